This design comes from an exercise in tuning for small area, a short achievable clock period and few clock cycles per item on the open sky130 flow, not from production work. RTL that was checked went through simulation tests only; none was proved equivalent to the original. Runs are listed by start time; runs that overlapped did not see each other's results, and the first one shown may already differ from the original design. Some runs may be left out. An edit can pass the tests and still lose a function that they never use. No functional check of the RTL was part of run 2. Power and IR drop assume default switching activity.

File: flow/constraint.sdc
create_clock -name core_clock -period 40.0 [get_ports {clk}]
set_input_delay 8.0000 -clock core_clock [delete_from_list [all_inputs] [get_ports {clk}]]
set_output_delay 8.0000 -clock core_clock [all_outputs]
set_load 0.01 [all_outputs]
File: flow/design.v
module le_task_unit (
    input  wire        clk,
    input  wire        rst,
    input  wire        start,
    input  wire [3:0]  typ,
    input  wire        en,
    input  wire        first,
    input  wire [4:0]  sh_a,
    input  wire [4:0]  sh_b,
    input  wire [4:0]  sh_c,
    input  wire [4:0]  sh_s,
    input  wire [5:0]  exp0,
    input  wire [5:0]  exp1,
    input  wire [23:0] k0,
    input  wire [23:0] k1,
    input  wire [23:0] k2,
    input  wire [23:0] k3,
    input  wire [23:0] k4,
    input  wire [23:0] k5,
    input  wire [23:0] k6,
    input  wire [23:0] k7,
    input  wire [47:0] src_a,
    input  wire [47:0] src_b,
    input  wire [47:0] src_c,
    input  wire [47:0] src_s,
    input  wire [23:0] st_out0,
    input  wire [23:0] st_out1,
    input  wire [31:0] st_w2,
    input  wire [31:0] st_w3,
    input  wire [31:0] st_w4,
    input  wire [31:0] st_w5,
    output reg         done,
    output reg  [23:0] out0,
    output reg  [23:0] out1,
    output reg  [31:0] w2_o,
    output reg  [31:0] w3_o,
    output reg  [31:0] w4_o,
    output reg  [31:0] w5_o,
    output reg         cfg_err,
    output reg         acc_sat,
    output reg         res_sat,
    output reg  [2:0]  sat_cnt
);
    localparam T_PID = 4'h1, T_FF = 4'h2, T_BIQUAD = 4'h4, T_LIMIT = 4'h7, T_GEAR = 4'h8;
    localparam signed [23:0] SIG_MAX = 24'sh7FFFFF;
    localparam signed [23:0] SIG_MIN = -24'sh7FFFFF;
    localparam signed [47:0] ACC_MAX = 48'sh7FFF_FFFF_FFFF;
    localparam signed [47:0] ACC_MIN = -48'sh7FFF_FFFF_FFFF;
    function signed [23:0] sat24;
        input signed [25:0] v;
        begin
            if (v > $signed({{2{1'b0}}, SIG_MAX}))
                sat24 = SIG_MAX;
            else if (v < $signed({{2{1'b1}}, SIG_MIN}))
                sat24 = SIG_MIN;
            else
                sat24 = v[23:0];
        end
    endfunction
    function signed [65:0] clamp66;
        input signed [81:0] v;
        begin
            if (v > 82'sh1_FFFF_FFFF_FFFF_FFFF)
                clamp66 = 66'sh1_FFFF_FFFF_FFFF_FFFF;
            else if (v < -82'sh2_0000_0000_0000_0000)
                clamp66 = -66'sh2_0000_0000_0000_0000;
            else
                clamp66 = v[65:0];
        end
    endfunction
    function signed [49:0] clamp50;
        input signed [81:0] v;
        begin
            if (v > 82'sh0_0000_0001_FFFF_FFFF_FFFF)
                clamp50 = 50'sh1_FFFF_FFFF_FFFF;
            else if (v < -82'sh0_0000_0002_0000_0000_0000)
                clamp50 = -50'sh2_0000_0000_0000;
            else
                clamp50 = v[49:0];
        end
    endfunction
    reg        busy;
    reg [3:0]  step;
    wire signed [23:0] c0 = k0, c1 = k1, c2 = k2, c3 = k3, c4 = k4, c6 = k6, c7 = k7;
    wire signed [5:0]  e0 = exp0;
    wire signed [5:0]  e1 = exp1;
    wire signed [4:0]  sha = sh_a, shb = sh_b, shc = sh_c, shs = sh_s;
    wire [1:0]         lim_mode = k5[1:0];
    wire clr_st = first && (typ == T_PID || typ == T_BIQUAD);
    wire signed [23:0] s2 = clr_st ? 24'sd0 : st_w2[23:0];
    wire signed [23:0] s3 = clr_st ? 24'sd0 : st_w3[23:0];
    wire signed [23:0] s4 = clr_st ? 24'sd0 : st_w4[23:0];
    wire signed [23:0] s5 = clr_st ? 24'sd0 : st_w5[23:0];
    wire signed [47:0] pid_i = clr_st ? 48'sd0 : {st_w3[15:0], st_w2};
    reg signed [23:0] r_e;       
    reg signed [23:0] r_b;       
    reg signed [23:0] r_pk;      
    reg signed [23:0] r_dk;      
    reg signed [23:0] r_d;       
    reg signed [47:0] r_i;       
    reg signed [47:0] acc;
    reg signed [48:0] r_plo;     
    reg signed [80:0] r_v;       
    reg signed [63:0] r_d0;      
    reg               f_acc, f_res, f_cfg;
    reg        [2:0]  n_sat;
    reg  signed [24:0] ma, mb;
    wire signed [49:0] prod = ma * mb;
    reg  signed [65:0] rx;
    reg         [5:0]  rn;
    wire        [65:0] rx_mag = rx[65] ? -rx : rx;
    wire        [65:0] rx_half = (rn == 6'd0) ? 66'd0 : (66'd1 << (rn - 6'd1));
    wire        [66:0] rx_rnd = ({1'b0, rx_mag} + {1'b0, rx_half}) >> rn;
    wire               rsr_ovf = rx_rnd > 67'h7FFFFF;
    wire        [23:0] rsr_mag = rsr_ovf ? 24'h7FFFFF : rx_rnd[23:0];
    wire signed [23:0] rsr_q = rx[65] ? -rsr_mag : rsr_mag;
    function [5:0] conv_n;
        input signed [4:0] sh;
        begin
            conv_n = 6'd24 - {{1{sh[4]}}, sh};
        end
    endfunction
    function [5:0] mac_n;
        input signed [5:0] e;
        begin
            mac_n = 6'd31 - e;
        end
    endfunction
    wire signed [65:0] a_q32 = {{2{src_a[47]}}, src_a, 16'd0};
    wire signed [65:0] b_q32 = {{2{src_b[47]}}, src_b, 16'd0};
    wire signed [65:0] s_q32 = {{2{src_s[47]}}, src_s, 16'd0};
    wire signed [81:0] pid_ab = ({{34{src_a[47]}}, src_a} - {{34{src_b[47]}}, src_b}) <<< 16;
    wire        [4:0]  pid_csh = 5'd16 + sh_c;
    wire signed [81:0] pid_cx = {{34{src_c[47]}}, src_c} <<< pid_csh;
    wire signed [81:0] pid_sum = pid_ab + pid_cx;
    wire signed [6:0]  ie_s = {e0[5], e0} + 7'sd1;
    wire signed [47:0] ie_p = prod[47:0];
    wire        [47:0] ie_mag = ie_p[47] ? -ie_p : ie_p;
    wire        [5:0]  ie_rn = -ie_s[5:0];
    wire        [47:0] ie_half = (ie_rn == 6'd0) ? 48'd0 : (48'd1 << (ie_rn - 6'd1));
    wire        [48:0] ie_rmag = ({1'b0, ie_mag} + {1'b0, ie_half}) >> ie_rn;
    wire signed [82:0] ie_right = ie_p[47] ? -$signed({34'd0, ie_rmag}) : $signed({34'd0, ie_rmag});
    wire signed [82:0] ie_left = $signed({{35{ie_p[47]}}, ie_p}) <<< ie_s[5:0];
    wire signed [82:0] ie = ie_s[6] ? ie_right : ie_left;
    wire signed [82:0] i_sum = $signed({{35{pid_i[47]}}, pid_i}) + ie;
    wire signed [47:0] i_lo = {c6, 24'd0};
    wire signed [47:0] i_hi = {c7, 24'd0};
    wire               lim_bad = c6 > c7;
    wire signed [47:0] i_new = lim_bad ? 48'sd0 :
                               (i_sum < $signed({{35{i_lo[47]}}, i_lo})) ? i_lo :
                               (i_sum > $signed({{35{i_hi[47]}}, i_hi})) ? i_hi : i_sum[47:0];
    wire        [47:0] ri_mag = r_i[47] ? -r_i : r_i;
    wire        [24:0] ri_rmag = (ri_mag + 48'h80_0000) >> 24;
    wire signed [25:0] ri = r_i[47] ? -$signed({1'b0, ri_rmag}) : $signed({1'b0, ri_rmag});
    reg                acc_first;    
    wire signed [49:0] acc_add = (acc_first ? 50'sd0 : {{2{acc[47]}}, acc}) + prod;
    wire               acc_hi = acc_add > $signed({{2{1'b0}}, ACC_MAX});
    wire               acc_lo = acc_add < $signed({{2{1'b1}}, ACC_MIN});
    wire               acc_ovf = acc_hi || acc_lo;
    wire signed [47:0] acc_next = acc_hi ? ACC_MAX : acc_lo ? ACC_MIN : acc_add[47:0];
    wire signed [65:0] acc_q = {{10{acc[47]}}, acc, 8'd0};
    wire signed [65:0] prod_q = {{10{prod[47]}}, prod[47:0], 8'd0};
    wire signed [72:0] g_p = ({{23{prod[49]}}, prod} <<< 24) + {{24{r_plo[48]}}, r_plo};
    wire signed [6:0]  g_s = {e0[5], e0} - 7'sd23;
    wire signed [80:0] g_pw = {{8{g_p[72]}}, g_p};
    wire signed [80:0] g_sh = g_s[6] ? (g_pw >>> (-g_s)) : (g_pw <<< g_s);
    wire signed [80:0] g_v = g_sh - {{33{src_b[47]}}, src_b};
    wire signed [63:0] g_d0 = first ? r_v[63:0] : {st_w3, st_w2};
    wire signed [81:0] g_diff = {r_v[80], r_v} - {{18{g_d0[63]}}, g_d0};
    wire signed [65:0] g_diff_q = {clamp50(g_diff), 16'd0};
    always @(*) begin
        ma = 25'sd0;
        mb = 25'sd0;
        rx = 66'sd0;
        rn = 6'd0;
        acc_first = 1'b0;
        case (typ)
            T_PID: case (step)
                4'd0: begin rx = clamp66(pid_sum); rn = conv_n(sha); end
                4'd1: begin ma = c0; mb = r_e; rx = prod_q; rn = mac_n(e0); end
                4'd2: begin ma = c2; mb = sat24({{2{r_e[23]}}, r_e} - {{2{s5[23]}}, s5}); rx = prod_q; rn = mac_n(e0); end
                4'd3: begin ma = c1; mb = r_e; end
                4'd4: begin ma = c3; mb = sat24({{2{r_dk[23]}}, r_dk} - {{2{s4[23]}}, s4}); rx = prod_q; rn = mac_n(e1); end
                4'd5: begin rx = s_q32; rn = conv_n(shs); end
                default: ;
            endcase
            T_FF: case (step)
                4'd0: begin rx = a_q32; rn = conv_n(sha); end
                4'd1: begin ma = c0; mb = r_e; acc_first = 1'b1; rx = b_q32; rn = conv_n(shb); end
                4'd2: begin ma = c1; mb = r_b; end
                4'd3: begin rx = acc_q; rn = mac_n(e0); end
                4'd4: begin rx = s_q32; rn = conv_n(shs); end
                default: ;
            endcase
            T_BIQUAD: case (step)
                4'd0: begin rx = a_q32; rn = conv_n(sha); end
                4'd1: begin ma = c0; mb = r_e; acc_first = 1'b1; end
                4'd2: begin ma = c1; mb = s2; end
                4'd3: begin ma = c2; mb = s3; end
                4'd4: begin ma = -c3; mb = s4; end
                4'd5: begin ma = -c4; mb = s5; end
                4'd6: begin rx = acc_q; rn = mac_n(e0); end
                4'd7: begin rx = s_q32; rn = conv_n(shs); end
                default: ;
            endcase
            T_LIMIT: case (step)
                4'd0: begin rx = a_q32; rn = conv_n(sha); end
                4'd1: begin rx = s_q32; rn = conv_n(shs); end
                4'd2: begin rx = b_q32; rn = conv_n(shb); end
                4'd3: begin ma = c4; mb = r_b; rx = prod_q; rn = mac_n(e0); end
                default: ;
            endcase
            T_GEAR: case (step)
                4'd0: begin ma = c0; mb = $signed({1'b0, src_a[23:0]}); end
                4'd1: begin ma = c0; mb = $signed(src_a[47:24]); end
                4'd2: begin rx = g_diff_q; rn = conv_n(sha); end
                4'd3: begin rx = s_q32; rn = conv_n(shs); end
                default: ;
            endcase
            default: ;
        endcase
    end
    wire known = (typ == T_PID) || (typ == T_FF) || (typ == T_BIQUAD) ||
                 (typ == T_LIMIT) || (typ == T_GEAR);
    task finish_keep;
        input cfg;
        begin
            out0    <= st_out0;
            out1    <= st_out1;
            w2_o    <= st_w2;
            w3_o    <= st_w3;
            w4_o    <= st_w4;
            w5_o    <= st_w5;
            cfg_err <= cfg;
            acc_sat <= 1'b0;
            res_sat <= 1'b0;
            sat_cnt <= 3'd0;
        end
    endtask
    wire signed [23:0] lim_c = (r_pk < c0) ? c0 : r_pk;         
    wire signed [23:0] lim_o = (lim_c > c1) ? c1 : lim_c;       
    wire signed [24:0] lim_r = c2[23] ? -{c2[23], c2} : {c2[23], c2};
    wire signed [24:0] lim_prev = {st_w2[23], st_w2[23:0]};
    wire signed [25:0] lim_up = lim_prev + lim_r;
    wire signed [25:0] lim_dn = lim_prev - lim_r;
    wire signed [25:0] lim_ox = {{2{lim_o[23]}}, lim_o};
    wire signed [25:0] lim_o1 = (lim_ox > lim_up) ? lim_up : lim_ox;
    wire signed [25:0] lim_o2 = (lim_o1 < lim_dn) ? lim_dn : lim_o1;
    wire signed [23:0] lim_out = (c2 != 24'sd0 && !first) ? lim_o2[23:0] : lim_o;
    wire signed [23:0] lim_abs = r_pk[23] ? -r_pk : r_pk;
    wire signed [23:0] lim_split0 = (lim_abs > c1) ? c1 : lim_abs;
    wire signed [23:0] lim_lead = sat24(r_pk[23] ? -{{2{c3[23]}}, c3} : {{2{c3[23]}}, c3});
    wire signed [23:0] pid_o1 = sat24({{2{r_pk[23]}}, r_pk} + ri);
    wire signed [23:0] pid_o2 = sat24({{2{pid_o1[23]}}, pid_o1} + {{2{r_d[23]}}, r_d});
    wire signed [23:0] pid_o3 = sat24({{2{pid_o2[23]}}, pid_o2} + {{2{rsr_q[23]}}, rsr_q});
    always @(posedge clk) begin
        if (rst) begin
            busy <= 1'b0;
            step <= 4'd0;
            done <= 1'b0;
        end else begin
            done <= 1'b0;
            if (!busy) begin
                if (start) begin
                    busy  <= 1'b1;
                    step  <= 4'd0;
                    f_acc <= 1'b0;
                    f_res <= 1'b0;
                    f_cfg <= 1'b0;
                    n_sat <= 3'd0;
                end
            end else begin
                step <= step + 4'd1;
                if (!en) begin
                    finish_keep(1'b0);
                    busy <= 1'b0;
                    done <= 1'b1;
                end else if (!known) begin
                    finish_keep(1'b1);
                    busy <= 1'b0;
                    done <= 1'b1;
                end else case (typ)
                    T_PID: case (step)
                        4'd0: r_e <= rsr_q;
                        4'd1: begin
                            r_pk <= rsr_q;
                            if (rsr_ovf) begin f_res <= 1'b1; n_sat <= n_sat + 3'd1; end
                        end
                        4'd2: begin
                            r_dk <= rsr_q;
                            if (rsr_ovf) begin f_res <= 1'b1; n_sat <= n_sat + 3'd1; end
                        end
                        4'd3: begin
                            r_i <= i_new;
                            if (lim_bad) f_cfg <= 1'b1;
                        end
                        4'd4: begin
                            r_d <= sat24({{2{s4[23]}}, sat24({{2{s4[23]}}, s4})} + {{2{rsr_q[23]}}, rsr_q});
                            if (rsr_ovf) begin f_res <= 1'b1; n_sat <= n_sat + 3'd1; end
                        end
                        default: begin
                            out0    <= pid_o3;
                            out1    <= st_out1;
                            w2_o    <= r_i[31:0];
                            w3_o    <= {16'd0, r_i[47:32]};
                            w4_o    <= {8'd0, r_d};
                            w5_o    <= {8'd0, r_e};
                            cfg_err <= f_cfg;
                            acc_sat <= f_acc;
                            res_sat <= f_res;
                            sat_cnt <= n_sat;
                            busy    <= 1'b0;
                            done    <= 1'b1;
                        end
                    endcase
                    T_FF: case (step)
                        4'd0: r_e <= rsr_q;
                        4'd1: begin acc <= acc_next; r_b <= rsr_q; end
                        4'd2: begin
                            acc <= acc_next;
                            if (acc_ovf) begin f_acc <= 1'b1; n_sat <= n_sat + 3'd1; end
                        end
                        4'd3: begin
                            r_pk <= rsr_q;
                            if (rsr_ovf) begin f_res <= 1'b1; n_sat <= n_sat + 3'd1; end
                        end
                        default: begin
                            out0    <= sat24({{2{r_pk[23]}}, r_pk} + {{2{rsr_q[23]}}, rsr_q});
                            out1    <= st_out1;
                            w2_o    <= st_w2;
                            w3_o    <= st_w3;
                            w4_o    <= st_w4;
                            w5_o    <= st_w5;
                            cfg_err <= 1'b0;
                            acc_sat <= f_acc;
                            res_sat <= f_res;
                            sat_cnt <= n_sat;
                            busy    <= 1'b0;
                            done    <= 1'b1;
                        end
                    endcase
                    T_BIQUAD: case (step)
                        4'd0: r_e <= rsr_q;
                        4'd1, 4'd2, 4'd3, 4'd4, 4'd5: begin
                            acc <= acc_next;
                            if (acc_ovf) begin f_acc <= 1'b1; n_sat <= n_sat + 3'd1; end
                        end
                        4'd6: begin
                            r_pk <= rsr_q;
                            if (rsr_ovf) begin f_res <= 1'b1; n_sat <= n_sat + 3'd1; end
                        end
                        default: begin
                            out0    <= sat24({{2{r_pk[23]}}, r_pk} + {{2{rsr_q[23]}}, rsr_q});
                            out1    <= st_out1;
                            w2_o    <= {8'd0, r_e};
                            w3_o    <= {8'd0, s2};
                            w4_o    <= {8'd0, r_pk};
                            w5_o    <= {8'd0, s4};
                            cfg_err <= 1'b0;
                            acc_sat <= f_acc;
                            res_sat <= f_res;
                            sat_cnt <= n_sat;
                            busy    <= 1'b0;
                            done    <= 1'b1;
                        end
                    endcase
                    T_LIMIT: case (step)
                        4'd0: begin
                            if (lim_mode[1]) begin
                                finish_keep(1'b1);
                                busy <= 1'b0;
                                done <= 1'b1;
                            end
                            r_e <= rsr_q;
                        end
                        4'd1: r_pk <= sat24({{2{r_e[23]}}, r_e} + {{2{rsr_q[23]}}, rsr_q});
                        4'd2: begin
                            r_b <= rsr_q;
                            if (!lim_mode[0]) begin
                                out0    <= lim_out;
                                out1    <= st_out1;
                                w2_o    <= {8'd0, lim_out};
                                w3_o    <= st_w3;
                                w4_o    <= st_w4;
                                w5_o    <= st_w5;
                                cfg_err <= 1'b0;
                                acc_sat <= 1'b0;
                                res_sat <= 1'b0;
                                sat_cnt <= 3'd0;
                                busy    <= 1'b0;
                                done    <= 1'b1;
                            end
                        end
                        default: begin
                            out0    <= lim_split0;
                            out1    <= sat24({{2{lim_lead[23]}}, lim_lead} + {{2{rsr_q[23]}}, rsr_q});
                            w2_o    <= st_w2;
                            w3_o    <= st_w3;
                            w4_o    <= st_w4;
                            w5_o    <= st_w5;
                            cfg_err <= 1'b0;
                            acc_sat <= 1'b0;
                            res_sat <= rsr_ovf;
                            sat_cnt <= rsr_ovf ? 3'd1 : 3'd0;
                            busy    <= 1'b0;
                            done    <= 1'b1;
                        end
                    endcase
                    T_GEAR: case (step)
                        4'd0: r_plo <= prod[48:0];
                        4'd1: r_v <= g_v;
                        4'd2: begin
                            r_e  <= rsr_q;
                            r_d0 <= g_d0;
                        end
                        default: begin
                            out0    <= sat24({{2{r_e[23]}}, r_e} + {{2{rsr_q[23]}}, rsr_q});
                            out1    <= st_out1;
                            w2_o    <= r_d0[31:0];
                            w3_o    <= r_d0[63:32];
                            w4_o    <= st_w4;
                            w5_o    <= st_w5;
                            cfg_err <= 1'b0;
                            acc_sat <= 1'b0;
                            res_sat <= 1'b0;
                            sat_cnt <= 3'd0;
                            busy    <= 1'b0;
                            done    <= 1'b1;
                        end
                    endcase
                    default: ;
                endcase
            end
        end
    end
endmodule
File: flow/run.sh
#!/bin/bash
# synth_recipe.tcl (not shown) runs the flow's synth.tcl, then flattens the netlist and writes it again
# the make line also repeats each setting of config.mk as NAME=value (left out here)
make -C /OpenROAD-flow-scripts/flow DESIGN_CONFIG=/design/flow/config.mk WORK_HOME=/design/flow/orfs CLKGATE_MAP_FILE= SYNTH_SCRIPT=/design/flow/synth_recipe.tcl finish
File: flow/config.mk
export PLATFORM = sky130hd
export DESIGN_NAME = le_task_unit
export DESIGN_NICKNAME = le_task_unit
export VERILOG_FILES = /design/flow/design.v
export SDC_FILE = /design/flow/constraint.sdc
export NUM_CORES = 4
export LEC_CHECK = 0
export CAP_MARGIN = 20
export CORE_MARGIN = 2
export CORE_UTILIZATION = 25
export PLACE_DENSITY = 0.4
export SLEW_MARGIN = 20
==> results of run 1 <==
==> power by group through the flow <==
stage	combinational (uW)	clock [uW]	sequential [uW]
2_1_floorplan	1580	0	753
3_3_place_gp	2800	0	749
3_5_place_dp	2790	0	749
4_1_cts	2810	892	736
5_1_grt	3050	906	736
6_report	2880	872	736
==> state kept, by name, indices dropped and copies added, names as in the netlist, 3 cells and up <==
name,count
out0,24
step,4
r_i,48
r_b,24
w4_o,32
r_e,24
w2_o,32
w3_o,32
out1,24
r_pk,24
r_plo,49
w5_o,32
r_v,81
acc,48
r_dk,24
r_d,24
r_d0,64
sat_cnt,3
n_sat,3
==> metrics by stage <==
| step | power, uW | cells | hold slack [ns] | utilization, % |
|---|---|---|---|---|
| 3_3_place_gp | 3550 | 27300 | 0.530 | 29.4 |
| 6_report | 4490 | 27600 | 0.548 | 30.0 |
| 2_1_floorplan | 2330 | 18900 | 0.452 | - |
| 5_1_grt | 4690 | 27600 | 0.560 | 30.0 |
| 4_1_cts | 4430 | 27500 | 0.548 | 30.0 |
| 3_5_place_dp | 3540 | 27300 | 0.533 | 29.4 |
==> cells in the final DEF (no fill, tap or decap), types with 285 or more instances in the layout <==
cell,instances
nand3_1,332
buf_4,1223
a21o_1,356
ha_1,1260
mux2i_1,510
a21oi_1,1678
and2_1,285
nand2_1,2250
inv_1,1459
nor2_1,1602
edfxtp_1,598
o21ai_0,1451
xor2_1,287
xnor2_1,709
fa_1,678
clkdlybuf4s50_1,744
==> path summary, 6_finish.rpt <==
| path | from | endpoint | cells after the start |
|---|---|---|---|
| worst max-delay path | typ[0] | r_i[30]$_SDFFCE_PP0P_ | 123 |
| worst min register to register | r_d0[62]$_DFFE_PP_ | w3_o[30]$_DFFE_PP_ | 1 |
| worst max register to register | r_e[2]$_DFFE_PP_ | r_i[30]$_SDFFCE_PP0P_ | 114 |
| worst min-delay path | r_d0[62]$_DFFE_PP_ | w3_o[30]$_DFFE_PP_ | 1 |
==> kinds of logic (layout without fill, tap and decap cells) <==
kind of cell | count (synthesis) | count (layout) | synth area share, %
compound gates | 5997 | 5997 | 27.4
xor+xnor | 1055 | 1055 | 6.60
fa+ha+maj | 1943 | 1943 | 21.0
buf+inv | 2498 | 3644 | 6.74
flops | 604 | 604 | 12.9
mux | 662 | 662 | 5.17
other cells | 2 | 131 | 0.00536
simple gates | 6107 | 6107 | 20.2
==> metal layers <==
layer  track usage, %  vias up  wire, um
met5                0        -       437
met4             19.8       66     70100
met3             5.88     1521     73300
met2             48.2     7160    400000
met1             41.7    77600    398000
li1                 -    70300         -
==> area by class of cell <==
class | count | area [sq um] | area share, %
Inverter | 1470 | 5530 | 3.30
Clock inverter | 59 | 644 | 0.385
Timing Repair Buffer | 2007 | 17200 | 10.3
Multi-Input combinational cell | 15800 | 114000 | 68.1
Tap cell | 7452 | 9320 | 5.57
Clock buffer | 108 | 2390 | 1.43
Antenna cell | 127 | 318 | 0.190
Sequential cell | 604 | 18100 | 10.8
==> critical path: cells and delay by family <==
family,cells,cell delay [ns]
AO/OA/AOI/OAI,57,14.32
XOR/XNOR,5,0.97
adder cells (fa/ha/maj),13,5.82
buffers and inverters,24,4.49
multiplexers,1,0.14
AND/OR/NAND/NOR,23,4.91
==> timing repair <==
action                                  in CTS  in global routing
setup buffers                                0                  2
gates resized for setup                      0                 12
endpoints found under the setup margin       0                 61
==> flow_summary_export.csv, run 1 <==
group,metric,value,unit
critical_path,critical_path.max_fanout,52,
global_routing,grt_pass1_vias,149000,
yosys,synth_top_area_share,12.8,%
global_routing,antenna_found_initial,179,
yosys,ys_top_cells_by_area,"edfxtp_1 (13%), ha_1 (11%), fa_1 (9.7%)",
global_routing,grt-ovfl-total,0,
yosys,synth_cells,18900,
yosys,syn_avg_cell_area,7.42,sq um
detailed_routing,drt.antenna.violating_nets,0,
floorplanning,start_util,25.1,%
critical_path,critPathCaptureType,"flop",
sta,finalHoldViolCount,0,
floorplanning,ios,784,
detailed_routing,vias,157000,
sta,fmax,26.2,MHz
yosys,ys_ff_latch,604,
critical_path,required,40.70,ns
power_and_ir_drop,seqPwrFrac,16.4,%
detailed_routing,vias_per_cell,5.67,
critical_path,reg2reg_slack,10.03,ns
yosys,async_flop_share,0,%
layout,nFillCells,61400,
yosys,synth_ff_type,"edfxtp_1",
cts,cts_root_buffer,"clkbuf_16",
cts,path_clk_slew,0.06,ns
critical_path,worstPathArrival,38.80,ns
yosys,yosysTopAreaCell,"edfxtp_1",
power_and_ir_drop,power.share.clock,19.4,%
yosys,synth_edf_count,598,
critical_path,slowest_stage,"a221oi_4",
job,maxCapViolCount,0,
global_routing,grt_max_degree,116,
sta,skew,0.0952,ns
critical_path,crit_type,"primary input to flop",
power_and_ir_drop,leakage,0.0715,uW
power_and_ir_drop,combPwrFrac,64.2,%
global_routing,grtUsageTotal,31.8,%
yosys,syn_area,0.140,sq mm
worst_hold_path,hold_path.class,"flop to flop",
status,outcome,"no timing/DRC/antenna violations",
power_and_ir_drop,swShare,51.0,%
power_and_ir_drop,p_int,2200,uW
power_and_ir_drop,ir_drop,0.0369,mV
yosys,synth.most_common_cell,"nand2_1",
sta,tns,0,ns
detailed_routing,first_pass_iters,9,
detailed_routing,routedWlPerCell,34.1,um
sta,worst_slack,1.90,ns
global_routing,grt_pass1_wl,1270000,um
place,gp_congestion,1.04,
sta,setup_viol,0,
floorplanning,die-width,753,um
sta,post-route-min-period,38.10,ns
floorplanning,rows,274,
sta,slew_violations,0,
cts,cts_buffer_depth,4,
detailed_routing,drt_iter0_drc,18500,
critical_path,slowest_delay,0.92,ns
cts,cts_tree,"built",
power_and_ir_drop,p_sw,2290,uW
detailed_routing,routed_wirelength,941000,um
sta,slew-limit-headroom,10.3,%
power_and_ir_drop,powerDensity,26.8,mW/mm^2
floorplanning,core-area,0.557,sq mm
yosys,ys_types,123,
floorplanning,dieArea,0.566,sq mm
yosys,yosys-top-cells-count,"nand2_1 (2,258), a21oi_1 (1,687), nor2_1 (1,624)",
sta,tightest_slew,1.34,ns
sta,finalCritPeriodShare,95.3,%
place,dp.final_hpwl,786000,um
layout,drive_above_1_share,9.77,%
yosys,ys_seq_area_share,12.9,%
cts,cts.hold.buffers_added,0,
place,place_area,0.164,sq mm
cts,cts-buffers-inserted,93,
cts,clkLatencyLatePin,0.91,ns
sta,rsz0062_at_grt,"false",
place,io_buffers,761,
yosys,yosys_warnings,1,
layout,area_growth,19.6,%
critical_path,startpoint_type,"primary input",
cts,h-tree-depth,3,
layout,stdcell_area,0.167,sq mm
detailed_routing,drc,0,
place,place_ws,0.532,ns
floorplanning,die_h,753,um
cts,clock_sinks,604,
layout,nNetsFinal,22500,
Testbench counts, summed over its fixed seeds: cycles 42,050, items 6,400.
==> run 2, diff against run 1 <==
==> flow/design.v (replaced) <==
module le_task_unit (
    input  wire        clk,
    input  wire        rst,
    input  wire        start,
    input  wire [3:0]  typ,
    input  wire        en,
    input  wire        first,
    input  wire [4:0]  sh_a,
    input  wire [4:0]  sh_b,
    input  wire [4:0]  sh_c,
    input  wire [4:0]  sh_s,
    input  wire [5:0]  exp0,
    input  wire [5:0]  exp1,
    input  wire [23:0] k0,
    input  wire [23:0] k1,
    input  wire [23:0] k2,
    input  wire [23:0] k3,
    input  wire [23:0] k4,
    input  wire [23:0] k5,
    input  wire [23:0] k6,
    input  wire [23:0] k7,
    input  wire [47:0] src_a,
    input  wire [47:0] src_b,
    input  wire [47:0] src_c,
    input  wire [47:0] src_s,
    input  wire [23:0] st_out0,
    input  wire [23:0] st_out1,
    input  wire [31:0] st_w2,
    input  wire [31:0] st_w3,
    input  wire [31:0] st_w4,
    input  wire [31:0] st_w5,
    output reg         done,
    output reg  [23:0] out0,
    output reg  [23:0] out1,
    output reg  [31:0] w2_o,
    output reg  [31:0] w3_o,
    output reg  [31:0] w4_o,
    output reg  [31:0] w5_o,
    output reg         cfg_err,
    output reg         acc_sat,
    output reg         res_sat,
    output reg  [2:0]  sat_cnt
);
    localparam [3:0] T_PID = 4'h1, T_FF = 4'h2, T_BIQUAD = 4'h4, T_LIMIT = 4'h7, T_GEAR = 4'h8;
    function [23:0] sat24;
        input [25:0] v;
        begin
            if (!v[25] && v[24:23] != 2'b00)
                sat24 = 24'h7FFFFF;
            else if (v[25] && (v[24:23] != 2'b11 || v[22:0] == 23'd0))
                sat24 = 24'h800001;
            else
                sat24 = v[23:0];
        end
    endfunction
    function [25:0] sx26;
        input [23:0] v;
        begin
            sx26 = {{2{v[23]}}, v};
        end
    endfunction
    reg        busy;
    reg [2:0]  step;
    reg        ty_pid, ty_ff, ty_bq, ty_lim0, ty_lim1, ty_gear, ty_keep, ty_cfg;
    wire in_pid  = en && typ == T_PID;
    wire in_ff   = en && typ == T_FF;
    wire in_bq   = en && typ == T_BIQUAD;
    wire in_lim0 = en && typ == T_LIMIT && k5[1:0] == 2'd0;
    wire in_lim1 = en && typ == T_LIMIT && k5[1:0] == 2'd1;
    wire in_gear = en && typ == T_GEAR;
    wire in_keep = !(in_pid || in_ff || in_bq || in_lim0 || in_lim1 || in_gear);
    wire s1 = step == 3'd1;
    wire s2 = step == 3'd2;
    wire s3 = step == 3'd3;
    wire s4 = step == 3'd4;
    wire s5 = step == 3'd5;
    wire s6 = step == 3'd6;
    wire s7 = step == 3'd7;
    wire clr_st = first && (ty_pid || ty_bq);
    wire [23:0] x1 = clr_st ? 24'd0 : st_w2[23:0];
    wire [23:0] x2 = clr_st ? 24'd0 : st_w3[23:0];
    wire [23:0] y1 = clr_st ? 24'd0 : st_w4[23:0];
    wire [23:0] y2 = clr_st ? 24'd0 : st_w5[23:0];
    wire [47:0] pid_i = clr_st ? 48'd0 : {st_w3[15:0], st_w2};
    reg  [24:0] kr, xr;         
    reg  [57:0] acc;            
    reg  [23:0] accx;           
    reg         stk;            
    reg  [1:0]  rs;             
    reg  [5:0]  rk;             
    reg         rse;            
    reg  [5:0]  wk;             
    wire [5:0] k_sha  = 6'd16 - {sh_a[4], sh_a};
    wire [5:0] k_shb  = 6'd16 - {sh_b[4], sh_b};
    wire [5:0] k_shs  = 6'd16 - {sh_s[4], sh_s};
    wire [5:0] k_pide = 6'd24 - {sh_a[4], sh_a};
    wire [5:0] k_e0   = 6'd31 - exp0;
    wire [5:0] k_e1   = 6'd31 - exp1;
    reg  [57:0] rsr_v;
    wire [1:0]  rsel   = busy ? rs : 2'd0;
    wire [5:0]  rsr_k  = busy ? rk : k_sha;
    wire        rsr_st = busy && rse && stk;
    always @(*) begin
        case (rsel)
            2'd0: rsr_v = {{10{src_a[47]}}, src_a};
            2'd1: rsr_v = {{10{src_b[47]}}, src_b};
            2'd2: rsr_v = {{10{src_s[47]}}, src_s};
            default: rsr_v = acc;
        endcase
    end
    wire        r_neg = rsr_v[57];
    wire [66:0] r_x0 = {rsr_v, 9'd0};
    wire [66:0] r_y5 = rsr_k[5] ? {{32{r_neg}}, r_x0[66:32]} : r_x0;
    wire [56:0] r_x1 = r_y5[56:0];
    wire        r_o1 = !(&r_y5[66:56] || !(|r_y5[66:56]));
    wire        r_t1 = rsr_k[5] && (|r_x0[31:0]);
    wire [56:0] r_y4 = rsr_k[4] ? {{16{r_neg}}, r_x1[56:16]} : r_x1;
    wire [40:0] r_x2 = r_y4[40:0];
    wire        r_o2 = !(&r_y4[56:40] || !(|r_y4[56:40]));
    wire        r_t2 = rsr_k[4] && (|r_x1[15:0]);
    wire [40:0] r_y3 = rsr_k[3] ? {{8{r_neg}}, r_x2[40:8]} : r_x2;
    wire [32:0] r_x3 = r_y3[32:0];
    wire        r_o3 = !(&r_y3[40:32] || !(|r_y3[40:32]));
    wire        r_t3 = rsr_k[3] && (|r_x2[7:0]);
    wire [32:0] r_y2 = rsr_k[2] ? {{4{r_neg}}, r_x3[32:4]} : r_x3;
    wire [28:0] r_x4 = r_y2[28:0];
    wire        r_o4 = !(&r_y2[32:28] || !(|r_y2[32:28]));
    wire        r_t4 = rsr_k[2] && (|r_x3[3:0]);
    wire [28:0] r_y1 = rsr_k[1] ? {{2{r_neg}}, r_x4[28:2]} : r_x4;
    wire [26:0] r_x5 = r_y1[26:0];
    wire        r_o5 = !(&r_y1[28:26] || !(|r_y1[28:26]));
    wire        r_t5 = rsr_k[1] && (|r_x4[1:0]);
    wire [26:0] r_y0 = rsr_k[0] ? {r_neg, r_x5[26:1]} : r_x5;
    wire [25:0] r_q = r_y0[25:0];
    wire        r_o6 = r_y0[26] != r_y0[25];
    wire        r_t6 = rsr_k[0] && r_x5[0];
    wire        r_ovf0 = r_o1 || r_o2 || r_o3 || r_o4 || r_o5 || r_o6;
    wire        r_c = r_neg && !rsr_st && !(r_t1 || r_t2 || r_t3 || r_t4 || r_t5 || r_t6);
    wire [26:0] r_qq = {r_q[25], r_q} + {26'd0, !r_c};
    wire [25:0] r_r = r_qq[26:1];
    wire        r_big = (!r_r[25] && r_r[24:23] != 2'b00) ||
                        (r_r[25] && (r_r[24:23] != 2'b11 || r_r[22:0] == 23'd0));
    wire        rsr_ovf = r_ovf0 || r_big;
    wire [23:0] rsr_q = rsr_ovf ? (r_neg ? 24'h800001 : 24'h7FFFFF) : r_r[23:0];
    reg  [1:0] n_rs;
    reg  [5:0] n_rk;
    reg        n_rse;
    always @(*) begin
        n_rs  = 2'd3;
        n_rk  = k_e0;
        n_rse = 1'b0;
        if (!busy) begin
            if (in_ff || in_lim1) begin
                n_rs = 2'd1; n_rk = k_shb;
            end else if (in_lim0 || in_gear) begin
                n_rs = 2'd2; n_rk = k_shs;
            end else if (in_pid) begin
                n_rk = k_pide; n_rse = 1'b1;
            end
        end else begin
            if ((ty_ff && s1) || (ty_bq && s4) || (ty_lim1 && s1) || (ty_pid && s1)) begin
                n_rs = 2'd2; n_rk = k_shs;
            end else if (ty_gear && s3) begin
                n_rk = k_sha;
            end else if (ty_pid && s4) begin
                n_rk = k_e1;
            end
        end
    end
    wire        p_neg = (kr[24] ^ xr[24]) && (|kr) && (|xr);     
    wire        c_rnd = exp0[5] && exp0 != 6'h3F;                  
    wire [4:0]  c_pos = 5'd30 - exp0[4:0];                         
    wire [30:0] c_one = 31'd1 << c_pos;
    wire [30:0] c_msk = ~({31{1'b1}} << c_pos);
    wire [30:0] c_pid = !c_rnd ? 31'd0 : p_neg ? c_msk : c_one;
    wire sel_acc = (ty_ff && s2) || (ty_bq && (s2 || s3 || s4 || s5));
    wire sel_hi  = ty_gear && s2;
    wire sel_pid = ty_pid && s3;
    wire [49:0] m_add = sel_acc ? {{2{acc[47]}}, acc[47:0]} :
                        sel_hi  ? {{26{acc[47]}}, acc[47:24]} :
                        sel_pid ? {19'd0, c_pid} : 50'd0;
    wire signed [49:0] m_sum = $signed(kr) * $signed(xr) + $signed(m_add);
    wire        m_hi = !m_sum[49] && (m_sum[48:47] != 2'b00);
    wire        m_lo = m_sum[49] && (m_sum[48:47] != 2'b11 || m_sum[46:0] == 47'd0);
    wire        m_ovf = m_hi || m_lo;
    wire [47:0] m_next = m_hi ? 48'h7FFF_FFFF_FFFF : m_lo ? 48'h8000_0000_0001 : m_sum[47:0];
    wire [57:0] m_acc = {{10{m_next[47]}}, m_next};
    wire        w_neg = acc[47];
    wire [79:0] w_x0 = {acc[47:0], accx, 8'd0};
    wire [79:0] w_x1 = wk[5] ? {{32{w_neg}}, w_x0[79:32]} : w_x0;
    wire [79:0] w_x2 = wk[4] ? {{16{w_neg}}, w_x1[79:16]} : w_x1;
    wire [79:0] w_y3 = wk[3] ? {{8{w_neg}}, w_x2[79:8]} : w_x2;
    wire [72:0] w_x3 = w_y3[72:0];
    wire        w_o3 = !(&w_y3[79:72] || !(|w_y3[79:72]));
    wire [72:0] w_y2 = wk[2] ? {{4{w_neg}}, w_x3[72:4]} : w_x3;
    wire [68:0] w_x4 = w_y2[68:0];
    wire        w_o4 = !(&w_y2[72:68] || !(|w_y2[72:68]));
    wire [68:0] w_y1 = wk[1] ? {{2{w_neg}}, w_x4[68:2]} : w_x4;
    wire [66:0] w_x5 = w_y1[66:0];
    wire        w_o5 = !(&w_y1[68:66] || !(|w_y1[68:66]));
    wire [66:0] w_y0 = wk[0] ? {w_neg, w_x5[66:1]} : w_x5;
    wire [65:0] ws_f = w_y0[65:0];
    wire        w_o6 = w_y0[66] != w_y0[65];
    wire        ws_ovf = w_o3 || w_o4 || w_o5 || w_o6;
    wire [48:0] p_dab = {src_a[47], src_a} - {src_b[47], src_b};
    wire [4:0]  p_csh = sh_c + 5'd16;
    wire signed [78:0] p_y = $signed({{31{src_c[47]}}, src_c}) <<< p_csh;
    wire [70:0] p_y8 = p_y[78:8];
    wire        p_stk = |p_y[7:0];
    wire        p_yov = !(&p_y8[70:59] || !(|p_y8[70:59]));
    wire [59:0] p_yc = p_yov ? (p_y8[70] ? {1'b1, 59'd0} : {1'b0, {59{1'b1}}}) : p_y8[59:0];
    wire [60:0] p_sum = {{4{p_dab[48]}}, p_dab, 8'd0} + {p_yc[59], p_yc};
    wire        p_sov = !(&p_sum[60:57] || !(|p_sum[60:57]));
    wire [57:0] p_x = p_sov ? (p_sum[60] ? {1'b1, 56'd0, 1'b1} : {1'b0, {57{1'b1}}}) : p_sum[57:0];
    wire [49:0] i_ie = ws_ovf ? (w_neg ? {1'b1, 49'd0} : {1'b0, {49{1'b1}}}) :
                       (!(&ws_f[65:49] || !(|ws_f[65:49])) ? (ws_f[65] ? {1'b1, 49'd0} : {1'b0, {49{1'b1}}})
                                                          : ws_f[49:0]);
    wire [47:0] i_lo = {k6, 24'd0};
    wire [47:0] i_hi = {k7, 24'd0};
    wire signed [50:0] i_lom = $signed({{3{i_lo[47]}}, i_lo}) - $signed({{3{pid_i[47]}}, pid_i});
    wire signed [50:0] i_him = $signed({{3{i_hi[47]}}, i_hi}) - $signed({{3{pid_i[47]}}, pid_i});
    wire signed [50:0] i_ies = $signed({i_ie[49], i_ie});
    wire        i_lt = i_ies < i_lom;
    wire        i_gt = i_ies > i_him;
    wire [47:0] i_sum = pid_i + i_ie[47:0];
    wire        lim_bad = $signed(k6) > $signed(k7);
    wire [47:0] i_new = lim_bad ? 48'd0 : i_lt ? i_lo : i_gt ? i_hi : i_sum;
    wire [47:0] ri_i = {w3_o[15:0], w2_o};
    wire [48:0] ri_t = {ri_i[47], ri_i} + 49'h80_0000 - {48'd0, ri_i[47]};
    wire [25:0] ri = {ri_t[48], ri_t[48:24]};
    wire [66:0] g_v = {ws_f[65], ws_f} - {{19{src_b[47]}}, src_b};
    wire [67:0] g_dd = {{2{ws_f[65]}}, ws_f} - {{20{src_b[47]}}, src_b} - {{4{st_w3[31]}}, st_w3, st_w2};
    wire        g_vneg = ws_ovf ? w_neg : g_v[66];
    wire        g_fits = !ws_ovf && (&g_v[66:63] || !(|g_v[66:63]));
    wire [63:0] g_d0 = first ? g_v[63:0] : {st_w3, st_w2};
    wire        g_dbig = !(&g_dd[67:49] || !(|g_dd[67:49]));
    wire [49:0] g_dsat = g_dd[67] ? {1'b1, 49'd0} : {1'b0, {49{1'b1}}};
    wire [49:0] g_vsat = g_vneg ? {1'b1, 49'd0} : {1'b0, {49{1'b1}}};
    wire [49:0] g_diff = first ? (g_fits ? 50'd0 : g_vsat) :
                         ws_ovf ? g_vsat :
                         g_dbig ? g_dsat : g_dd[49:0];
    wire [23:0] lx = out0;                                         
    wire [23:0] lim_c = ($signed(lx) < $signed(k0)) ? k0 : lx;
    wire [23:0] lim_o = ($signed(lim_c) > $signed(k1)) ? k1 : lim_c;
    wire [24:0] lim_r = k2[23] ? -{k2[23], k2} : {k2[23], k2};
    wire [24:0] lim_prev = {st_w2[23], st_w2[23:0]};
    wire signed [25:0] lim_up = $signed({lim_prev[24], lim_prev}) + $signed({lim_r[24], lim_r});
    wire signed [25:0] lim_dn = $signed({lim_prev[24], lim_prev}) - $signed({lim_r[24], lim_r});
    wire signed [25:0] lim_ox = $signed(sx26(lim_o));
    wire signed [25:0] lim_o1 = (lim_ox > lim_up) ? lim_up : lim_ox;
    wire signed [25:0] lim_o2 = (lim_o1 < lim_dn) ? lim_dn : lim_o1;
    wire [23:0] lim_out = (k2 != 24'd0 && !first) ? lim_o2[23:0] : lim_o;
    wire [23:0] lim_abs = lx[23] ? -lx : lx;
    wire [23:0] lim_split0 = ($signed(lim_abs) > $signed(k1)) ? k1 : lim_abs;
    wire [23:0] lim_lead = sat24(lx[23] ? -sx26(k3) : sx26(k3));
    wire [23:0] e_reg = w5_o[23:0];
    wire [23:0] pid_de = sat24(sx26(rsr_q) - sx26(y2));            
    wire [23:0] pid_dd = sat24(sx26(rsr_q) - sx26(y1));            
    wire [23:0] d_new = sat24(sx26(sat24(sx26(y1))) + sx26(rsr_q));
    wire [23:0] pid_o1 = sat24(sx26(rsr_q) + ri);
    wire [23:0] pid_o2 = sat24(sx26(out1) + sx26(w4_o[23:0]));
    wire [23:0] pid_o3 = sat24(sx26(pid_o2) + sx26(out0));
    wire fin = busy && ((ty_keep && s1) || (ty_lim0 && s2) || (ty_ff && s3) || (ty_lim1 && s3) ||
                        (ty_gear && s4) || (ty_bq && s6) || (ty_pid && s7));
    always @(posedge clk) begin
        if (rst) begin
            busy <= 1'b0;
            step <= 3'd0;
            done <= 1'b0;
        end else begin
            done <= fin;
            if (!busy) begin
                busy <= start;
                step <= 3'd1;
            end else begin
                step <= step + 3'd1;
                if (fin) busy <= 1'b0;
            end
        end
    end
    always @(posedge clk) begin
        rs  <= n_rs;
        rk  <= n_rk;
        rse <= n_rse;
        if (!busy) begin
            ty_pid  <= in_pid;
            ty_ff   <= in_ff;
            ty_bq   <= in_bq;
            ty_lim0 <= in_lim0;
            ty_lim1 <= in_lim1;
            ty_gear <= in_gear;
            ty_keep <= in_keep;
            ty_cfg  <= en;
            wk      <= k_e0;
            xr      <= in_gear ? {1'b0, src_a[23:0]} : {rsr_q[23], rsr_q};
            kr      <= {k0[23], k0};
            acc     <= p_x;
            stk     <= p_stk;
            w2_o    <= {8'd0, rsr_q};
            cfg_err <= 1'b0;
            acc_sat <= 1'b0;
            res_sat <= 1'b0;
            sat_cnt <= 3'd0;
        end else begin
            if (ty_ff) begin
                if (s1) begin
                    acc <= m_acc;
                    xr  <= {rsr_q[23], rsr_q};
                    kr  <= {k1[23], k1};
                end
                if (s2) begin
                    acc  <= m_acc;
                    out0 <= rsr_q;
                    if (m_ovf) begin acc_sat <= 1'b1; sat_cnt <= sat_cnt + 3'd1; end
                end
                if (s3) begin
                    out0 <= sat24(sx26(rsr_q) + sx26(out0));
                    if (rsr_ovf) begin res_sat <= 1'b1; sat_cnt <= sat_cnt + 3'd1; end
                end
            end
            if (ty_bq) begin
                if (s1) begin
                    acc <= m_acc;
                    kr  <= {k1[23], k1};
                    xr  <= {x1[23], x1};
                end
                if (s2 || s3 || s4 || s5) begin
                    acc <= m_acc;
                    if (m_ovf) begin acc_sat <= 1'b1; sat_cnt <= sat_cnt + 3'd1; end
                end
                if (s2) begin kr <= {k2[23], k2}; xr <= {x2[23], x2}; end
                if (s3) begin kr <= -{k3[23], k3}; xr <= {y1[23], y1}; end
                if (s4) begin kr <= -{k4[23], k4}; xr <= {y2[23], y2}; end
                if (s5) out0 <= rsr_q;
                if (s6) begin
                    w4_o <= {8'd0, rsr_q};
                    out0 <= sat24(sx26(rsr_q) + sx26(out0));
                    w3_o <= {8'd0, x1};
                    w5_o <= {8'd0, y1};
                    if (rsr_ovf) begin res_sat <= 1'b1; sat_cnt <= sat_cnt + 3'd1; end
                end
            end
            if (ty_lim0) begin
                if (s1) out0 <= sat24(sx26(xr[23:0]) + sx26(rsr_q));
                if (s2) begin
                    out0 <= lim_out;
                    w2_o <= {8'd0, lim_out};
                end
            end
            if (ty_lim1) begin
                if (s1) begin
                    out0 <= xr[23:0];
                    xr   <= {rsr_q[23], rsr_q};
                    kr   <= {k4[23], k4};
                end
                if (s2) begin
                    acc  <= m_acc;
                    out0 <= sat24(sx26(out0) + sx26(rsr_q));
                end
                if (s3) begin
                    out0 <= lim_split0;
                    out1 <= sat24(sx26(lim_lead) + sx26(rsr_q));
                    if (rsr_ovf) begin res_sat <= 1'b1; sat_cnt <= sat_cnt + 3'd1; end
                end
            end
            if (ty_pid) begin
                if (s1) begin
                    w5_o <= {8'd0, rsr_q};
                    xr   <= {pid_de[23], pid_de};
                    kr   <= {k2[23], k2};
                end
                if (s2) begin
                    acc  <= m_acc;
                    kr   <= {k1[23], k1};
                    xr   <= {e_reg[23], e_reg};
                    out0 <= rsr_q;
                end
                if (s3) begin
                    xr   <= {pid_dd[23], pid_dd};
                    kr   <= {k3[23], k3};
                    acc  <= m_acc;
                    accx <= (c_rnd && p_neg) ? 24'hFFFFFF : 24'd0;
                    if (rsr_ovf) begin res_sat <= 1'b1; sat_cnt <= sat_cnt + 3'd1; end
                end
                if (s4) begin
                    w2_o    <= i_new[31:0];
                    w3_o    <= {16'd0, i_new[47:32]};
                    cfg_err <= lim_bad;
                    acc     <= m_acc;
                    kr      <= {k0[23], k0};
                    xr      <= {e_reg[23], e_reg};
                end
                if (s5) begin
                    w4_o <= {8'd0, d_new};
                    acc  <= m_acc;
                    if (rsr_ovf) begin res_sat <= 1'b1; sat_cnt <= sat_cnt + 3'd1; end
                end
                if (s6) begin
                    out1 <= pid_o1;
                    if (rsr_ovf) begin res_sat <= 1'b1; sat_cnt <= sat_cnt + 3'd1; end
                end
                if (s7) out0 <= pid_o3;
            end
            if (ty_gear) begin
                if (s1) begin
                    acc  <= m_acc;
                    xr   <= {src_a[47], src_a[47:24]};
                    out0 <= rsr_q;
                end
                if (s2) begin
                    acc  <= m_acc;
                    accx <= acc[23:0];
                end
                if (s3) begin
                    acc  <= {{8{g_diff[49]}}, g_diff};
                    w2_o <= g_d0[31:0];
                    w3_o <= g_d0[63:32];
                end
                if (s4) out0 <= sat24(sx26(rsr_q) + sx26(out0));
            end
            if (fin) begin
                if (ty_keep) begin
                    out0    <= st_out0;
                    cfg_err <= ty_cfg;
                end
                if (!ty_lim1) out1 <= st_out1;
                if (ty_keep || ty_ff || ty_lim1) w2_o <= st_w2;
                if (ty_keep || ty_ff || ty_lim0 || ty_lim1) w3_o <= st_w3;
                if (ty_keep || ty_ff || ty_lim0 || ty_lim1 || ty_gear) begin
                    w4_o <= st_w4;
                    w5_o <= st_w5;
                end
            end
        end
    end
endmodule
==> run 2 against run 1 <==
Final area is 23% lower. Critical endpoint is now out0[2]$_DFFE_PP_. Clock skew is 0.031 ns higher. Final cell count is 21% lower. Register-to-register slack better by 13 ns.
==> flow_summary_export.csv, run 2 <==
group,metric,value,unit
critical_path,critical_path.max_fanout,62,
floorplanning,die_h,673,um
yosys,synth_top_area_share,14.4,%
critical_path,required,40.57,ns
floorplanning,die-width,673,um
cts,cts_tree,"built",
sta,finalCritPeriodShare,58.4,%
global_routing,grt_max_degree,117,
sta,skew,0.126,ns
yosys,yosys-top-cells-count,"nand2_1 (1,930), a21oi_1 (1,426), inv_1 (1,372)",
yosys,ys_ff_latch,343,
critical_path,worst_path_most_repeated_cell,"buf_4",
cts,cts-buffers-inserted,55,
cts,clock_sinks,343,
detailed_routing,drt_iter0_drc,15800,
global_routing,grt_pass1_vias,119000,
yosys,synth_ff_type,"edfxtp_1",
critical_path,critPathCaptureType,"flop",
sta,fmax,42.8,MHz
cts,clkLatencyLatePin,0.85,ns
sta,finalHoldViolCount,0,
cts,cts.hold.buffers_added,0,
detailed_routing,drc,0,
layout,final_common_cell,"nand2_1",
floorplanning,rows,245,
critical_path,critical-path-top-delay-family,"compound AO/OA/AOI/OAI gates",
critical_path,startpoint_type,"primary input",
layout,final_cell_mix,"nand2_1 (1,919), a21oi_1 (1,420), inv_1 (1,368), nor2_1 (1,211), o21ai_0 (1,086)",
critical_path,slowest_delay,0.77,ns
global_routing,grtUsageTotal,31.6,%
layout,drive_above_1_share,6.28,%
cts,cts_resized,0,
yosys,syn_avg_cell_area,7.28,sq um
floorplanning,start_util,25.1,%
detailed_routing,drt.antenna.violating_nets,0,
critical_path,crit_buf_inv,10,
layout,multi_input_area,0.0950,sq mm
layout,largest_reg_flops,58,
cts,cts_buffer_depth,3,
detailed_routing,vias,127000,
global_routing,antenna_found_initial,131,
yosys,ys_types,118,
detailed_routing,first_pass_iters,7,
place,io_buffers,761,
yosys,synth_cells,15400,
place,gp_congestion,1.04,
yosys,synth.most_common_cell,"nand2_1",
critical_path,slowest_stage,"a2111oi_0",
job,maxCapViolCount,0,
sta,setup_viol,0,
worst_hold_path,hold_path.class,"flop to flop",
place,place_inst,21600,
yosys,ys_top_cells_by_area,"fa_1 (14%), ha_1 (12%), nand2_1 (6.5%)",
status,outcome,"no timing/DRC/antenna violations",
critical_path,crit_type,"primary input to flop",
critical_path,worstPathArrival,23.92,ns
detailed_routing,routedWlPerCell,34.3,um
sta,rsz0062_at_grt,"false",
layout,nFillCells,49600,
cts,h-tree-depth,2,
global_routing,grt_pass1_wl,1010000,um
layout,area_growth,15.6,%
floorplanning,dieArea,0.453,sq mm
yosys,async_flop_share,0,%
cts,path_clk_slew,0.06,ns
yosys,synth_edf_count,183,
place,dp.final_hpwl,611000,um
sta,tightest_slew,1.36,ns
detailed_routing,vias_per_cell,5.85,
global_routing,grt-ovfl-total,0,
layout,regMostFlops,"acc",
floorplanning,core-area,0.446,sq mm
yosys,yosysTopAreaCell,"fa_1",
cts,cts_root_buffer,"clkbuf_16",
layout,fin_cells,21800,
layout,seqCellArea,0.00872,sq mm
yosys,syn_area,0.112,sq mm
yosys,yosys_warnings,1,
layout,nNetsFinal,18200,
yosys,ys_seq_area_share,7.77,%
cts,post_cts_buffers,0,
sta,slew-limit-headroom,8.34,%
floorplanning,ios,784,
detailed_routing,routed_wirelength,746000,um
sta,tns,0,ns
sta,post-route-min-period,23.35,ns
sta,slew_violations,0,
==> run 2: cell types whose count changed after synthesis, sizes merged, moves of 257 or more <==
cell / change
a21oi: -257
nand2: -327
o21ai: -392
mux2i: -287
xnor2: -267
nor2: -399
edfxtp: -415
==> run 2: cells by family (layout without fill, tap and decap cells) <==
family,Yosys count,after routing,share of synthesized area [%]
compound gates,4834,4834,27.4
mux,430,430,5.09
fa+ha+maj,1869,1869,26.2
other cells,2,88,0.00671
flops,343,343,7.77
buf+inv,2304,2694,7.83
simple gates,4880,4880,20.0
xor+xnor,718,718,5.62
==> run 2: final timing paths <==
path | startpoint | to | slack (ns) | cells past startpoint
worst min register to register | acc_sat$_SDFF_PN0_ | acc_sat$_SDFF_PN0_ | 0.47 | 2
worst max-delay path | sh_a[0] | out0[2]$_DFFE_PP_ | 16.65 | 50
worst max register to register | busy$_SDFF_PP0_ | out0[2]$_DFFE_PP_ | 23.40 | 47
worst min-delay path | acc_sat$_SDFF_PN0_ | acc_sat$_SDFF_PN0_ | 0.47 | 2
==> run 2: worst min-delay path, cell delays in order (launching register included) <==
cell and delay (ns):
dfxtp_1 0.32, nor2_1 0.05, nor2_1 0.07
==> run 2: cell type report <==
type / instances / share of cell area, %
clock buffer: 67 / 1.16
inverter: 1382 / 4.01
multi-input combinational: 12700 / 73.4
timing repair buffer: 1211 / 8.50
antenna: 85 / 0.164
sequential: 343 / 6.74
tap: 5928 / 5.73
clock inverter: 34 / 0.326
==> run 2: per-stage QoR <==
stage	hold WS, ns	area (sq um)	worst slack [ns]	utilization [%]
floorplan	0.461	112000	20.93	-
global placement	0.453	127000	16.27	28.5
detailed placement	0.465	127000	16.29	28.5
CTS	0.476	129000	17.10	29.0
global route	0.523	129000	16.05	29.0
finish	0.467	129000	16.65	29.0
==> run 2: routing by layer <==
| layer | global-route usage (%) | part of all wire (%) | wire length (um) |
|---|---|---|---|
| met1 | 40.5 | 41 | 304000 |
| met2 | 46.6 | 42 | 314000 |
| met3 | 8.00 | 9.7 | 72100 |
| met4 | 20.8 | 7.5 | 56200 |
| met5 | 0 | 0.028 | 208 |
Power of run 2 is not shown: default switching activity piles up to over one toggle a cycle in this logic, so the estimate is an artifact.
==> run 3, diff against run 2 <==
--- a/flow/design.v
+++ b/flow/design.v
@@ -87,26 +87,56 @@
     reg  [23:0] accx;           
     reg         stk;            
-    reg  [1:0]  rs;             
     reg  [5:0]  rk;             
     reg         rse;            
     reg  [5:0]  wk;             
     wire [5:0] k_sha  = 6'd16 - {sh_a[4], sh_a};
-    wire [5:0] k_shb  = 6'd16 - {sh_b[4], sh_b};
-    wire [5:0] k_shs  = 6'd16 - {sh_s[4], sh_s};
     wire [5:0] k_pide = 6'd24 - {sh_a[4], sh_a};
     wire [5:0] k_e0   = 6'd31 - exp0;
     wire [5:0] k_e1   = 6'd31 - exp1;
-    reg  [57:0] rsr_v;
-    wire [1:0]  rsel   = busy ? rs : 2'd0;
-    wire [5:0]  rsr_k  = busy ? rk : k_sha;
-    wire        rsr_st = busy && rse && stk;
+    reg  [1:0]  cs;             
+    reg  [47:0] cv_v;
+    reg  [4:0]  cv_sh;
+    wire [1:0]  csel = busy ? cs : 2'd0;
     always @(*) begin
-        case (rsel)
-            2'd0: rsr_v = {{10{src_a[47]}}, src_a};
-            2'd1: rsr_v = {{10{src_b[47]}}, src_b};
-            2'd2: rsr_v = {{10{src_s[47]}}, src_s};
-            default: rsr_v = acc;
+        case (csel)
+            2'd1:    begin cv_v = src_b; cv_sh = sh_b; end
+            2'd2:    begin cv_v = src_s; cv_sh = sh_s; end
+            default: begin cv_v = src_a; cv_sh = sh_a; end
         endcase
     end
+    wire [4:0]  c_k = {cv_sh[4], ~cv_sh[3:0]};
+    wire        c_neg = cv_v[47];
+    wire [55:0] c_x0 = {cv_v, 8'd0};
+    wire [55:0] c_y4 = c_k[4] ? {{16{c_neg}}, c_x0[55:16]} : c_x0;
+    wire [41:0] c_x1 = c_y4[41:0];
+    wire        c_o1 = !(&c_y4[55:41] || !(|c_y4[55:41]));
+    wire        c_t1 = c_k[4] && (|c_x0[15:0]);
+    wire [41:0] c_y3 = c_k[3] ? {{8{c_neg}}, c_x1[41:8]} : c_x1;
+    wire [33:0] c_x2 = c_y3[33:0];
+    wire        c_o2 = !(&c_y3[41:33] || !(|c_y3[41:33]));
+    wire        c_t2 = c_k[3] && (|c_x1[7:0]);
+    wire [33:0] c_y2 = c_k[2] ? {{4{c_neg}}, c_x2[33:4]} : c_x2;
+    wire [29:0] c_x3 = c_y2[29:0];
+    wire        c_o3 = !(&c_y2[33:29] || !(|c_y2[33:29]));
+    wire        c_t3 = c_k[2] && (|c_x2[3:0]);
+    wire [29:0] c_y1 = c_k[1] ? {{2{c_neg}}, c_x3[29:2]} : c_x3;
+    wire [27:0] c_x4 = c_y1[27:0];
+    wire        c_o4 = !(&c_y1[29:27] || !(|c_y1[29:27]));
+    wire        c_t4 = c_k[1] && (|c_x3[1:0]);
+    wire [27:0] c_y0 = c_k[0] ? {c_neg, c_x4[27:1]} : c_x4;
+    wire [26:0] c_q = c_y0[26:0];                                  
+    wire        c_o5 = c_y0[27] != c_y0[26];
+    wire        c_t5 = c_k[0] && c_x4[0];
+    wire        c_inc = c_q[0] && !(c_neg && !(c_t1 || c_t2 || c_t3 || c_t4 || c_t5));
+    wire [25:0] c_m  = c_q[26:1];
+    wire [25:0] c_m1 = c_m + 26'd1;
+    wire        c_b0 = (!c_m[25] && c_m[24:23] != 2'b00) || (c_m[25] && (c_m[24:23] != 2'b11 || c_m[22:0] == 23'd0));
+    wire        c_b1 = (!c_m[25] && (c_m[24:23] != 2'b00 || c_m[22:0] == {23{1'b1}})) ||
+                       (c_m[25] && c_m[24:23] != 2'b11);
+    wire        c_ovf = c_o1 || c_o2 || c_o3 || c_o4 || c_o5 || (c_inc ? c_b1 : c_b0);
+    wire [23:0] cv_q = c_ovf ? (c_neg ? 24'h800001 : 24'h7FFFFF) : c_inc ? c_m1[23:0] : c_m[23:0];
+    wire [57:0] rsr_v  = acc;
+    wire [5:0]  rsr_k  = rk;
+    wire        rsr_st = rse && stk;
     wire        r_neg = rsr_v[57];
     wire [66:0] r_x0 = {rsr_v, 9'd0};
@@ -135,35 +165,25 @@
     wire        r_o6 = r_y0[26] != r_y0[25];
     wire        r_t6 = rsr_k[0] && r_x5[0];
-    wire        r_ovf0 = r_o1 || r_o2 || r_o3 || r_o4 || r_o5 || r_o6;
-    wire        r_c = r_neg && !rsr_st && !(r_t1 || r_t2 || r_t3 || r_t4 || r_t5 || r_t6);
-    wire [26:0] r_qq = {r_q[25], r_q} + {26'd0, !r_c};
-    wire [25:0] r_r = r_qq[26:1];
-    wire        r_big = (!r_r[25] && r_r[24:23] != 2'b00) ||
-                        (r_r[25] && (r_r[24:23] != 2'b11 || r_r[22:0] == 23'd0));
-    wire        rsr_ovf = r_ovf0 || r_big;
-    wire [23:0] rsr_q = rsr_ovf ? (r_neg ? 24'h800001 : 24'h7FFFFF) : r_r[23:0];
-    reg  [1:0] n_rs;
+    wire        r_inc = r_q[0] && !(r_neg && !rsr_st && !(r_t1 || r_t2 || r_t3 || r_t4 || r_t5 || r_t6));
+    wire [24:0] r_m  = r_q[25:1];
+    wire [24:0] r_m1 = r_m + 25'd1;
+    wire        r_b0 = (!r_m[24] && r_m[23] != 1'b0) || (r_m[24] && (r_m[23] != 1'b1 || r_m[22:0] == 23'd0));
+    wire        r_b1 = (!r_m[24] && (r_m[23] != 1'b0 || r_m[22:0] == {23{1'b1}})) ||
+                       (r_m[24] && r_m[23] != 1'b1);
+    wire        rsr_ovf = r_o1 || r_o2 || r_o3 || r_o4 || r_o5 || r_o6 || (r_inc ? r_b1 : r_b0);
+    wire [23:0] rsr_q = rsr_ovf ? (r_neg ? 24'h800001 : 24'h7FFFFF) : r_inc ? r_m1[23:0] : r_m[23:0];
+    reg  [1:0] n_cs;
     reg  [5:0] n_rk;
     reg        n_rse;
     always @(*) begin
-        n_rs  = 2'd3;
+        n_cs  = 2'd2;
         n_rk  = k_e0;
         n_rse = 1'b0;
         if (!busy) begin
-            if (in_ff || in_lim1) begin
-                n_rs = 2'd1; n_rk = k_shb;
-            end else if (in_lim0 || in_gear) begin
-                n_rs = 2'd2; n_rk = k_shs;
-            end else if (in_pid) begin
-                n_rk = k_pide; n_rse = 1'b1;
-            end
+            if (in_ff || in_lim1) n_cs = 2'd1;
+            if (in_pid) begin n_rk = k_pide; n_rse = 1'b1; end
         end else begin
-            if ((ty_ff && s1) || (ty_bq && s4) || (ty_lim1 && s1) || (ty_pid && s1)) begin
-                n_rs = 2'd2; n_rk = k_shs;
-            end else if (ty_gear && s3) begin
-                n_rk = k_sha;
-            end else if (ty_pid && s4) begin
-                n_rk = k_e1;
-            end
+            if (ty_gear && s3) n_rk = k_sha;
+            if (ty_pid && s4)  n_rk = k_e1;
         end
     end
@@ -180,5 +200,27 @@
                         sel_hi  ? {{26{acc[47]}}, acc[47:24]} :
                         sel_pid ? {19'd0, c_pid} : 50'd0;
-    wire signed [49:0] m_sum = $signed(kr) * $signed(xr) + $signed(m_add);
+    wire [26:0] mb_x = {xr[24], xr, 1'b0};
+    wire [26:0] ma_2 = {kr[24], kr, 1'b0};
+    wire [26:0] ma_1 = {{2{kr[24]}}, kr};
+    wire [49:0] mrow [0:12];
+    wire [12:0] mneg;
+    genvar gi;
+    generate
+        for (gi = 0; gi < 13; gi = gi + 1) begin : g_booth
+            wire bb0 = mb_x[2*gi], bb1 = mb_x[2*gi+1], bb2 = mb_x[2*gi+2];
+            wire one = bb0 ^ bb1;
+            wire two = (bb2 & ~bb1 & ~bb0) | (~bb2 & bb1 & bb0);
+            wire ng  = bb2 & ~(bb1 & bb0);
+            wire [26:0] pm = (({27{one}} & ma_1) | ({27{two}} & ma_2)) ^ {27{ng}};
+            assign mrow[gi] = {23'd0, ~pm[26], pm[25:0]} << (2*gi);
+            assign mneg[gi] = ng;
+        end
+    endgenerate
+    localparam [49:0] MK_C = 50'h2AAAAAC000000;        
+    wire [49:0] mnrow = {25'd0, mneg[12], 1'b0, mneg[11], 1'b0, mneg[10], 1'b0, mneg[9], 1'b0, mneg[8], 1'b0,
+                         mneg[7], 1'b0, mneg[6], 1'b0, mneg[5], 1'b0, mneg[4], 1'b0, mneg[3], 1'b0, mneg[2], 1'b0,
+                         mneg[1], 1'b0, mneg[0]};
+    wire [49:0] m_sum = mrow[0] + mrow[1] + mrow[2] + mrow[3] + mrow[4] + mrow[5] + mrow[6] + mrow[7] +
+                        mrow[8] + mrow[9] + mrow[10] + mrow[11] + mrow[12] + mnrow + m_add + MK_C;
     wire        m_hi = !m_sum[49] && (m_sum[48:47] != 2'b00);
     wire        m_lo = m_sum[49] && (m_sum[48:47] != 2'b11 || m_sum[46:0] == 47'd0);
@@ -218,12 +260,9 @@
     wire [47:0] i_lo = {k6, 24'd0};
     wire [47:0] i_hi = {k7, 24'd0};
-    wire signed [50:0] i_lom = $signed({{3{i_lo[47]}}, i_lo}) - $signed({{3{pid_i[47]}}, pid_i});
-    wire signed [50:0] i_him = $signed({{3{i_hi[47]}}, i_hi}) - $signed({{3{pid_i[47]}}, pid_i});
-    wire signed [50:0] i_ies = $signed({i_ie[49], i_ie});
-    wire        i_lt = i_ies < i_lom;
-    wire        i_gt = i_ies > i_him;
-    wire [47:0] i_sum = pid_i + i_ie[47:0];
+    wire signed [50:0] i_sum = $signed({{3{pid_i[47]}}, pid_i}) + $signed({i_ie[49], i_ie});
     wire        lim_bad = $signed(k6) > $signed(k7);
-    wire [47:0] i_new = lim_bad ? 48'd0 : i_lt ? i_lo : i_gt ? i_hi : i_sum;
+    wire [47:0] i_new = lim_bad ? 48'd0 :
+                        (i_sum < $signed({{3{i_lo[47]}}, i_lo})) ? i_lo :
+                        (i_sum > $signed({{3{i_hi[47]}}, i_hi})) ? i_hi : i_sum[47:0];
     wire [47:0] ri_i = {w3_o[15:0], w2_o};
     wire [48:0] ri_t = {ri_i[47], ri_i} + 49'h80_0000 - {48'd0, ri_i[47]};
@@ -240,27 +279,36 @@
                          ws_ovf ? g_vsat :
                          g_dbig ? g_dsat : g_dd[49:0];
-    wire [23:0] lx = out0;                                         
-    wire [23:0] lim_c = ($signed(lx) < $signed(k0)) ? k0 : lx;
-    wire [23:0] lim_o = ($signed(lim_c) > $signed(k1)) ? k1 : lim_c;
+    wire [23:0] lx = sat24(sx26(xr[23:0]) + sx26(out0));         
     wire [24:0] lim_r = k2[23] ? -{k2[23], k2} : {k2[23], k2};
-    wire [24:0] lim_prev = {st_w2[23], st_w2[23:0]};
-    wire signed [25:0] lim_up = $signed({lim_prev[24], lim_prev}) + $signed({lim_r[24], lim_r});
-    wire signed [25:0] lim_dn = $signed({lim_prev[24], lim_prev}) - $signed({lim_r[24], lim_r});
-    wire signed [25:0] lim_ox = $signed(sx26(lim_o));
-    wire signed [25:0] lim_o1 = (lim_ox > lim_up) ? lim_up : lim_ox;
-    wire signed [25:0] lim_o2 = (lim_o1 < lim_dn) ? lim_dn : lim_o1;
-    wire [23:0] lim_out = (k2 != 24'd0 && !first) ? lim_o2[23:0] : lim_o;
-    wire [23:0] lim_abs = lx[23] ? -lx : lx;
+    wire signed [25:0] lim_prev = {{2{st_w2[23]}}, st_w2[23:0]};
+    wire signed [25:0] lim_up = lim_prev + $signed({lim_r[24], lim_r});
+    wire signed [25:0] lim_dn = lim_prev - $signed({lim_r[24], lim_r});
+    wire        lim_rate = k2 != 24'd0 && !first;
+    wire signed [25:0] lim_k0 = $signed(sx26(k0));
+    wire signed [25:0] lim_k1 = $signed(sx26(k1));
+    wire signed [25:0] lim_l0 = !lim_rate ? lim_k0 : (lim_k0 < lim_dn) ? lim_dn : (lim_k0 > lim_up) ? lim_up : lim_k0;
+    wire signed [25:0] lim_h  = !lim_rate ? lim_k1 : (lim_k1 < lim_dn) ? lim_dn : (lim_k1 > lim_up) ? lim_up : lim_k1;
+    wire signed [25:0] lim_l  = ($signed(k0) > $signed(k1)) ? lim_h : lim_l0;
+    wire signed [25:0] lim_x  = $signed(sx26(lx));
+    wire [23:0] lim_out = (lim_x < lim_l) ? lim_l[23:0] : (lim_x > lim_h) ? lim_h[23:0] : lx;
+    wire [23:0] l1x = sat24(sx26(out0) + sx26(out1));              
+    wire [23:0] lim_abs = l1x[23] ? -l1x : l1x;
     wire [23:0] lim_split0 = ($signed(lim_abs) > $signed(k1)) ? k1 : lim_abs;
-    wire [23:0] lim_lead = sat24(lx[23] ? -sx26(k3) : sx26(k3));
+    wire [23:0] lim_lead = sat24(l1x[23] ? -sx26(k3) : sx26(k3));
     wire [23:0] e_reg = w5_o[23:0];
     wire [23:0] pid_de = sat24(sx26(rsr_q) - sx26(y2));            
     wire [23:0] pid_dd = sat24(sx26(rsr_q) - sx26(y1));            
     wire [23:0] d_new = sat24(sx26(sat24(sx26(y1))) + sx26(rsr_q));
-    wire [23:0] pid_o1 = sat24(sx26(rsr_q) + ri);
-    wire [23:0] pid_o2 = sat24(sx26(out1) + sx26(w4_o[23:0]));
-    wire [23:0] pid_o3 = sat24(sx26(pid_o2) + sx26(out0));
+    wire [23:0] po_d = w4_o[23:0];
+    wire [23:0] po_s = out0;
+    wire [26:0] po_c = {ri[25], ri} + {{3{po_d[23]}}, po_d} + {{3{po_s[23]}}, po_s};
+    wire [25:0] po_l1 = po_d[23] ? 26'h3800001 : sx26(po_d) - 26'h07FFFFF;
+    wire [25:0] po_h1 = po_d[23] ? sx26(po_d) + 26'h07FFFFF : 26'h07FFFFF;
+    wire [23:0] po_l = sat24(po_l1 + sx26(po_s));
+    wire [23:0] po_h = sat24(po_h1 + sx26(po_s));
+    wire signed [27:0] po_t = $signed({{4{rsr_q[23]}}, rsr_q}) + $signed({po_c[26], po_c});
+    wire [23:0] pid_o3 = (po_t < $signed(po_l)) ? po_l : (po_t > $signed(po_h)) ? po_h : po_t[23:0];
     wire fin = busy && ((ty_keep && s1) || (ty_lim0 && s2) || (ty_ff && s3) || (ty_lim1 && s3) ||
-                        (ty_gear && s4) || (ty_bq && s6) || (ty_pid && s7));
+                        (ty_gear && s4) || (ty_bq && s6) || (ty_pid && s6));
     always @(posedge clk) begin
         if (rst) begin
@@ -280,5 +328,5 @@
     end
     always @(posedge clk) begin
-        rs  <= n_rs;
+        cs  <= n_cs;
         rk  <= n_rk;
         rse <= n_rse;
@@ -293,9 +341,9 @@
             ty_cfg  <= en;
             wk      <= k_e0;
-            xr      <= in_gear ? {1'b0, src_a[23:0]} : {rsr_q[23], rsr_q};
+            xr      <= in_gear ? {1'b0, src_a[23:0]} : {cv_q[23], cv_q};
             kr      <= {k0[23], k0};
             acc     <= p_x;
             stk     <= p_stk;
-            w2_o    <= {8'd0, rsr_q};
+            w2_o    <= {8'd0, cv_q};
             cfg_err <= 1'b0;
             acc_sat <= 1'b0;
@@ -306,10 +354,10 @@
                 if (s1) begin
                     acc <= m_acc;
-                    xr  <= {rsr_q[23], rsr_q};
+                    xr  <= {cv_q[23], cv_q};
                     kr  <= {k1[23], k1};
                 end
                 if (s2) begin
                     acc  <= m_acc;
-                    out0 <= rsr_q;
+                    out0 <= cv_q;
                     if (m_ovf) begin acc_sat <= 1'b1; sat_cnt <= sat_cnt + 3'd1; end
                 end
@@ -332,5 +380,5 @@
                 if (s3) begin kr <= -{k3[23], k3}; xr <= {y1[23], y1}; end
                 if (s4) begin kr <= -{k4[23], k4}; xr <= {y2[23], y2}; end
-                if (s5) out0 <= rsr_q;
+                if (s5) out0 <= cv_q;
                 if (s6) begin
                     w4_o <= {8'd0, rsr_q};
@@ -342,5 +390,5 @@
             end
             if (ty_lim0) begin
-                if (s1) out0 <= sat24(sx26(xr[23:0]) + sx26(rsr_q));
+                if (s1) out0 <= cv_q;
                 if (s2) begin
                     out0 <= lim_out;
@@ -351,10 +399,10 @@
                 if (s1) begin
                     out0 <= xr[23:0];
-                    xr   <= {rsr_q[23], rsr_q};
+                    xr   <= {cv_q[23], cv_q};
                     kr   <= {k4[23], k4};
                 end
                 if (s2) begin
                     acc  <= m_acc;
-                    out0 <= sat24(sx26(out0) + sx26(rsr_q));
+                    out1 <= cv_q;
                 end
                 if (s3) begin
@@ -374,5 +422,5 @@
                     kr   <= {k1[23], k1};
                     xr   <= {e_reg[23], e_reg};
-                    out0 <= rsr_q;
+                    out0 <= cv_q;
                 end
                 if (s3) begin
@@ -397,8 +445,7 @@
                 end
                 if (s6) begin
-                    out1 <= pid_o1;
+                    out0 <= pid_o3;
                     if (rsr_ovf) begin res_sat <= 1'b1; sat_cnt <= sat_cnt + 3'd1; end
                 end
-                if (s7) out0 <= pid_o3;
             end
             if (ty_gear) begin
@@ -406,5 +453,5 @@
                     acc  <= m_acc;
                     xr   <= {src_a[47], src_a[47:24]};
-                    out0 <= rsr_q;
+                    out0 <= cv_q;
                 end
                 if (s2) begin
--- a/flow/config.mk
+++ b/flow/config.mk
@@ -6,7 +6,7 @@
 export NUM_CORES = 4
 export LEC_CHECK = 0
-export CAP_MARGIN = 20
+export CAP_MARGIN = 40
 export CORE_MARGIN = 2
-export CORE_UTILIZATION = 25
-export PLACE_DENSITY = 0.4
-export SLEW_MARGIN = 20
+export CORE_UTILIZATION = 40
+export PLACE_DENSITY = 0.55
+export SLEW_MARGIN = 40
==> run 3 against run 2 <==
Still clean. Core utilization is 16 points higher. Non-clock buffer count is 51 higher. Wire length down 1.7%. Via count up 10%. Clock-buffer cell count is 8 lower. Register-to-register slack improved by 1.1 ns. First-iteration DRC count grew 26%. Sequential share of layout area decreased by 0.17 points. Worst setup slack better by 2.7 ns. Synthesized cell count rose by 6.1%. Synthesized area up 5.1%. Flip-flop and latch count did not move. Critical path type unchanged. Critical endpoint is now out0[13]$_DFFE_PP_.
==> flow_summary_export.csv, run 3 <==
group,metric,value,unit
place,gp_congestion,1.11,
sta,tightest_slew,1.08,ns
yosys,ys_seq_area_share,7.39,%
cts,clock_sinks,343,
sta,finalCritPeriodShare,51.7,%
cts,cts_tree,"built",
sta,finalHoldViolCount,0,
place,io_buffers,761,
critical_path,r2r_cells,42,
floorplanning,core-area,0.293,sq mm
detailed_routing,drt_iter0_drc,19900,
global_routing,grtUsageTotal,46.7,%
yosys,synth_top_area_share,12.4,%
cts,cts_resized,0,
global_routing,grt-ovfl-total,0,
critical_path,path_depth,38,
layout,nNetsFinal,18800,
global_routing,grt_pass1_vias,127000,
sta,setup_viol,0,
layout,final_cell_mix,"nand2_1 (1,515), a21oi_1 (1,397), nor2_1 (1,310), ha_1 (1,161), o21ai_0 (1,115)",
yosys,synth_ff_type,"edfxtp_1",
critical_path,slowest_delay,0.89,ns
floorplanning,die_h,546,um
layout,largest_reg_flops,58,
critical_path,critPathCaptureType,"flop",
global_routing,grt_pass1_wl,1000000,um
detailed_routing,routedWlPerCell,35.6,um
detailed_routing,drt.antenna.violating_nets,0,
critical_path,required,40.51,ns
critical_path,critical-path-top-delay-family,"compound AO/OA/AOI/OAI gates",
layout,area_growth,12.7,%
yosys,yosys_warnings,1,
cts,path_clk_slew,0.06,ns
sta,tns,0,ns
critical_path,slowest_stage,"a222oi_1",
critical_path,worstPathArrival,21.18,ns
layout,drive_above_1_share,7.79,%
sta,slew_violations,0,
yosys,yosysTopAreaCell,"ha_1",
critical_path,crit_buf_inv,2,
worst_hold_path,hold_path.class,"flop to flop",
layout,stdcell_area,0.133,sq mm
yosys,ys_ff_latch,343,
sta,post-route-min-period,20.68,ns
yosys,async_flop_share,0,%
sta,rsz0062_at_grt,"false",
floorplanning,dieArea,0.299,sq mm
yosys,ys_types,128,
sta,fmax,48.4,MHz
place,place_ws,18.79,ns
sta,skew,0.0449,ns
cts,clkLatencyLatePin,0.80,ns
yosys,syn_avg_cell_area,7.21,sq um
floorplanning,rows,199,
sta,hold_ws,0.442,ns
layout,final_common_cell,"nand2_1",
yosys,synth_cells,16300,
yosys,synth.most_common_cell,"nand2_1",
layout,nFillCells,30900,
floorplanning,ios,784,
critical_path,worst_path_most_repeated_cell,"a21oi_1",
cts,cts-buffers-inserted,53,
job,maxCapViolCount,0,
status,outcome,"no timing/DRC/antenna violations",
place,place_area,0.131,sq mm
critical_path,startpoint_type,"primary input",
critical_path,critical_path.max_fanout,14,
yosys,synth_edf_count,183,
cts,cts_buffer_depth,3,
floorplanning,start_util,40.1,%
detailed_routing,drc,0,
yosys,syn_area,0.118,sq mm
cts,h-tree-depth,2,
worst_hold_path,whs_path_depth,2,
floorplanning,die-width,546,um
global_routing,antenna_found_initial,104,
detailed_routing,first_pass_iters,8,
global_routing,grt_max_degree,124,
sta,slew-limit-headroom,27.3,%
sta,worst_slack,19.32,ns
cts,post_cts_buffers,0,
critical_path,crit_type,"primary input to flop",
layout,regMostFlops,"acc",
detailed_routing,vias,140000,
detailed_routing,routed_wirelength,734000,um
detailed_routing,vias_per_cell,6.81,
yosys,ys_top_cells_by_area,"ha_1 (12%), fa_1 (7.5%), a21oi_1 (6.0%)",
cts,cts.hold.buffers_added,0,
place,dp.final_hpwl,588000,um
cts,cts_root_buffer,"clkbuf_16",
yosys,yosys-top-cells-count,"nand2_1 (1,528), a21oi_1 (1,408), nor2_1 (1,338)",
## run 3: cells by family (layout without fill, tap and decap cells)
kind of cell	Yosys count	count (layout)	synth area share, %
simple gates	4869	4869	19.5
flops	343	343	7.39
compound gates	5723	5723	32.1
mux	599	599	6.66
fa+ha+maj	1610	1610	19.9
buf+inv	2213	2494	7.29
other cells	2	80	0.00638
xor+xnor	959	959	7.14
## run 3: layer usage
layer	part of all wire [%]	routed length [um]	track usage (%)	vias up
li1	-	-	-	60600
met1	38	278000	58.0	67100
met2	39	287000	64.8	10100
met3	13	98000	16.8	2387
met4	9.5	69800	36.7	52
met5	0.12	907	1.04	-
## run 3: final timing paths
kind / startpoint / slack [ns] / end
hold reg to reg: acc_sat$_SDFF_PN0_ / 0.44 / acc_sat$_SDFF_PN0_
setup reg to reg: wk[4]$_DFFE_PN_ / 24.46 / w2_o[16]$_DFF_P_
hold / removal: acc_sat$_SDFF_PN0_ / 0.44 / acc_sat$_SDFF_PN0_
setup / recovery: k2[7] / 19.32 / out0[13]$_DFFE_PP_
## run 3: layout make-up
| type | count | area [sq um] | area share, % |
|---|---|---|---|
| Tap cell | 3919 | 4900 | 3.70 |
| Sequential cell | 343 | 8710 | 6.57 |
| Antenna cell | 76 | 190 | 0.143 |
| Multi-Input combinational cell | 13800 | 101000 | 76.5 |
| Clock inverter | 39 | 374 | 0.282 |
| Inverter | 1134 | 4260 | 3.21 |
| Timing Repair Buffer | 1262 | 11400 | 8.58 |
| Clock buffer | 59 | 1350 | 1.02 |
## run 3: worst register-to-register path: cells and delay by family, from the launching register on
family / cells / cell delay [ns]
fa+ha+maj: 2 / 0.51
compound gates: 16 / 3.56
simple gates: 15 / 6.86
buf+inv: 4 / 2.01
flops: 1 / 0.87
xor+xnor: 1 / 0.58
mux: 4 / 1.12
## run 3: through the flow
stage          cells  util [%]
6_report       20600      45.2
5_1_grt        20500      45.2
4_1_cts        20500      45.1
3_5_place_dp   20400      44.5
3_3_place_gp   20400      44.3
2_1_floorplan  16300         -
Testbench counts for the RTL of run 3, summed over its fixed seeds: cycles 37,065, items 6,400.
Power of run 3 is left out for the same reason.
==> run 4, diff against run 3 <==
--- a/flow/design.v
+++ b/flow/design.v
@@ -77,5 +77,5 @@
     wire s6 = step == 3'd6;
     wire s7 = step == 3'd7;
-    wire clr_st = first && (ty_pid || ty_bq);
+    reg  f_first, clr_st;       
     wire [23:0] x1 = clr_st ? 24'd0 : st_w2[23:0];
     wire [23:0] x2 = clr_st ? 24'd0 : st_w3[23:0];
@@ -189,6 +189,6 @@
     end
     wire        p_neg = (kr[24] ^ xr[24]) && (|kr) && (|xr);     
-    wire        c_rnd = exp0[5] && exp0 != 6'h3F;                  
-    wire [4:0]  c_pos = 5'd30 - exp0[4:0];                         
+    wire        c_rnd = wk[5] && wk != 6'd32;                      
+    wire [4:0]  c_pos = wk[4:0] - 5'd1;                            
     wire [30:0] c_one = 31'd1 << c_pos;
     wire [30:0] c_msk = ~({31{1'b1}} << c_pos);
@@ -272,43 +272,40 @@
     wire        g_vneg = ws_ovf ? w_neg : g_v[66];
     wire        g_fits = !ws_ovf && (&g_v[66:63] || !(|g_v[66:63]));
-    wire [63:0] g_d0 = first ? g_v[63:0] : {st_w3, st_w2};
+    wire [63:0] g_d0 = f_first ? g_v[63:0] : {st_w3, st_w2};
     wire        g_dbig = !(&g_dd[67:49] || !(|g_dd[67:49]));
     wire [49:0] g_dsat = g_dd[67] ? {1'b1, 49'd0} : {1'b0, {49{1'b1}}};
     wire [49:0] g_vsat = g_vneg ? {1'b1, 49'd0} : {1'b0, {49{1'b1}}};
-    wire [49:0] g_diff = first ? (g_fits ? 50'd0 : g_vsat) :
+    wire [49:0] g_diff = f_first ? (g_fits ? 50'd0 : g_vsat) :
                          ws_ovf ? g_vsat :
                          g_dbig ? g_dsat : g_dd[49:0];
     wire [23:0] lx = sat24(sx26(xr[23:0]) + sx26(out0));         
-    wire [24:0] lim_r = k2[23] ? -{k2[23], k2} : {k2[23], k2};
     wire signed [25:0] lim_prev = {{2{st_w2[23]}}, st_w2[23:0]};
-    wire signed [25:0] lim_up = lim_prev + $signed({lim_r[24], lim_r});
-    wire signed [25:0] lim_dn = lim_prev - $signed({lim_r[24], lim_r});
-    wire        lim_rate = k2 != 24'd0 && !first;
+    wire signed [25:0] lim_pa = lim_prev + $signed(sx26(k2));
+    wire signed [25:0] lim_pb = lim_prev - $signed(sx26(k2));
+    wire signed [25:0] lim_up = k2[23] ? lim_pb : lim_pa;
+    wire signed [25:0] lim_dn = k2[23] ? lim_pa : lim_pb;
+    wire        lim_rate = k2 != 24'd0 && !f_first;
     wire signed [25:0] lim_k0 = $signed(sx26(k0));
     wire signed [25:0] lim_k1 = $signed(sx26(k1));
     wire signed [25:0] lim_l0 = !lim_rate ? lim_k0 : (lim_k0 < lim_dn) ? lim_dn : (lim_k0 > lim_up) ? lim_up : lim_k0;
-    wire signed [25:0] lim_h  = !lim_rate ? lim_k1 : (lim_k1 < lim_dn) ? lim_dn : (lim_k1 > lim_up) ? lim_up : lim_k1;
-    wire signed [25:0] lim_l  = ($signed(k0) > $signed(k1)) ? lim_h : lim_l0;
-    wire signed [25:0] lim_x  = $signed(sx26(lx));
-    wire [23:0] lim_out = (lim_x < lim_l) ? lim_l[23:0] : (lim_x > lim_h) ? lim_h[23:0] : lx;
+    wire signed [25:0] lim_h0 = !lim_rate ? lim_k1 : (lim_k1 < lim_dn) ? lim_dn : (lim_k1 > lim_up) ? lim_up : lim_k1;
+    wire signed [25:0] lim_l1 = ($signed(k0) > $signed(k1)) ? lim_h0 : lim_l0;
+    wire signed [23:0] lim_l  = acc[47:24];
+    wire signed [23:0] lim_h  = acc[23:0];
+    wire [23:0] lim_out = ($signed(lx) < lim_l) ? lim_l : ($signed(lx) > lim_h) ? lim_h : lx;
     wire [23:0] l1x = sat24(sx26(out0) + sx26(out1));              
     wire [23:0] lim_abs = l1x[23] ? -l1x : l1x;
     wire [23:0] lim_split0 = ($signed(lim_abs) > $signed(k1)) ? k1 : lim_abs;
-    wire [23:0] lim_lead = sat24(l1x[23] ? -sx26(k3) : sx26(k3));
+    wire [23:0] lim_k3 = (k3 == 24'h800000) ? 24'h800001 : k3;    
+    wire [23:0] lim_out1 = sat24(l1x[23] ? sx26(rsr_q) - sx26(lim_k3) : sx26(rsr_q) + sx26(lim_k3));
     wire [23:0] e_reg = w5_o[23:0];
     wire [23:0] pid_de = sat24(sx26(rsr_q) - sx26(y2));            
     wire [23:0] pid_dd = sat24(sx26(rsr_q) - sx26(y1));            
     wire [23:0] d_new = sat24(sx26(sat24(sx26(y1))) + sx26(rsr_q));
-    wire [23:0] po_d = w4_o[23:0];
-    wire [23:0] po_s = out0;
-    wire [26:0] po_c = {ri[25], ri} + {{3{po_d[23]}}, po_d} + {{3{po_s[23]}}, po_s};
-    wire [25:0] po_l1 = po_d[23] ? 26'h3800001 : sx26(po_d) - 26'h07FFFFF;
-    wire [25:0] po_h1 = po_d[23] ? sx26(po_d) + 26'h07FFFFF : 26'h07FFFFF;
-    wire [23:0] po_l = sat24(po_l1 + sx26(po_s));
-    wire [23:0] po_h = sat24(po_h1 + sx26(po_s));
-    wire signed [27:0] po_t = $signed({{4{rsr_q[23]}}, rsr_q}) + $signed({po_c[26], po_c});
-    wire [23:0] pid_o3 = (po_t < $signed(po_l)) ? po_l : (po_t > $signed(po_h)) ? po_h : po_t[23:0];
+    wire [23:0] pid_o1 = sat24(sx26(rsr_q) + ri);
+    wire [23:0] pid_o2 = sat24(sx26(out1) + sx26(w4_o[23:0]));
+    wire [23:0] pid_o3 = sat24(sx26(pid_o2) + sx26(out0));
     wire fin = busy && ((ty_keep && s1) || (ty_lim0 && s2) || (ty_ff && s3) || (ty_lim1 && s3) ||
-                        (ty_gear && s4) || (ty_bq && s6) || (ty_pid && s6));
+                        (ty_gear && s4) || (ty_bq && s6) || (ty_pid && s7));
     always @(posedge clk) begin
         if (rst) begin
@@ -341,4 +338,6 @@
             ty_cfg  <= en;
             wk      <= k_e0;
+            f_first <= first;
+            clr_st  <= first && (in_pid || in_bq);
             xr      <= in_gear ? {1'b0, src_a[23:0]} : {cv_q[23], cv_q};
             kr      <= {k0[23], k0};
@@ -390,5 +389,8 @@
             end
             if (ty_lim0) begin
-                if (s1) out0 <= cv_q;
+                if (s1) begin
+                    out0 <= cv_q;
+                    acc  <= {10'd0, lim_l1[23:0], lim_h0[23:0]};
+                end
                 if (s2) begin
                     out0 <= lim_out;
@@ -408,5 +410,5 @@
                 if (s3) begin
                     out0 <= lim_split0;
-                    out1 <= sat24(sx26(lim_lead) + sx26(rsr_q));
+                    out1 <= lim_out1;
                     if (rsr_ovf) begin res_sat <= 1'b1; sat_cnt <= sat_cnt + 3'd1; end
                 end
@@ -445,7 +447,8 @@
                 end
                 if (s6) begin
-                    out0 <= pid_o3;
+                    out1 <= pid_o1;
                     if (rsr_ovf) begin res_sat <= 1'b1; sat_cnt <= sat_cnt + 3'd1; end
                 end
+                if (s7) out0 <= pid_o3;
             end
             if (ty_gear) begin
==> run 4 against run 3 <==
Worst setup slack better by 1.1 ns. Via count fell by 3.4%. Critical path depth increased by 2. Synthesized area fell by 5.6%. Maximum frequency increased by 5.4%. Core utilization increased by 0.47 points. Final cell count decreased by 4.6%. Highest routed layer unchanged. Hold slack improved by 0.015 ns. Clock skew up 0.10 ns.
==> flow_summary_export.csv, run 4 <==
group,metric,value,unit
critical_path,crit_start,"st_w2[0]",
worst_hold_path,whs_path_depth,2,
detailed_routing,first_pass_iters,10,
layout,final_cell_mix,"nand2_1 (1,413), a21oi_1 (1,408), nor2_1 (1,273), o21ai_0 (1,110), ha_1 (1,091)",
sta,fmax,51.0,MHz
global_routing,grt-ovfl-total,0,
sta,finalHoldViolCount,0,
cts,cts.hold.buffers_added,0,
critical_path,endpoint,"w2_o[26]$_SDFF_PN0_",
global_routing,grt_pass1_vias,121000,
cts,h-tree-depth,2,
detailed_routing,vias_per_cell,6.90,
sta,finalCritPeriodShare,49.0,%
yosys,ys_seq_area_share,7.88,%
floorplanning,dieArea,0.282,sq mm
layout,post-route-util,45.7,%
layout,drive_above_1_share,7.60,%
place,dp.final_hpwl,585000,um
yosys,syn_avg_cell_area,7.18,sq um
critical_path,r2r-end,"w2_o[26]$_SDFF_PN0_",
floorplanning,start_util,40.2,%
critical_path,required,40.60,ns
floorplanning,ios,784,
status,outcome,"no timing/DRC/antenna violations",
place,gp_congestion,1.12,
cts,clock_sinks,345,
sta,tightest_slew,1.08,ns
global_routing,grt_pass1_wl,989000,um
yosys,synth_ff_type,"edfxtp_1",
critical_path,r2r_cells,54,
yosys,yosys_warnings,1,
cts,cts_tree,"built",
detailed_routing,drt_iter0_drc,20600,
cts,clkLatencyLatePin,0.82,ns
worst_hold_path,hold_path.class,"flop to flop",
yosys,ys_ff_latch,345,
sta,slew_violations,0,
floorplanning,rows,193,
critical_path,worst_path_most_repeated_cell,"o21ai_0",
critical_path,crit_type,"primary input to flop",
layout,nNetsFinal,17900,
detailed_routing,routed_wirelength,733000,um
yosys,yosys-top-cells-count,"a21oi_1 (1,422), nand2_1 (1,422), nor2_1 (1,292)",
critical_path,startpoint_type,"primary input",
critical_path,critPathCaptureType,"flop",
cts,cts_resized,0,
yosys,synth_edf_count,185,
sta,post-route-min-period,19.62,ns
cts,cts_buffer_depth,3,
detailed_routing,vias,136000,
detailed_routing,drt.antenna.violating_nets,0,
floorplanning,core-area,0.276,sq mm
critical_path,slowest_delay,0.98,ns
detailed_routing,drc,0,
cts,post_cts_buffers,0,
sta,skew,0.147,ns
yosys,yosysTopAreaCell,"ha_1",
critical_path,r2r-start,"wk[4]$_DFFE_PN_",
cts,cts-buffers-inserted,51,
yosys,ys_top_cells_by_area,"ha_1 (12%), fa_1 (7.1%), a21oi_1 (6.4%)",
floorplanning,die_h,531,um
sta,tns,0,ns
cts,cts_root_buffer,"clkbuf_16",
layout,final_common_cell,"nand2_1",
yosys,async_flop_share,0,%
yosys,synth_top_area_share,12.3,%
layout,largest_reg_flops,58,
detailed_routing,routedWlPerCell,37.3,um
floorplanning,die-width,531,um
global_routing,grtUsageTotal,49.7,%
layout,regMostFlops,"acc",
yosys,syn_area,0.111,sq mm
critical_path,critical_path.max_fanout,30,
sta,rsz0062_at_grt,"false",
critical_path,reg2reg_slack,24.01,ns
cts,path_clk_slew,0.09,ns
layout,area_growth,13.7,%
place,io_buffers,761,
sta,slew-limit-headroom,27.9,%
yosys,ys_types,113,
sta,setup_viol,0,
yosys,synth_cells,15500,
critical_path,slowest_stage,"clkdlybuf4s50_1",
global_routing,antenna_found_initial,118,
critical_path,worstPathArrival,20.22,ns
job,maxCapViolCount,0,
global_routing,grt_max_degree,87,
run 4: area by class of cell:
type	instances	area [sq um]
diodes	114	285
clock buffers	64	1410
clock inverters	31	323
fillers	29200	150000
inverters	1060	3980
multi-input cells	13000	95200
flip-flops and latches	345	8770
well taps	3705	4640
repair buffers	1303	11700
run 4: kinds of logic (layout without fill, tap and decap cells):
group	Yosys count	after routing	synth area share, %
other	1	115	0.00338
flip-flops	345	345	7.88
XOR/XNOR	974	974	7.70
adder cells (fa/ha/maj)	1495	1495	19.5
buffers and inverters	2094	2458	7.22
AO/OA/AOI/OAI	5436	5436	31.7
AND/OR/NAND/NOR	4544	4544	19.2
multiplexers	574	574	6.88
run 4: worst min-delay path by stage:
stage                             startpoint  slack (ns)                 end
after floorplan           step[0]$_SDFF_PP0_        0.46  step[0]$_SDFF_PP0_
after global placement    res_sat$_SDFF_PN0_        0.44  res_sat$_SDFF_PN0_
after detailed placement  res_sat$_SDFF_PN0_        0.44  res_sat$_SDFF_PN0_
after CTS                 res_sat$_SDFF_PN0_        0.46  res_sat$_SDFF_PN0_
after global routing      res_sat$_SDFF_PN0_        0.50  res_sat$_SDFF_PN0_
final                     res_sat$_SDFF_PN0_        0.46  res_sat$_SDFF_PN0_
run 4: metrics by stage:
| stage | hold WS (ns) | worst slack, ns | cells | instance area, sq um |
|---|---|---|---|---|
| 2_1_floorplan | 0.461 | 25.08 | 15500 | 111000 |
| 3_3_place_gp | 0.438 | 20.57 | 19400 | 124000 |
| 3_5_place_dp | 0.445 | 20.65 | 19400 | 124000 |
| 4_1_cts | 0.457 | 21.33 | 19500 | 126000 |
| 5_1_grt | 0.503 | 20.19 | 19600 | 126000 |
| 6_report | 0.456 | 20.38 | 19600 | 126000 |
run 4: layer usage:
layer | track usage [%] | vias up | wire length (um)
met3 | 18.7 | 2551 | 98700
met4 | 39.7 | 50 | 71300
li1 | - | 57500 | -
met5 | 0.923 | - | 682
met1 | 60.4 | 65100 | 272000
met2 | 69.8 | 10300 | 290000
run 4: critical path, delay by kind of cell:
family	cells	cell delay [ns]
simple gates	11	2.75
buf+inv	5	2.20
compound gates	19	5.69
mux	2	0.51
fa+ha+maj	3	1.04
Testbench counts for the RTL of run 4, summed over its fixed seeds: cycles 39,136, items 6,400.
Power of run 4 is left out for the same reason.
==> run 5, diff against run 4 <==
--- a/flow/design.v
+++ b/flow/design.v
@@ -83,5 +83,6 @@
     wire [23:0] y2 = clr_st ? 24'd0 : st_w5[23:0];
     wire [47:0] pid_i = clr_st ? 48'd0 : {st_w3[15:0], st_w2};
-    reg  [24:0] kr, xr;         
+    reg  [24:0] kr;             
+    reg  [23:0] xr;             
     reg  [57:0] acc;            
     reg  [23:0] accx;           
@@ -188,5 +189,5 @@
         end
     end
-    wire        p_neg = (kr[24] ^ xr[24]) && (|kr) && (|xr);     
+    wire        p_neg = (kr[24] ^ xr[23]) && (|kr) && (|xr);     
     wire        c_rnd = wk[5] && wk != 6'd32;                      
     wire [4:0]  c_pos = wk[4:0] - 5'd1;                            
@@ -200,12 +201,12 @@
                         sel_hi  ? {{26{acc[47]}}, acc[47:24]} :
                         sel_pid ? {19'd0, c_pid} : 50'd0;
-    wire [26:0] mb_x = {xr[24], xr, 1'b0};
+    wire [25:0] mb_x = {xr[23], xr, 1'b0};
     wire [26:0] ma_2 = {kr[24], kr, 1'b0};
     wire [26:0] ma_1 = {{2{kr[24]}}, kr};
-    wire [49:0] mrow [0:12];
-    wire [12:0] mneg;
+    wire [49:0] mrow [0:11];
+    wire [11:0] mneg;
     genvar gi;
     generate
-        for (gi = 0; gi < 13; gi = gi + 1) begin : g_booth
+        for (gi = 0; gi < 12; gi = gi + 1) begin : g_booth
             wire bb0 = mb_x[2*gi], bb1 = mb_x[2*gi+1], bb2 = mb_x[2*gi+2];
             wire one = bb0 ^ bb1;
@@ -218,9 +219,9 @@
     endgenerate
     localparam [49:0] MK_C = 50'h2AAAAAC000000;        
-    wire [49:0] mnrow = {25'd0, mneg[12], 1'b0, mneg[11], 1'b0, mneg[10], 1'b0, mneg[9], 1'b0, mneg[8], 1'b0,
+    wire [49:0] mnrow = {27'd0, mneg[11], 1'b0, mneg[10], 1'b0, mneg[9], 1'b0, mneg[8], 1'b0,
                          mneg[7], 1'b0, mneg[6], 1'b0, mneg[5], 1'b0, mneg[4], 1'b0, mneg[3], 1'b0, mneg[2], 1'b0,
                          mneg[1], 1'b0, mneg[0]};
     wire [49:0] m_sum = mrow[0] + mrow[1] + mrow[2] + mrow[3] + mrow[4] + mrow[5] + mrow[6] + mrow[7] +
-                        mrow[8] + mrow[9] + mrow[10] + mrow[11] + mrow[12] + mnrow + m_add + MK_C;
+                        mrow[8] + mrow[9] + mrow[10] + mrow[11] + mnrow + m_add + MK_C;
     wire        m_hi = !m_sum[49] && (m_sum[48:47] != 2'b00);
     wire        m_lo = m_sum[49] && (m_sum[48:47] != 2'b11 || m_sum[46:0] == 47'd0);
@@ -262,15 +263,17 @@
     wire signed [50:0] i_sum = $signed({{3{pid_i[47]}}, pid_i}) + $signed({i_ie[49], i_ie});
     wire        lim_bad = $signed(k6) > $signed(k7);
+    wire signed [50:0] i_held = {w3_o[18:0], w2_o};
     wire [47:0] i_new = lim_bad ? 48'd0 :
-                        (i_sum < $signed({{3{i_lo[47]}}, i_lo})) ? i_lo :
-                        (i_sum > $signed({{3{i_hi[47]}}, i_hi})) ? i_hi : i_sum[47:0];
-    wire [47:0] ri_i = {w3_o[15:0], w2_o};
+                        (i_held < $signed({{3{i_lo[47]}}, i_lo})) ? i_lo :
+                        (i_held > $signed({{3{i_hi[47]}}, i_hi})) ? i_hi : i_held[47:0];
+    wire [47:0] ri_i = i_new;
     wire [48:0] ri_t = {ri_i[47], ri_i} + 49'h80_0000 - {48'd0, ri_i[47]};
     wire [25:0] ri = {ri_t[48], ri_t[48:24]};
-    wire [66:0] g_v = {ws_f[65], ws_f} - {{19{src_b[47]}}, src_b};
-    wire [67:0] g_dd = {{2{ws_f[65]}}, ws_f} - {{20{src_b[47]}}, src_b} - {{4{st_w3[31]}}, st_w3, st_w2};
-    wire        g_vneg = ws_ovf ? w_neg : g_v[66];
-    wire        g_fits = !ws_ovf && (&g_v[66:63] || !(|g_v[66:63]));
-    wire [63:0] g_d0 = f_first ? g_v[63:0] : {st_w3, st_w2};
+    wire [67:0] g_r = {{2{ws_f[65]}}, ws_f} - {{20{src_b[47]}}, src_b} -
+                      (f_first ? 68'd0 : {{4{st_w3[31]}}, st_w3, st_w2});
+    wire        g_vneg = ws_ovf ? w_neg : g_r[67];
+    wire        g_fits = !ws_ovf && (&g_r[67:63] || !(|g_r[67:63]));
+    wire [63:0] g_d0 = f_first ? g_r[63:0] : {st_w3, st_w2};
+    wire [67:0] g_dd = g_r;
     wire        g_dbig = !(&g_dd[67:49] || !(|g_dd[67:49]));
     wire [49:0] g_dsat = g_dd[67] ? {1'b1, 49'd0} : {1'b0, {49{1'b1}}};
@@ -298,10 +301,19 @@
     wire [23:0] lim_split0 = ($signed(lim_abs) > $signed(k1)) ? k1 : lim_abs;
     wire [23:0] lim_k3 = (k3 == 24'h800000) ? 24'h800001 : k3;    
-    wire [23:0] lim_out1 = sat24(l1x[23] ? sx26(rsr_q) - sx26(lim_k3) : sx26(rsr_q) + sx26(lim_k3));
     wire [23:0] e_reg = w5_o[23:0];
-    wire [23:0] pid_de = sat24(sx26(rsr_q) - sx26(y2));            
-    wire [23:0] pid_dd = sat24(sx26(rsr_q) - sx26(y1));            
-    wire [23:0] d_new = sat24(sx26(sat24(sx26(y1))) + sx26(rsr_q));
-    wire [23:0] pid_o1 = sat24(sx26(rsr_q) + ri);
+    wire        ra_ep = ty_pid && s1;
+    wire        ra_d  = ty_pid && s3;
+    wire        ra_sd = ty_pid && s5;
+    wire        ra_ri = ty_pid && s6;
+    wire        ra_k3 = ty_lim1;
+    wire [23:0] ra_sy1 = (y1 == 24'h800000) ? 24'h800001 : y1;     
+    reg  [25:0] rop;
+    wire [25:0] n_rop = !busy ? sx26((first && in_pid) ? 24'd0 : st_w5[23:0]) :
+                        (ty_pid && s2) ? sx26(y1) : (ty_pid && s4) ? sx26(ra_sy1) :
+                        (ty_pid && s5) ? ri : sx26(lim_k3);
+    wire [25:0] ra_op = (ra_ep || ra_d || ra_sd || ra_ri || ra_k3) ? rop : sx26(out0);
+    wire        ra_sub = ra_ep || ra_d || (ra_k3 && l1x[23]);
+    wire [25:0] ra_sum = sx26(rsr_q) + (ra_sub ? ~ra_op : ra_op) + {25'd0, ra_sub};
+    wire [23:0] rsr_s = sat24(ra_sum);
     wire [23:0] pid_o2 = sat24(sx26(out1) + sx26(w4_o[23:0]));
     wire [23:0] pid_o3 = sat24(sx26(pid_o2) + sx26(out0));
@@ -327,4 +339,5 @@
         cs  <= n_cs;
         rk  <= n_rk;
+        rop <= n_rop;
         rse <= n_rse;
         if (!busy) begin
@@ -340,6 +353,6 @@
             f_first <= first;
             clr_st  <= first && (in_pid || in_bq);
-            xr      <= in_gear ? {1'b0, src_a[23:0]} : {cv_q[23], cv_q};
-            kr      <= {k0[23], k0};
+            xr      <= in_gear ? k0 : cv_q;
+            kr      <= in_gear ? {1'b0, src_a[23:0]} : {k0[23], k0};
             acc     <= p_x;
             stk     <= p_stk;
@@ -353,5 +366,5 @@
                 if (s1) begin
                     acc <= m_acc;
-                    xr  <= {cv_q[23], cv_q};
+                    xr  <= cv_q;
                     kr  <= {k1[23], k1};
                 end
@@ -362,5 +375,5 @@
                 end
                 if (s3) begin
-                    out0 <= sat24(sx26(rsr_q) + sx26(out0));
+                    out0 <= rsr_s;
                     if (rsr_ovf) begin res_sat <= 1'b1; sat_cnt <= sat_cnt + 3'd1; end
                 end
@@ -370,5 +383,5 @@
                     acc <= m_acc;
                     kr  <= {k1[23], k1};
-                    xr  <= {x1[23], x1};
+                    xr  <= x1;
                 end
                 if (s2 || s3 || s4 || s5) begin
@@ -376,11 +389,11 @@
                     if (m_ovf) begin acc_sat <= 1'b1; sat_cnt <= sat_cnt + 3'd1; end
                 end
-                if (s2) begin kr <= {k2[23], k2}; xr <= {x2[23], x2}; end
-                if (s3) begin kr <= -{k3[23], k3}; xr <= {y1[23], y1}; end
-                if (s4) begin kr <= -{k4[23], k4}; xr <= {y2[23], y2}; end
+                if (s2) begin kr <= {k2[23], k2}; xr <= x2; end
+                if (s3) begin kr <= -{k3[23], k3}; xr <= y1; end
+                if (s4) begin kr <= -{k4[23], k4}; xr <= y2; end
                 if (s5) out0 <= cv_q;
                 if (s6) begin
                     w4_o <= {8'd0, rsr_q};
-                    out0 <= sat24(sx26(rsr_q) + sx26(out0));
+                    out0 <= rsr_s;
                     w3_o <= {8'd0, x1};
                     w5_o <= {8'd0, y1};
@@ -401,5 +414,5 @@
                 if (s1) begin
                     out0 <= xr[23:0];
-                    xr   <= {cv_q[23], cv_q};
+                    xr   <= cv_q;
                     kr   <= {k4[23], k4};
                 end
@@ -410,5 +423,5 @@
                 if (s3) begin
                     out0 <= lim_split0;
-                    out1 <= lim_out1;
+                    out1 <= rsr_s;
                     if (rsr_ovf) begin res_sat <= 1'b1; sat_cnt <= sat_cnt + 3'd1; end
                 end
@@ -417,5 +430,5 @@
                 if (s1) begin
                     w5_o <= {8'd0, rsr_q};
-                    xr   <= {pid_de[23], pid_de};
+                    xr   <= rsr_s;
                     kr   <= {k2[23], k2};
                 end
@@ -423,9 +436,9 @@
                     acc  <= m_acc;
                     kr   <= {k1[23], k1};
-                    xr   <= {e_reg[23], e_reg};
+                    xr   <= e_reg;
                     out0 <= cv_q;
                 end
                 if (s3) begin
-                    xr   <= {pid_dd[23], pid_dd};
+                    xr   <= rsr_s;
                     kr   <= {k3[23], k3};
                     acc  <= m_acc;
@@ -434,18 +447,20 @@
                 end
                 if (s4) begin
-                    w2_o    <= i_new[31:0];
-                    w3_o    <= {16'd0, i_new[47:32]};
-                    cfg_err <= lim_bad;
+                    w2_o    <= i_sum[31:0];
+                    w3_o    <= {13'd0, i_sum[50:32]};
                     acc     <= m_acc;
                     kr      <= {k0[23], k0};
-                    xr      <= {e_reg[23], e_reg};
+                    xr      <= e_reg;
                 end
                 if (s5) begin
-                    w4_o <= {8'd0, d_new};
+                    w2_o    <= i_new[31:0];
+                    w3_o    <= {16'd0, i_new[47:32]};
+                    cfg_err <= lim_bad;
+                    w4_o <= {8'd0, rsr_s};
                     acc  <= m_acc;
                     if (rsr_ovf) begin res_sat <= 1'b1; sat_cnt <= sat_cnt + 3'd1; end
                 end
                 if (s6) begin
-                    out1 <= pid_o1;
+                    out1 <= rsr_s;
                     if (rsr_ovf) begin res_sat <= 1'b1; sat_cnt <= sat_cnt + 3'd1; end
                 end
@@ -455,5 +470,5 @@
                 if (s1) begin
                     acc  <= m_acc;
-                    xr   <= {src_a[47], src_a[47:24]};
+                    kr   <= {src_a[47], src_a[47:24]};
                     out0 <= cv_q;
                 end
@@ -467,5 +482,5 @@
                     w3_o <= g_d0[63:32];
                 end
-                if (s4) out0 <= sat24(sx26(rsr_q) + sx26(out0));
+                if (s4) out0 <= rsr_s;
             end
             if (fin) begin
==> run 5 against run 4 <==
Critical endpoint is now acc[47]$_DFF_P_. Synthesized area down 5.4%. Largest cell class unchanged. Die area is 5.4% lower. Global-route usage increased by 1.5 points. Core utilization up 0.27 points. Final cell count decreased by 4.8%. Still clean on timing, DRC and antenna. Flip-flop and latch count increased by 24. Non-clock buffer count is 15 lower. Critical path depth is the same.
==> flow_summary_export.csv, run 5 <==
group,metric,value,unit
critical_path,startpoint_type,"primary input",
cts,cts_buffer_depth,3,
cts,clock_sinks,369,
detailed_routing,first_pass_iters,10,
sta,finalHoldViolCount,0,
detailed_routing,routedWlPerCell,38.3,um
global_routing,antenna_found_initial,130,
critical_path,critPathCaptureType,"flop",
critical_path,critical_path.max_fanout,29,
detailed_routing,drt.antenna.violating_nets,0,
yosys,synth_compound_area_share,32.8,%
yosys,synth_top_area_share,11.7,%
global_routing,grt_max_degree,122,
sta,worst_slack,21.78,ns
global_routing,grt_pass1_wl,960000,um
yosys,synth_ff_type,"edfxtp_1",
layout,nNetsFinal,16900,
yosys,yosys_warnings,1,
critical_path,required,40.61,ns
yosys,synth.most_common_cell,"nand2_1",
place,gp_congestion,1.15,
sta,fmax,54.9,MHz
place,dp.final_hpwl,565000,um
cts,post_cts_buffers,0,
floorplanning,core-area,0.262,sq mm
sta,setup_viol,0,
global_routing,grtUsageTotal,51.2,%
sta,post-route-min-period,18.22,ns
job,maxCapViolCount,0,
global_routing,grt-ovfl-total,0,
cts,h-tree-depth,2,
floorplanning,die_h,517,um
yosys,ys_top_cells_by_area,"ha_1 (12%), a21oi_1 (6.5%), o21ai_0 (5.7%)",
critical_path,crit_type,"primary input to flop",
floorplanning,rows,188,
layout,drive_above_1_share,8.62,%
yosys,ys_seq_area_share,8.79,%
detailed_routing,vias,131000,
status,outcome,"no timing/DRC/antenna violations",
sta,skew,0.111,ns
yosys,synth-xor-area-share,6.99,%
cts,cts_resized,0,
floorplanning,ios,784,
worst_hold_path,hold_path.class,"flop to flop",
sta,tightest_slew,1.12,ns
sta,slew-limit-headroom,25.2,%
cts,clkLatencyLatePin,0.81,ns
critical_path,slowest_stage,"o31ai_1",
layout,area_growth,14.5,%
cts,cts.hold.buffers_added,0,
sta,hold_ws,0.455,ns
detailed_routing,drt_iter0_drc,20400,
sta,rsz0062_at_grt,"false",
detailed_routing,routed_wirelength,716000,um
yosys,synthAdderAreaFrac,17.3,%
cts,cts_tree,"built",
layout,final_common_cell,"nand2_1",
critical_path,worstPathArrival,18.83,ns
global_routing,grt_pass1_vias,117000,
place,io_buffers,761,
sta,finalCritPeriodShare,45.6,%
floorplanning,die-width,517,um
yosys,syn_avg_cell_area,7.10,sq um
yosys,synth-simple-area-share,19.4,%
yosys,synth_edf_count,185,
critical_path,slowest_delay,0.67,ns
layout,regMostFlops,"acc",
layout,final_cell_mix,"nand2_1 (1,561), a21oi_1 (1,335), nor2_1 (1,169), o21ai_0 (1,162), ha_1 (975)",
yosys,async_flop_share,0,%
yosys,ys_ff_latch,369,
cts,cts-buffers-inserted,55,
critical_path,worst_path_most_repeated_cell,"o21ai_0",
yosys,synth_comb_area_leader,"compound AO/OA/AOI/OAI gates",
sta,slew_violations,0,
place,place_ws,21.39,ns
layout,largest_reg_flops,58,
cts,cts_root_buffer,"clkbuf_16",
cts,path_clk_slew,0.07,ns
yosys,synthMuxAreaShare,7.78,%
yosys,yosys-top-cells-count,"nand2_1 (1,575), a21oi_1 (1,362), o21ai_0 (1,199)",
yosys,synth_cells,14800,
detailed_routing,drc,0,
yosys,syn_area,0.105,sq mm
floorplanning,dieArea,0.267,sq mm
floorplanning,start_util,40.1,%
sta,tns,0,ns
detailed_routing,vias_per_cell,6.98,
yosys,ys_types,114,
yosys,yosysTopAreaCell,"ha_1",
==> run 5: cell count changes after synthesis, sizes merged, moves of 88 or more <==
cell | previous run | this run
xnor2 | 571 | 474
nand2 | 1423 | 1576
fa | 392 | 296
inv | 1052 | 779
ha | 1094 | 979
mux2i | 336 | 430
a21o | 435 | 347
nor2 | 1294 | 1197
==> run 5: worst max-delay path: cells and delay by family <==
family / cells / cell delay [ns]
AND/OR/NAND/NOR: 10 / 2.03
buffers and inverters: 5 / 1.57
adder cells (fa/ha/maj): 2 / 0.66
XOR/XNOR: 1 / 0.19
AO/OA/AOI/OAI: 22 / 6.32
==> run 5: metrics by stage <==
| stage | util (%) | std cells | instance area, sq um |
|---|---|---|---|
| 6_report | 46.0 | 18700 | 120000 |
| 3_5_place_dp | 45.0 | 18500 | 118000 |
| 3_3_place_gp | 44.7 | 18500 | 117000 |
| 5_1_grt | 45.9 | 18600 | 120000 |
| 4_1_cts | 45.8 | 18600 | 120000 |
| 2_1_floorplan | - | 14800 | 105000 |
==> run 5: metal layers <==
layer | track usage, % | part of all wire, % | vias to the layer above
met5 | 0.703 | 0.12 | -
met4 | 43.0 | 10 | 76
met3 | 20.3 | 14 | 2823
met2 | 72.6 | 40 | 10300
met1 | 60.1 | 36 | 62300
li1 | - | - | 55100
==> run 5: final timing paths <==
check             slack [ns]  depth (start not counted)                  to                from
hold reg to reg         0.45                          2  acc_sat$_SDFF_PN0_  acc_sat$_SDFF_PN0_
hold / removal          0.45                          2  acc_sat$_SDFF_PN0_  acc_sat$_SDFF_PN0_
setup reg to reg       26.73                         36     acc[33]$_DFF_P_  step[0]$_SDFF_PP0_
setup / recovery       21.78                         40     acc[47]$_DFF_P_            src_b[1]
==> run 5: cells by family (layout without fill, tap and decap cells) <==
logic type / after synthesis / after routing
adder cells (fa/ha/maj): 1280 / 1280
XOR/XNOR: 839 / 839
buffers and inverters: 1883 / 2177
other: 1 / 91
flip-flops: 369 / 369
multiplexers: 672 / 672
AO/OA/AOI/OAI: 5338 / 5338
AND/OR/NAND/NOR: 4421 / 4421
==> run 5: layout make-up <==
type	instances	area [sq um]
clock inverters	40	494
fillers	27600	141000
repair buffers	1288	11600
multi-input cells	12600	90000
inverters	785	2950
flip-flops and latches	369	9260
clock buffers	64	1450
diodes	90	225
well taps	3515	4400
Testbench counts for the RTL of run 5, summed over its fixed seeds: cycles 39,136, items 6,400.
Power of run 5 is left out for the same reason.
==> run 6, diff against run 5 <==
--- a/flow/design.v
+++ b/flow/design.v
@@ -85,5 +85,6 @@
     reg  [24:0] kr;             
     reg  [23:0] xr;             
-    reg  [57:0] acc;            
+    reg  [60:0] acc;            
+    reg  [60:0] acc2;           
     reg  [23:0] accx;           
     reg         stk;            
@@ -137,12 +138,12 @@
     wire        c_ovf = c_o1 || c_o2 || c_o3 || c_o4 || c_o5 || (c_inc ? c_b1 : c_b0);
     wire [23:0] cv_q = c_ovf ? (c_neg ? 24'h800001 : 24'h7FFFFF) : c_inc ? c_m1[23:0] : c_m[23:0];
-    wire [57:0] rsr_v  = acc;
+    wire [60:0] rsr_v  = rse ? acc + acc2 : acc;
     wire [5:0]  rsr_k  = rk;
     wire        rsr_st = rse && stk;
-    wire        r_neg = rsr_v[57];
-    wire [66:0] r_x0 = {rsr_v, 9'd0};
-    wire [66:0] r_y5 = rsr_k[5] ? {{32{r_neg}}, r_x0[66:32]} : r_x0;
+    wire        r_neg = rsr_v[60];
+    wire [69:0] r_x0 = {rsr_v, 9'd0};
+    wire [69:0] r_y5 = rsr_k[5] ? {{32{r_neg}}, r_x0[69:32]} : r_x0;
     wire [56:0] r_x1 = r_y5[56:0];
-    wire        r_o1 = !(&r_y5[66:56] || !(|r_y5[66:56]));
+    wire        r_o1 = !(&r_y5[69:56] || !(|r_y5[69:56]));
     wire        r_t1 = rsr_k[5] && (|r_x0[31:0]);
     wire [56:0] r_y4 = rsr_k[4] ? {{16{r_neg}}, r_x1[56:16]} : r_x1;
@@ -228,5 +229,5 @@
     wire        m_ovf = m_hi || m_lo;
     wire [47:0] m_next = m_hi ? 48'h7FFF_FFFF_FFFF : m_lo ? 48'h8000_0000_0001 : m_sum[47:0];
-    wire [57:0] m_acc = {{10{m_next[47]}}, m_next};
+    wire [60:0] m_acc = {{13{m_next[47]}}, m_next};
     wire        w_neg = acc[47];
     wire [79:0] w_x0 = {acc[47:0], accx, 8'd0};
@@ -246,5 +247,4 @@
     wire        w_o6 = w_y0[66] != w_y0[65];
     wire        ws_ovf = w_o3 || w_o4 || w_o5 || w_o6;
-    wire [48:0] p_dab = {src_a[47], src_a} - {src_b[47], src_b};
     wire [4:0]  p_csh = sh_c + 5'd16;
     wire signed [78:0] p_y = $signed({{31{src_c[47]}}, src_c}) <<< p_csh;
@@ -253,7 +253,9 @@
     wire        p_yov = !(&p_y8[70:59] || !(|p_y8[70:59]));
     wire [59:0] p_yc = p_yov ? (p_y8[70] ? {1'b1, 59'd0} : {1'b0, {59{1'b1}}}) : p_y8[59:0];
-    wire [60:0] p_sum = {{4{p_dab[48]}}, p_dab, 8'd0} + {p_yc[59], p_yc};
-    wire        p_sov = !(&p_sum[60:57] || !(|p_sum[60:57]));
-    wire [57:0] p_x = p_sov ? (p_sum[60] ? {1'b1, 56'd0, 1'b1} : {1'b0, {57{1'b1}}}) : p_sum[57:0];
+    wire [60:0] p_ta = {{5{src_a[47]}}, src_a, 8'd0};
+    wire [60:0] p_tb = ~{{5{src_b[47]}}, src_b, 8'd0};
+    wire [60:0] p_tc = {p_yc[59], p_yc};
+    wire [60:0] p_s  = p_ta ^ p_tb ^ p_tc;
+    wire [60:0] p_cv = {(p_ta[59:0] & p_tb[59:0]) | (p_ta[59:0] & p_tc[59:0]) | (p_tb[59:0] & p_tc[59:0]), 1'b1};
     wire [49:0] i_ie = ws_ovf ? (w_neg ? {1'b1, 49'd0} : {1'b0, {49{1'b1}}}) :
                        (!(&ws_f[65:49] || !(|ws_f[65:49])) ? (ws_f[65] ? {1'b1, 49'd0} : {1'b0, {49{1'b1}}})
@@ -267,9 +269,11 @@
                         (i_held < $signed({{3{i_lo[47]}}, i_lo})) ? i_lo :
                         (i_held > $signed({{3{i_hi[47]}}, i_hi})) ? i_hi : i_held[47:0];
-    wire [47:0] ri_i = i_new;
+    wire [47:0] ri_i = i_held[47:0];
     wire [48:0] ri_t = {ri_i[47], ri_i} + 49'h80_0000 - {48'd0, ri_i[47]};
-    wire [25:0] ri = {ri_t[48], ri_t[48:24]};
-    wire [67:0] g_r = {{2{ws_f[65]}}, ws_f} - {{20{src_b[47]}}, src_b} -
-                      (f_first ? 68'd0 : {{4{st_w3[31]}}, st_w3, st_w2});
+    wire [25:0] ri = lim_bad ? 26'd0 :
+                     (i_held < $signed({{3{i_lo[47]}}, i_lo})) ? sx26(k6) :
+                     (i_held > $signed({{3{i_hi[47]}}, i_hi})) ? sx26(k7) : {ri_t[48], ri_t[48:24]};
+    wire [64:0] g_bd = {{17{src_b[47]}}, src_b} + (f_first ? 65'd0 : {st_w3[31], st_w3, st_w2});
+    wire [67:0] g_r = {{2{ws_f[65]}}, ws_f} - {{3{out1[0]}}, out1[0], w5_o, w4_o};
     wire        g_vneg = ws_ovf ? w_neg : g_r[67];
     wire        g_fits = !ws_ovf && (&g_r[67:63] || !(|g_r[67:63]));
@@ -286,6 +290,8 @@
     wire signed [25:0] lim_pa = lim_prev + $signed(sx26(k2));
     wire signed [25:0] lim_pb = lim_prev - $signed(sx26(k2));
-    wire signed [25:0] lim_up = k2[23] ? lim_pb : lim_pa;
-    wire signed [25:0] lim_dn = k2[23] ? lim_pa : lim_pb;
+    wire signed [25:0] lim_up0 = k2[23] ? lim_pb : lim_pa;
+    wire signed [25:0] lim_dn0 = k2[23] ? lim_pa : lim_pb;
+    wire signed [25:0] lim_up = w4_o[25:0];                       
+    wire signed [25:0] lim_dn = w5_o[25:0];
     wire        lim_rate = k2 != 24'd0 && !f_first;
     wire signed [25:0] lim_k0 = $signed(sx26(k0));
@@ -355,7 +361,10 @@
             xr      <= in_gear ? k0 : cv_q;
             kr      <= in_gear ? {1'b0, src_a[23:0]} : {k0[23], k0};
-            acc     <= p_x;
+            acc     <= p_s;
+            acc2    <= p_cv;
             stk     <= p_stk;
             w2_o    <= {8'd0, cv_q};
+            w4_o    <= {6'd0, lim_up0};
+            w5_o    <= {6'd0, lim_dn0};
             cfg_err <= 1'b0;
             acc_sat <= 1'b0;
@@ -404,5 +413,5 @@
                 if (s1) begin
                     out0 <= cv_q;
-                    acc  <= {10'd0, lim_l1[23:0], lim_h0[23:0]};
+                    acc  <= {13'd0, lim_l1[23:0], lim_h0[23:0]};
                 end
                 if (s2) begin
@@ -472,4 +481,7 @@
                     kr   <= {src_a[47], src_a[47:24]};
                     out0 <= cv_q;
+                    w4_o <= g_bd[31:0];
+                    w5_o <= g_bd[63:32];
+                    out1 <= {23'd0, g_bd[64]};
                 end
                 if (s2) begin
@@ -478,5 +490,5 @@
                 end
                 if (s3) begin
-                    acc  <= {{8{g_diff[49]}}, g_diff};
+                    acc  <= {{11{g_diff[49]}}, g_diff};
                     w2_o <= g_d0[31:0];
                     w3_o <= g_d0[63:32];
==> run 6 against run 5 <==
Via count grew 7.0%. Final area rose by 2.8%. Still clean on timing, DRC and antenna. Clock skew rose by 0.035 ns. First-iteration DRC count rose by 29%. Global-route usage rose by 6.0 points. Final cell count is 2.9% higher. Register-to-register slack got worse by 2.4 ns. Clock-buffer cell count is 32 higher. Maximum frequency grew 11%. Synthesized cell count is 1.9% higher.
==> flow_summary_export.csv, run 6 <==
group,metric,value,unit
global_routing,grt_pass1_vias,122000,
detailed_routing,drc,0,
sta,tns,0,ns
global_routing,antenna_found_initial,158,
cts,path_clk_slew,0.06,ns
floorplanning,start_util,40.2,%
sta,tightest_slew,1.11,ns
layout,final_common_cell,"nand2_1",
floorplanning,rows,189,
global_routing,grt_pass1_wl,1070000,um
sta,finalCritPeriodShare,40.9,%
layout,reg.largest.list,"acc: 61 flops, acc2: 60 flops",
cts,cts_resized,0,
yosys,synth_ff_type,"dfxtp_1",
yosys,ys_types,121,
yosys,ys_top_cells_by_area,"ha_1 (11%), a21oi_1 (6.7%), fa_1 (6.5%)",
detailed_routing,routed_wirelength,814000,um
detailed_routing,vias_per_cell,7.26,
floorplanning,die_h,521,um
global_routing,grt-ovfl-total,0,
detailed_routing,drt.antenna.violating_nets,0,
critical_path,slowest_delay,0.61,ns
critical_path,crit_type,"primary input to flop",
yosys,async_flop_share,0,%
yosys,syn_area,0.107,sq mm
critical_path,critical_path.max_fanout,6,
cts,clock_sinks,432,
cts,clkLatencyLatePin,0.91,ns
cts,cts_buffer_depth,4,
yosys,yosys-top-cells-count,"nand2_1 (1,530), a21oi_1 (1,439), o21ai_0 (1,323)",
cts,cts_root_buffer,"clkbuf_16",
status,outcome,"no timing/DRC/antenna violations",
sta,slew-limit-headroom,25.7,%
job,maxCapViolCount,0,
layout,area_growth,15.7,%
sta,finalHoldViolCount,0,
critical_path,critPathCaptureType,"flop",
yosys,synth.most_common_cell,"nand2_1",
cts,cts_tree,"built",
detailed_routing,top_layer,"met5",
yosys,ys_seq_area_share,9.79,%
sta,fmax,61.2,MHz
critical_path,required,40.71,ns
detailed_routing,drt_iter0_drc,26400,
floorplanning,die-width,521,um
layout,largest_reg_flops,61,
cts,h-tree-depth,3,
yosys,ys_ff_latch,432,
critical_path,slowest_stage,"o21ai_0",
floorplanning,core-area,0.266,sq mm
yosys,yosys_warnings,1,
layout,final_cell_mix,"nand2_1 (1,519), a21oi_1 (1,411), o21ai_0 (1,264), nor2_1 (1,218), ha_1 (948)",
cts,cts-buffers-inserted,71,
floorplanning,ios,784,
cts,cts.hold.buffers_added,0,
yosys,syn_avg_cell_area,7.08,sq um
worst_hold_path,hold_path.class,"flop to flop",
sta,post-route-min-period,16.35,ns
global_routing,grtUsageTotal,57.2,%
sta,skew,0.146,ns
detailed_routing,wl_met3,127000,um
sta,slew_violations,0,
cts,post_cts_buffers,0,
place,dp.final_hpwl,644000,um
critical_path,startpoint_type,"primary input",
detailed_routing,first_pass_iters,14,
place,gp_congestion,1.18,
yosys,synth_edf_count,181,
place,io_buffers,761,
critical_path,worst_path_most_repeated_cell,"o21ai_0",
global_routing,grt_max_degree,105,
yosys,yosysTopAreaCell,"ha_1",
sta,setup_viol,0,
floorplanning,dieArea,0.271,sq mm
layout,nNetsFinal,17400,
critical_path,worstPathArrival,17.06,ns
detailed_routing,vias,140000,
layout,regMostFlops,"acc",
layout,drive_above_1_share,8.16,%
detailed_routing,wl_met2,300000,um
detailed_routing,met1_length,287000,um
detailed_routing,routedWlPerCell,42.3,um
yosys,synth_cells,15100,
yosys,synth_top_area_share,11.1,%
sta,rsz0062_at_grt,"false",
==> run 6: worst paths after layout <==
path	endpoint	from	cells past startpoint	slack [ns]
max	out1[0]$_DFFE_PP_	st_w2[0]	31	23.65
min	res_sat$_SDFF_PN0_	res_sat$_SDFF_PN0_	2	0.45
max reg2reg	out0[12]$_DFFE_PP_	acc[27]$_DFF_P_	47	24.38
min reg2reg	res_sat$_SDFF_PN0_	res_sat$_SDFF_PN0_	2	0.45
==> run 6: per-stage QoR <==
stage                     hold WS, ns  std cells  worst slack [ns]  util [%]  area [sq um]
final                           0.450      19200             23.65      46.6        124000
after global routing            0.508      19100             23.51      46.5        123000
after CTS                       0.448      19100             24.19      46.3        123000
after detailed placement        0.441      18900             23.34      45.4        121000
after global placement          0.435      18900             22.67      45.2        120000
after floorplan                 0.461      15100             26.22         -        107000
==> run 6: cell families (layout without fill, tap and decap cells) <==
kind of cell,Yosys count,after routing,synth area share [%]
flip-flops,432,432,9.79
multiplexers,552,552,5.99
AO/OA/AOI/OAI,5576,5576,33.7
buffers and inverters,1972,2414,7.00
adder cells (fa/ha/maj),1306,1306,17.7
AND/OR/NAND/NOR,4485,4485,19.5
other,1,178,0.00351
XOR/XNOR,763,763,6.26
==> run 6: per-layer routing <==
metal  up-vias  GRT usage (%)
met5         -           5.93
met4        64           53.7
met3      3528           27.8
met2     12800           74.5
met1     66700           66.8
li1      56600              -
==> run 6: critical path: cells and delay by family <==
kind | cells | cell delay [ns]
adder cells (fa/ha/maj) | 2 | 0.44
AO/OA/AOI/OAI | 20 | 6.62
AND/OR/NAND/NOR | 4 | 0.49
buffers and inverters | 5 | 1.47
==> run 6: final cells by class <==
class | instances | area, sq um
diodes | 177 | 443
clock buffers | 96 | 2020
clock inverters | 27 | 256
fillers | 27800 | 142000
inverters | 905 | 3410
multi-input cells | 12700 | 90300
flip-flops and latches | 432 | 10500
well taps | 3533 | 4420
repair buffers | 1386 | 12400
Testbench counts for the RTL of run 6, summed over its fixed seeds: cycles 39,136, items 6,400.
Power of run 6 is left out for the same reason.
==> run 7, diff against run 6 <==
--- a/flow/design.v
+++ b/flow/design.v
@@ -87,5 +87,4 @@
     reg  [60:0] acc;            
     reg  [60:0] acc2;           
-    reg  [23:0] accx;           
     reg         stk;            
     reg  [5:0]  rk;             
@@ -231,5 +230,5 @@
     wire [60:0] m_acc = {{13{m_next[47]}}, m_next};
     wire        w_neg = acc[47];
-    wire [79:0] w_x0 = {acc[47:0], accx, 8'd0};
+    wire [79:0] w_x0 = {acc[47:0], out1, 8'd0};
     wire [79:0] w_x1 = wk[5] ? {{32{w_neg}}, w_x0[79:32]} : w_x0;
     wire [79:0] w_x2 = wk[4] ? {{16{w_neg}}, w_x1[79:16]} : w_x1;
@@ -275,5 +274,5 @@
                      (i_held > $signed({{3{i_hi[47]}}, i_hi})) ? sx26(k7) : {ri_t[48], ri_t[48:24]};
     wire [64:0] g_bd = {{17{src_b[47]}}, src_b} + (f_first ? 65'd0 : {st_w3[31], st_w3, st_w2});
-    wire [67:0] g_r = {{2{ws_f[65]}}, ws_f} - {{3{out1[0]}}, out1[0], w5_o, w4_o};
+    wire [67:0] g_r = {{2{ws_f[65]}}, ws_f} - {{3{w3_o[0]}}, w3_o[0], w5_o, w4_o};
     wire        g_vneg = ws_ovf ? w_neg : g_r[67];
     wire        g_fits = !ws_ovf && (&g_r[67:63] || !(|g_r[67:63]));
@@ -452,5 +451,5 @@
                     kr   <= {k3[23], k3};
                     acc  <= m_acc;
-                    accx <= (c_rnd && p_neg) ? 24'hFFFFFF : 24'd0;
+                    out1 <= (c_rnd && p_neg) ? 24'hFFFFFF : 24'd0;
                     if (rsr_ovf) begin res_sat <= 1'b1; sat_cnt <= sat_cnt + 3'd1; end
                 end
@@ -483,9 +482,9 @@
                     w4_o <= g_bd[31:0];
                     w5_o <= g_bd[63:32];
-                    out1 <= {23'd0, g_bd[64]};
+                    w3_o <= {31'd0, g_bd[64]};
                 end
                 if (s2) begin
                     acc  <= m_acc;
-                    accx <= acc[23:0];
+                    out1 <= acc[23:0];
                 end
                 if (s3) begin
--- a/flow/config.mk
+++ b/flow/config.mk
@@ -6,4 +6,5 @@
 export NUM_CORES = 4
 export LEC_CHECK = 0
+export ABC_AREA = 1
 export CAP_MARGIN = 40
 export CORE_MARGIN = 2
==> run 7 against run 6 <==
First-iteration DRC count is 18% higher. Hold slack improved by 0.060 ns. Still clean on timing, DRC and antenna. Die area up 0.69%. Global-route usage up 6.8 points. Critical endpoint is now w5_o[22]$_DFF_P_. Critical path type unchanged. Final area about the same. Clock skew fell by 0.057 ns. Critical path depth grew 6. Via count is 11% higher.
==> flow_summary_export.csv, run 7 <==
group,metric,value,unit
layout,reg.largest.list,"acc: 61 flops, acc2: 60 flops",
place,io_buffers,761,
sta,rsz0062_at_grt,"false",
yosys,ys_types,87,
sta,tightest_slew,1.20,ns
global_routing,grt-ovfl-total,0,
critical_path,slowest_stage,"clkdlybuf4s50_1",
critical_path,required,40.68,ns
yosys,syn_area,0.108,sq mm
floorplanning,start_util,40.2,%
global_routing,grt_max_degree,117,
cts,cts_tree,"built",
floorplanning,core-area,0.268,sq mm
floorplanning,die_h,523,um
cts,post_cts_buffers,0,
yosys,ys_ff_latch,408,
sta,finalCritPeriodShare,39.7,%
status,outcome,"no timing/DRC/antenna violations",
yosys,synth_ff_type,"dfxtp_1",
place,dp.final_hpwl,723000,um
critical_path,worstPathArrival,16.57,ns
global_routing,grtUsageTotal,64.0,%
sta,slew-limit-headroom,19.5,%
global_routing,grt_pass1_vias,132000,
yosys,yosys_warnings,1,
critical_path,critical-path-top-delay-family,"compound AO/OA/AOI/OAI gates",
detailed_routing,first_pass_iters,16,
layout,final_common_cell,"nand2_1",
critical_path,crit_type,"primary input to flop",
layout,drive_above_1_share,6.29,%
cts,cts_buffer_depth,3,
floorplanning,dieArea,0.273,sq mm
job,maxCapViolCount,0,
cts,cts_root_buffer,"clkbuf_16",
detailed_routing,drt.antenna.violating_nets,0,
cts,clock_sinks,408,
floorplanning,die-width,523,um
layout,area_growth,14.9,%
layout,nNetsFinal,20100,
cts,path_clk_slew,0.06,ns
yosys,ys_seq_area_share,9.05,%
floorplanning,rows,190,
critical_path,critical_path.max_fanout,4,
sta,post-route-min-period,15.89,ns
global_routing,antenna_found_initial,235,
critical_path,startpoint_type,"primary input",
critical_path,slowest_delay,0.98,ns
layout,regMostFlops,"acc",
critical_path,worst_path_most_repeated_cell,"nand2_1",
detailed_routing,vias_per_cell,7.00,
yosys,yosysTopAreaCell,"nand2_1",
worst_hold_path,hp-start,"ty_cfg$_DFFE_PN_",
critical_path,r2r-end,"out0[2]$_DFFE_PP_",
layout,largest_reg_flops,61,
yosys,synth.most_common_cell,"nand2_1",
detailed_routing,vias,155000,
sta,finalHoldViolCount,0,
worst_hold_path,hold_path.class,"flop to flop",
worst_hold_path,whs_path_depth,2,
place,gp_congestion,1.22,
cts,cts.hold.buffers_added,0,
critical_path,r2r-start,"acc[18]$_DFF_P_",
detailed_routing,routed_wirelength,915000,um
yosys,synth_top_area_share,14.9,%
cts,h-tree-depth,3,
yosys,synth_cells,17900,
sta,slew_violations,0,
cts,cts_resized,0,
yosys,async_flop_share,0,%
worst_hold_path,hold_end,"cfg_err$_SDFF_PN0_",
critical_path,reg2reg_slack,25.68,ns
detailed_routing,drt_iter0_drc,31100,
cts,cts-buffers-inserted,66,
floorplanning,ios,784,
yosys,syn_avg_cell_area,6.01,sq um
sta,tns,0,ns
critical_path,crit_buf_inv,7,
detailed_routing,drc,0,
critical_path,critPathCaptureType,"flop",
critical_path,r2r_cells,66,
yosys,synth_edf_count,157,
cts,clkLatencyLatePin,0.85,ns
sta,fmax,62.9,MHz
layout,final_cell_mix,"nand2_1 (4,258), inv_1 (2,098), o21ai_0 (1,706), a21oi_1 (1,427), nand3_1 (1,063)",
detailed_routing,routedWlPerCell,41.3,um
yosys,yosys-top-cells-count,"nand2_1 (4,269), inv_1 (2,137), o21ai_0 (1,783)",
sta,setup_viol,0,
yosys,ys_top_cells_by_area,"nand2_1 (15%), ha_1 (11%), o21ai_0 (8.3%)",
sta,skew,0.0886,ns
global_routing,grt_pass1_wl,1180000,um
[run 7: changes by cell type in the layout (fill, tap and decap cells not counted), moves of 270 or more]
cell / change
xor2_1: +298
mux2i_1: -270
nand2_1: +2739
a22oi_1: -302
nand3_1: +825
o21ai_0: +442
inv_1: +1213
xnor2_1: -292
[run 7: cells by family (layout without fill, tap and decap cells)]
group	count (synthesis)	count (layout)	share of synthesized area (%)
AOI/OAI and AO/OA	5072	5072	27.5
buffers and inverters	3296	3686	11.7
xor gates and xnor gates	747	747	6.08
adders and majority gates	1298	1298	17.5
other	1	276	0.00348
muxes	140	140	1.31
DFF	408	408	9.05
and+or+nand+nor	6950	6950	26.8
[run 7: metrics by stage]
stage               setup WS, ns  instance area, sq um  hold slack, ns  cells  util [%]
floorplan                  27.30                108000           0.458  17900         -
global placement           23.83                120000           0.473  21700      44.8
detailed placement         24.13                120000           0.498  21700      44.9
CTS                        24.88                123000           0.512  21800      45.8
global route               23.77                123000           0.564  21900      46.0
finish                     24.11                124000           0.510  22100      46.2
[run 7: final cells by class]
| type | instances | area [sq um] |
|---|---|---|
| fill | 28800 | 144000 |
| sequential | 408 | 9770 |
| timing repair buffer | 1305 | 11800 |
| inverter | 2259 | 8510 |
| clock inverter | 36 | 464 |
| tap | 3552 | 4440 |
| multi-input combinational | 14200 | 86000 |
| antenna | 275 | 688 |
| clock buffer | 86 | 1900 |
[run 7: how the worst max path moves through the flow]
stage,to,slack (ns),start,cells past startpoint
2_1_floorplan,w3_o[16]$_DFFE_PP_,27.30,st_w2[0],33
3_5_place_dp,w5_o[22]$_DFF_P_,24.13,st_w2[4],37
3_3_place_gp,w5_o[22]$_DFF_P_,23.83,st_w2[4],37
6_report,w5_o[22]$_DFF_P_,24.11,st_w2[4],37
4_1_cts,w5_o[22]$_DFF_P_,24.88,st_w2[4],37
5_1_grt,w3_o[0]$_DFFE_PP_,23.77,st_w2[4],41
[run 7: layer usage]
layer / vias to the layer above / wire (um) / GRT usage [%] / share of wire [%]
li1: 61900 / - / - / -
met1: 72000 / 311000 / 70.9 / 34
met2: 16100 / 323000 / 79.9 / 35
met3: 4974 / 164000 / 40.6 / 18
met4: 90 / 114000 / 61.0 / 12
met5: - / 3240 / 11.2 / 0.35
[run 7: worst register-to-register path, delay by kind of cell, from the launching register on]
family,cells,cell delay (ns)
and+or+nand+nor,46,7.28
AOI/OAI and AO/OA,13,3.15
DFF,1,0.94
xor gates and xnor gates,1,0.14
buffers and inverters,3,1.33
adders and majority gates,3,1.30
Testbench counts for the RTL of run 7, summed over its fixed seeds: cycles 39,136, items 6,400.
Power of run 7 is left out for the same reason.

static timing again, ports no longer ideal:
How much do the figures lean on ideal ports? The routed layouts below were timed once more, with nothing changed but the port constraints. Step 1, drivers: a clkbuf_16 drives clk and a buf_2 each remaining input, both assumed. Step 2 adds t to the input delays and takes it off the output delays; t is the mean of the earliest and latest rising clock arrival at the registers after step 1. Input paths then give back, and output paths get back, about the clock's delay inside the block. Slacks: ideal ports / drivers / drivers and shift; pairs: ideal ports / drivers.
run | t, ns | setup slack, ns | latest minus earliest clock arrival (ns) | cell pins on the clock port's net
run 1 | 0.976 | 1.896 / 1.983 / 1.007 | 0.096 / 0.096 | 1
run 2 | 0.920 | 16.649 / 16.750 / 15.830 | 0.136 / 0.136 | 1
run 3 | 0.897 | 19.324 / 19.418 / 18.520 | 0.046 / 0.047 | 1
run 4 | 0.852 | 20.382 / 20.328 / 19.476 | 0.147 / 0.147 | 1
run 5 | 0.863 | 21.779 / 21.860 / 20.997 | 0.112 / 0.112 | 1
run 6 | 0.942 | 23.653 / 23.734 / 22.792 | 0.145 / 0.145 | 1
run 7 | 0.934 | 24.113 / 24.209 / 23.275 | 0.089 / 0.088 | 1
After both steps setup and hold are still met in every run listed. For run 4, which loses most, drivers alone change the setup slack by -0.054 ns; drivers and shift together by -0.906 ns.
